From an optimization exercise on the open Yosys and OpenROAD flow, aimed at small area and a short achievable clock period; shortcuts taken in it are not production practice. The RTL was checked by simulation tests, not by an equivalence proof against the original design. Order is by start time. A run may have started before the one above it ended, and the first run may already hold edits. Not every run is shown, and edits may drop behaviour that the tests do not exercise. No activity file was given, so power comes from the tool's default toggle rates.

===== design.v =====
module vx_topk #(
    parameter integer K = 16
) (
    input  wire          clk,
    input  wire          rst,           
    input  wire          in_valid,
    input  wire          in_last,       
    input  wire [31:0]   in_key,        
    input  wire [2:0]    in_ktype,      
    input  wire          in_desc,       
    input  wire          in_drop_nan,   
    output reg           out_valid,
    output reg  [K*32-1:0] out_key,     
    output reg  [K*16-1:0] out_tag,     
    output reg  [4:0]    out_count,     
    output reg           out_nan_seen,  
    output reg           out_err        
);
    localparam [2:0] KT_FP32 = 3'd0, KT_BF16 = 3'd1, KT_FP16 = 3'd2,
                     KT_INT32 = 3'd3, KT_UINT32 = 3'd4, KT_UINT16 = 3'd5;
    reg         row_open;
    reg  [2:0]  row_ktype;
    reg         row_desc, row_drop;
    reg  [15:0] row_idx;
    reg         row_nan;
    wire        first   = !row_open;
    wire [2:0]  ktype   = first ? in_ktype    : row_ktype;
    wire        desc    = first ? in_desc     : row_desc;
    wire        dropnan = first ? in_drop_nan : row_drop;
    wire [15:0] tag     = first ? 16'd0       : row_idx;
    wire        kt_bad  = (ktype == 3'd6) || (ktype == 3'd7);
    reg  [31:0] w_key;      
    reg         k_nan;
    reg         k_float;
    reg  [4:0]  h_lz;
    integer     j;
    always @* begin
        w_key   = in_key;
        k_nan   = 1'b0;
        k_float = 1'b0;
        h_lz    = 5'd0;
        case (ktype)
            KT_FP32: begin
                k_float = 1'b1;
                k_nan   = (in_key[30:23] == 8'hFF) && (in_key[22:0] != 0);
                w_key   = in_key;
            end
            KT_BF16: begin
                k_float = 1'b1;
                k_nan   = (in_key[14:7] == 8'hFF) && (in_key[6:0] != 0);
                w_key   = {in_key[15:0], 16'd0};
            end
            KT_FP16: begin
                k_float = 1'b1;
                k_nan   = (in_key[14:10] == 5'h1F) && (in_key[9:0] != 0);
                if (in_key[14:10] == 5'h1F)
                    w_key = {in_key[15], 8'hFF, in_key[9:0], 13'd0};
                else if (in_key[14:10] != 0)
                    w_key = {in_key[15], 3'd0, in_key[14:10] + 5'd0, in_key[9:0], 13'd0} +
                            {1'b0, 8'd112, 23'd0};
                else if (in_key[9:0] == 0)
                    w_key = {in_key[15], 31'd0};
                else begin
                    for (j = 0; j < 10; j = j + 1)
                        if (in_key[j]) h_lz = 5'd9 - j[4:0];
                    w_key = {in_key[15], 8'd112 - {3'd0, h_lz},
                             ((in_key[9:0] << (h_lz + 5'd1)) & 10'h3FF), 13'd0};
                end
            end
            KT_INT32, KT_UINT32: w_key = in_key;
            KT_UINT16: w_key = {16'd0, in_key[15:0]};
            default: w_key = in_key;
        endcase
        if (k_nan) w_key = 32'h7FC00000;
    end
    reg  [31:0] ord;
    always @* begin
        if (k_float) begin
            if (w_key[30:0] == 0)      ord = 32'h80000000;        
            else if (w_key[31])        ord = {1'b0, ~w_key[30:0]};
            else                       ord = {1'b1, w_key[30:0]};
        end else if (ktype == KT_INT32) begin
            ord = w_key ^ 32'h80000000;
        end else begin
            ord = w_key;
        end
    end
    wire [32:0] n_cmp = k_nan ? {1'b1, 32'd0} : {1'b0, desc ? ~ord : ord};
    wire take = in_valid && !kt_bad && !(k_nan && dropnan);
    reg  [32:0] e_cmp [0:K-1];
    reg  [31:0] e_key [0:K-1];
    reg  [15:0] e_tag [0:K-1];
    reg         e_vld [0:K-1];
    reg         live  [0:K-1];
    reg         goes_before[0:K-1];    
    integer     i;
    always @* begin
        for (i = 0; i < K; i = i + 1) begin
            live[i]   = e_vld[i] && !first;
            goes_before[i] = !live[i] || (n_cmp < e_cmp[i]);
        end
    end
    reg  [32:0] x_cmp [0:K-1];
    reg  [31:0] x_key [0:K-1];
    reg  [15:0] x_tag [0:K-1];
    reg         x_vld [0:K-1];
    reg         prev_before;
    reg  [32:0] p_cmp;      
    reg  [31:0] p_key;
    reg  [15:0] p_tag;
    reg         p_vld;
    always @* begin
        prev_before = 1'b0;
        p_cmp = 33'd0;
        p_key = 32'd0;
        p_tag = 16'd0;
        p_vld = 1'b0;
        for (i = 0; i < K; i = i + 1) begin
            if (!take) begin
                x_cmp[i] = e_cmp[i];
                x_key[i] = e_key[i];
                x_tag[i] = e_tag[i];
                x_vld[i] = live[i];
            end else if (!goes_before[i]) begin
                x_cmp[i] = e_cmp[i];
                x_key[i] = e_key[i];
                x_tag[i] = e_tag[i];
                x_vld[i] = live[i];
            end else if (!prev_before) begin
                x_cmp[i] = n_cmp;
                x_key[i] = w_key;
                x_tag[i] = tag;
                x_vld[i] = 1'b1;
            end else begin
                x_cmp[i] = p_cmp;
                x_key[i] = p_key;
                x_tag[i] = p_tag;
                x_vld[i] = p_vld;
            end
            prev_before = goes_before[i];
            p_cmp = e_cmp[i];
            p_key = e_key[i];
            p_tag = e_tag[i];
            p_vld = live[i];
        end
    end
    always @(posedge clk) begin
        for (i = 0; i < K; i = i + 1) begin
            e_cmp[i] <= x_cmp[i];
            e_key[i] <= x_key[i];
            e_tag[i] <= x_tag[i];
        end
        if (rst) begin
            for (i = 0; i < K; i = i + 1) e_vld[i] <= 1'b0;
            row_open <= 1'b0;
        end else if (in_valid) begin
            for (i = 0; i < K; i = i + 1) e_vld[i] <= x_vld[i];
            row_open <= !in_last;
        end
        if (in_valid) begin
            if (first) begin
                row_ktype <= in_ktype;
                row_desc  <= in_desc;
                row_drop  <= in_drop_nan;
            end
            row_idx <= tag + 16'd1;
            row_nan <= (first ? 1'b0 : row_nan) | k_nan;
        end
    end
    reg  [4:0]  cnt;
    always @* begin
        cnt = 5'd0;
        for (i = 0; i < K; i = i + 1)
            if (x_vld[i]) cnt = cnt + 5'd1;
    end
    always @(posedge clk) begin
        if (rst) out_valid <= 1'b0;
        else     out_valid <= in_valid && in_last;
        if (in_valid && in_last) begin
            for (i = 0; i < K; i = i + 1) begin
                out_key[32*i +: 32] <= (x_vld[i] && !kt_bad) ? x_key[i] : 32'hFFFFFFFF;
                out_tag[16*i +: 16] <= (x_vld[i] && !kt_bad) ? x_tag[i] : 16'hFFFF;
            end
            out_count    <= kt_bad ? 5'd0 : cnt;
            out_nan_seen <= !kt_bad && ((first ? 1'b0 : row_nan) | k_nan);
            out_err      <= kt_bad;
        end
    end
endmodule

===== run.sh =====
#!/bin/bash
# synth_recipe.tcl (not shown) runs the flow's synth.tcl, then flattens the netlist and writes it again
# the make line also repeats each setting of config.mk as NAME=value (left out here)
make -C /OpenROAD-flow-scripts/flow DESIGN_CONFIG=/design/flow/config.mk WORK_HOME=/design/flow/orfs CLKGATE_MAP_FILE= SYNTH_SCRIPT=/design/flow/synth_recipe.tcl finish

===== config.mk =====
export PLATFORM = sky130hd
export DESIGN_NAME = vx_topk
export DESIGN_NICKNAME = vx_topk
export VERILOG_FILES = /design/flow/design.v
export SDC_FILE = /design/flow/constraint.sdc
export NUM_CORES = 4
export LEC_CHECK = 0
export CAP_MARGIN = 20
export CORE_MARGIN = 2
export CORE_UTILIZATION = 40
export SETUP_SLACK_MARGIN = 2
export SLEW_MARGIN = 20

===== constraint.sdc =====
create_clock -name core_clock -period 22.0 [get_ports {clk}]
set_input_delay 4.4000 -clock core_clock [delete_from_list [all_inputs] [get_ports {clk}]]
set_output_delay 4.4000 -clock core_clock [all_outputs]
set_load 0.01 [all_outputs]

==> results_dict.tcl, run 1 <==
set metrics [dict create \
    outcome "timing/DRC/antenna clean" \
    p_sw_share_pct 31.4 \
    p_seq_share_pct 43.2 \
    power.density_nw_per_um2 96.7 \
    synthFlopType "edfxtp_1" \
    ys_async_sr_fraction_pct 0 \
    hpwl_um 288000 \
    finClkSkew_ns 0.110 \
    wirelength_um 406000 \
    fin_crit_ns 18.93 \
    syn_area_um2 99600 \
    netlist_instances 9793 \
    cp_num_buf_inv 10 \
    p_int_w 0.00797 \
    ioPinCount 817 \
    port_buffers 816 \
    die_h_um 503 \
    route.layer.met1.wl_um 163000 \
    num_vias 78000 \
    start_util_pct 40.1 \
    die_w_um 503 \
    syn_area_per_cell_um2 10.2 \
    min_path_type "flop to flop" \
    required_ns 22.75 \
    max_stage_delay_ns 0.54 \
    gp_congestion 0.943 \
    ant_nets 0 \
    cts-hold-fix-buffers 0 \
    p_switching_w 0.00365 \
    ff2ff_path_depth 76 \
    layout.nets 11000 \
    cts-buffers-inserted 224 \
    arrival_ns 19.68 \
    wl_per_cell_um 29.0 \
    rsz0062_at_grt "false" \
    synth_commonest_cells "nand2_1 (1403), edfxtp_1 (1325), o21ai_0 (1237)" \
    min-delay-start "e_tag[0][7]" \
    hold_viol_final 0 \
    ir_drop_mv 0.0937 \
    synth_warnings 11 \
    finalCritPeriodShare_pct 86.1 \
    top_layer "met5" \
    tns_ns 0 \
    cts_tree "done" \
    route.detailed.drc 0 \
    r2r-start "row_open" \
    drive_gt1_share_pct 7.35 \
    grt_antenna_before_repair 18 \
    r2r_end "out_count[4]" \
    dieArea_um2 253000 \
    ys_seq_area_share_pct 55.7 \
    tightest_slew_ns 1.26 \
    critPathMaxFanout 10 \
    row_count 183 \
    first_pass_iters 7 \
    worst_path_most_repeated_cell "ha_1" \
    placed_area_um2 112000 \
    cts_root_buf "clkbuf_16" \
    cts_max_level 4 \
    cts_sinks 2111 \
    hold_path_end "e_tag[0][7]" \
    p_comb_share_pct 21.8 \
    synth_area_leader_cell "edfxtp_1" \
    crit_type "input port to flop" \
    dr_wl_met3_um 27700 \
    viasPerCell 5.57 \
    grt_max_degree 158 \
    whs_ns 0.465 \
    max_clock_freq_mhz 52.8 \
    clk_pin_slew_ns 0.07 \
    yosysTopAreaCellShare_pct 39.9 \
    crit_family "compound AO/OA/AOI/OAI gates" \
    holdPathStages 2 \
    max_slew_margin_pct 15.6 \
    p_leak_nw 45.8 \
    reg2reg_slack_ns 6.55 \
    setup_viol 0 \
    grt_pass1_vias 75700 \
    slew_violations 0 \
    grt_pass1_wl_um 565000 \
    area_growth_pct 20.6 \
    design_area_um2 120000 \
    cp-end-kind "flop" \
    synth_most_common_cell "nand2_1" \
    synthDistinctLibCells 100 \
    clk_latency_ns 0.93 \
    gr-usage-all-layers_pct 31.3 \
    worst_setup_path_start_kind "input port" \
    met2_length_um 191000 \
    worst_path_max_delay_cell "clkdlybuf4s50_1" \
    synth-edff-count 1325 \
    core_area_um2 248000 \
    crit_cells 81 \
    cts_buffer_depth 3 \
    p_clk_share_pct 35.0 \
    drt_iter0_markers 7877 \
    max_cap_violations 0 \
    netlist_top_cells_area "edfxtp_1 (40%), dfxtp_1 (16%), ha_1 (6.7%)" \
    gr-total-overflow 0 \
    ys_ff_latch 2111 \
]
==> metrics by stage <==
step	utilization (%)	cells	power (W)	worst slack, ns
2_1_floorplan	-	9793	0.00648	3.35
3_3_place_gp	45.1	13600	0.00753	1.34
3_5_place_dp	45.1	13600	0.00758	1.54
4_1_cts	48.3	14000	0.0116	2.42
5_1_grt	48.4	14000	0.0121	2.07
6_report	48.4	14000	0.0116	3.07
==> layout make-up <==
type / count / area [µm²]
sequential: 2111 / 55500
clock buffer: 322 / 6590
fill: 22900 / 128000
antenna: 5 / 12.5
tap: 3330 / 4170
timing repair buffer: 1076 / 10300
clock inverter: 105 / 1370
inverter: 593 / 2230
multi-input combinational: 6456 / 40000
==> worst reg2reg max path: cells and delay by family, from the launching register on <==
family / cells / cell delay, ns
AOI/OAI and AO/OA: 23 / 3.58
buffers and inverters: 8 / 1.13
and+or+nand+nor: 23 / 3.96
DFF: 1 / 0.52
muxes: 7 / 2.16
xor gates and xnor gates: 2 / 0.24
adders and majority gates: 13 / 3.68
==> cells in the final DEF (no fill, tap or decap), types with 429 or more instances in the layout <==
cell type,count
nand2_1,1389
edfxtp_1,1325
inv_1,575
ha_1,529
dfxtp_1,785
nand2b_1,817
a21oi_1,537
clkdlybuf4s50_1,812
mux2i_1,429
nor2_1,519
o21ai_0,1232
==> metal layers <==
metal	vias to the layer above	track usage, %
met5	-	0
met4	2	15.8
met3	721	4.73
met2	3312	51.5
met1	38700	40.0
li1	35200	-
==> power groups by stage <==
stage	combinational (W)	sequential, W	clock [W]
2_1_floorplan	0.00148	0.00500	0
3_3_place_gp	0.00245	0.00508	0
3_5_place_dp	0.00248	0.00509	0
4_1_cts	0.00250	0.00501	0.00410
5_1_grt	0.00276	0.00506	0.00426
6_report	0.00253	0.00502	0.00407
==> worst max path at each step <==
stage / startpoint / endpoint
after CTS: in_key[10] / out_count[4]
after detailed placement: in_key[10] / out_count[4]
final: in_key[3] / out_count[4]
after global routing: in_key[3] / out_count[4]
after global placement: in_key[10] / out_count[4]
after floorplan: in_key[0] / out_count[4]
==> sequential cells by signal, indices dropped and copies added, names as in the netlist, 3 cells and up <==
| name | cells |
|---|---|
| e_cmp | 528 |
| e_key | 512 |
| out_key | 512 |
| e_tag | 256 |
| out_tag | 256 |
| e_vld | 16 |
| row_idx | 16 |
| out_count | 5 |
| row_ktype | 3 |
==> kinds of logic (layout without fill, tap and decap cells) <==
kind of cell	count (synthesis)	count (layout)	share of synthesized area (%)
AND/OR/NAND/NOR	3203	3203	15.2
adder cells (fa/ha/maj)	531	531	6.67
flip-flops	2111	2111	55.7
multiplexers	456	456	4.62
AO/OA/AOI/OAI	2145	2145	11.9
XOR/XNOR	121	121	1.22
buffers and inverters	1226	2096	4.67
other	0	5	0
==> what timing repair did <==
item                       4_1_cts  5_1_grt
setup buffers                    0        4
setup endpoints to repair        0        4
gates resized for setup          0       30
==> inputs of run 2 (changes only) <==
==> design.v (replaced) <==
module vx_topk #(
    parameter integer K = 16
) (
    input  wire          clk,
    input  wire          rst,           
    input  wire          in_valid,
    input  wire          in_last,       
    input  wire [31:0]   in_key,        
    input  wire [2:0]    in_ktype,      
    input  wire          in_desc,       
    input  wire          in_drop_nan,   
    output reg           out_valid,
    output reg  [K*32-1:0] out_key,     
    output reg  [K*16-1:0] out_tag,     
    output wire [4:0]    out_count,     
    output wire          out_nan_seen,  
    output wire          out_err        
);
    localparam [2:0] KT_FP32 = 3'd0, KT_BF16 = 3'd1, KT_FP16 = 3'd2,
                     KT_INT32 = 3'd3, KT_UINT32 = 3'd4, KT_UINT16 = 3'd5;
    integer i, j;
    reg         s0_vld, s0_last;
    reg  [31:0] s0_key;
    reg  [2:0]  s0_kt;
    reg         s0_desc, s0_drop;
    always @(posedge clk) begin
        s0_vld  <= in_valid && !rst;
        s0_last <= in_last;
        s0_key  <= in_key;
        s0_kt   <= in_ktype;
        s0_desc <= in_desc;
        s0_drop <= in_drop_nan;
    end
    reg         row_open;
    reg  [2:0]  row_kt;
    reg         row_desc, row_drop;
    wire        first   = !row_open;
    wire [2:0]  ktype   = first ? s0_kt   : row_kt;
    wire        desc    = first ? s0_desc : row_desc;
    wire        dropnan = first ? s0_drop : row_drop;
    wire        kt_bad  = (ktype == 3'd6) || (ktype == 3'd7);
    always @(posedge clk) begin
        if (rst)         row_open <= 1'b0;
        else if (s0_vld) row_open <= !s0_last;
        if (s0_vld && first) begin
            row_kt   <= s0_kt;
            row_desc <= s0_desc;
            row_drop <= s0_drop;
        end
    end
    reg  [31:0] w_key;      
    reg         k_nan;
    reg  [4:0]  h_lz;
    wire [31:0] ik = s0_key;
    always @* begin
        w_key   = ik;
        k_nan   = 1'b0;
        h_lz    = 5'd0;
        case (ktype)
            KT_FP32: begin
                k_nan   = (ik[30:23] == 8'hFF) && (ik[22:0] != 0);
                w_key   = ik;
            end
            KT_BF16: begin
                k_nan   = (ik[14:7] == 8'hFF) && (ik[6:0] != 0);
                w_key   = {ik[15:0], 16'd0};
            end
            KT_FP16: begin
                k_nan   = (ik[14:10] == 5'h1F) && (ik[9:0] != 0);
                if (ik[14:10] == 5'h1F)
                    w_key = {ik[15], 8'hFF, ik[9:0], 13'd0};
                else if (ik[14:10] != 0)
                    w_key = {ik[15], 3'd0, ik[14:10], ik[9:0], 13'd0} +
                            {1'b0, 8'd112, 23'd0};
                else if (ik[9:0] == 0)
                    w_key = {ik[15], 31'd0};
                else begin
                    for (j = 0; j < 10; j = j + 1)
                        if (ik[j]) h_lz = 5'd9 - j[4:0];
                    w_key = {ik[15], 8'd112 - {3'd0, h_lz},
                             ((ik[9:0] << (h_lz + 5'd1)) & 10'h3FF), 13'd0};
                end
            end
            KT_UINT16: w_key = {16'd0, ik[15:0]};
            default:   w_key = ik;
        endcase
        if (k_nan) w_key = 32'h7FC00000;
    end
    wire k_float = (ktype == KT_FP32) || (ktype == KT_BF16) || (ktype == KT_FP16);
    wire k_sint  = (ktype == KT_INT32);
    reg         s1_vld, s1_last, s1_first, s1_take, s1_nan, s1_bad;
    reg  [31:0] s1_key;
    reg         s1_float, s1_sint, s1_desc, s1_zero;
    always @(posedge clk) begin
        s1_vld   <= s0_vld && !rst;
        s1_last  <= s0_last;
        s1_first <= first;
        s1_take  <= !kt_bad && !(k_nan && dropnan);
        s1_nan   <= k_nan;
        s1_bad   <= kt_bad;
        s1_key   <= w_key;
        s1_float <= k_float;
        s1_sint  <= k_sint;
        s1_desc  <= desc;
        s1_zero  <= (w_key[30:0] == 31'd0);
    end
    reg  [4:0]  cnt;           
    reg  [15:0] idx;           
    reg         r_nan, r_bad;
    wire        take = s1_vld && s1_take;
    wire [15:0] tag  = s1_first ? 16'd0 : idx;
    wire [4:0]  cur  = s1_first ? 5'd0 : cnt;    
    wire n31 = s1_key[31];
    reg  [5:0] rt;            
    always @* begin
        rt = 6'd0;
        if (s1_nan) begin
            rt = 6'd0;                          
        end else if (s1_float) begin
            if (!s1_desc) begin
                if (!n31) rt = {3'b000, 3'b001};                     
                else      rt = {3'b100, s1_zero ? 3'b001 : 3'b111};   
            end else begin
                if (!n31) rt = {s1_zero ? 3'b001 : 3'b111, 3'b100};  
                else      rt = {3'b001, 3'b000};                     
            end
        end else begin
            if (!s1_desc) begin
                if (!n31) rt = {s1_sint ? 3'b000 : 3'b111, 3'b001};
                else      rt = {3'b001, s1_sint ? 3'b111 : 3'b000};
            end else begin
                if (!n31) rt = {s1_sint ? 3'b111 : 3'b000, 3'b100};
                else      rt = {3'b100, s1_sint ? 3'b000 : 3'b111};
            end
        end
    end
    function [1:0] mag_cmp(input [30:0] n, input [30:0] e);
        reg [31:0] g, p;
        integer l, k, w;
        begin
            g = {1'b0, ~n & e};
            p = {1'b1, ~n | e};
            w = 32;
            for (l = 0; l < 5; l = l + 1) begin
                w = w / 2;
                for (k = 0; k < 16; k = k + 1)
                    if (k < w) begin
                        g[k] = g[2*k+1] | (p[2*k+1] & g[2*k]);
                        p[k] = p[2*k+1] & p[2*k];
                    end
            end
            mag_cmp = {g[0] | p[0], g[0]};
        end
    endfunction
    reg  [31:0] q_key [0:K-1];
    reg  [15:0] q_tag [0:K-1];
    reg  [K-1:0] gb;          
    reg  [1:0]  cm;
    reg  [31:0] v;
    reg         e_nan;
    always @* begin
        for (i = 0; i < K; i = i + 1) begin
            v     = ~q_key[i];
            cm    = mag_cmp(s1_key[30:0], v[30:0]);
            e_nan = s1_float && (&v[30:22]);
            if (cur <= i)
                gb[i] = 1'b1;
            else if (e_nan && !s1_nan)
                gb[i] = 1'b1;
            else if (v[31])
                gb[i] = cm[0] ? rt[3] : cm[1] ? rt[4] : rt[5];
            else
                gb[i] = cm[0] ? rt[0] : cm[1] ? rt[1] : rt[2];
        end
    end
    reg  [K-1:0] s_new, s_sh, s_hold;
    always @* begin
        for (i = 0; i < K; i = i + 1) begin
            s_new[i]  = take && gb[i] && (i == 0 || !gb[(i+K-1)%K]);
            s_sh[i]   = take && gb[i] && (i != 0 && gb[(i+K-1)%K]);
            s_hold[i] = !(take && gb[i]);
        end
    end
    always @(posedge clk) begin
        for (i = 0; i < K; i = i + 1) begin
            q_key[i] <= ~(({32{s_hold[i]}} & ~q_key[i]) |
                          ({32{s_new[i]}}  & s1_key) |
                          ({32{s_sh[i]}}   & ~q_key[(i+K-1)%K]));
            q_tag[i] <= ~(({16{s_hold[i]}} & ~q_tag[i]) |
                          ({16{s_new[i]}}  & tag) |
                          ({16{s_sh[i]}}   & ~q_tag[(i+K-1)%K]));
        end
        if (s1_vld) begin
            cnt   <= cur + {4'd0, take && (cur != K)};
            idx   <= tag + 16'd1;
            r_nan <= (!s1_first && r_nan) || s1_nan;
            r_bad <= s1_bad;
        end
    end
    always @(posedge clk) begin
        if (rst) out_valid <= 1'b0;
        else     out_valid <= s1_vld && s1_last;
    end
    always @* begin
        for (i = 0; i < K; i = i + 1) begin
            out_key[32*i +: 32] = ~({32{cnt > i}} & q_key[i]);
            out_tag[16*i +: 16] = ~({16{cnt > i}} & q_tag[i]);
        end
    end
    assign out_count    = cnt;
    assign out_nan_seen = r_nan;
    assign out_err      = r_bad;
endmodule
==> run 2 against run 1 <==
Clock-buffer cell count shrank 183. Highest routed layer unchanged. Flip-flop and latch count shrank 1232. Routed wire length shrank 39%. Largest power group is now combinational logic. Still clean.
==> results_dict.tcl, run 2 <==
set metrics [dict create \
    cts_sinks 879 \
    start_util_pct 40.4 \
    row_count 128 \
    synthSimpleGateAreaFrac_pct 14.7 \
    reg_top3 "q_key x480, q_tag x240" \
    max_slew_margin_pct 20.7 \
    grt_antenna_before_repair 15 \
    cp_num_buf_inv 2 \
    gr-usage-all-layers_pct 37.2 \
    layout.nets 6273 \
    cts_buffer_depth 3 \
    drive_gt1_share_pct 8.71 \
    arrival_ns 4.46 \
    dieArea_um2 126000 \
    finClkSkew_ns 0.0321 \
    cts-buffers-inserted 101 \
    power.density_nw_per_um2 141 \
    p_seq_share_pct 38.2 \
    finalCritPeriodShare_pct 40.3 \
    grt_pass1_wl_um 341000 \
    viasPerCell 6.22 \
    num_vias 49400 \
    max_clock_freq_mhz 113 \
    cts-hold-fix-buffers 0 \
    rsz0062_at_grt "false" \
    synth_fa_ha_area_share_pct 0.231 \
    p_comb_share_pct 41.6 \
    syn_area_per_cell_um2 8.64 \
    p_int_w 0.00493 \
    slew_violations 0 \
    die_h_um 355 \
    netlist_instances 5706 \
    grt_pass1_vias 45100 \
    total_power_w 0.00866 \
    p_clk_share_pct 20.2 \
    path_cells "buf_4 > or2_4 > nor2_1 > nand2_4 > nand2_1 > clkdlybuf4s50_1" \
    fin_crit_ns 8.86 \
    min_path_type "flop to flop" \
    synthFlopType "dfxtp_1" \
    synthMuxAreaShare_pct 24.1 \
    gp_congestion 1.02 \
    synth_warnings 3 \
    synth_compound_area_share_pct 15.9 \
    cts_max_level 3 \
    cts_root_buf "clkbuf_16" \
    mostFrequentLayoutCell "nand2_1" \
    synth_commonest_cells "nand2_1 (1242), dfxtp_1 (803), mux2i_1 (793)" \
    yosysTopAreaCellShare_pct 32.6 \
    ant_nets 0 \
    drt_iter0_markers 7630 \
    postCtsResizedCells 0 \
    die_w_um 355 \
    ys_seq_area_share_pct 37.2 \
    ioPinCount 817 \
    setup_viol 0 \
    regMostFlops "q_key" \
    crit_type "flop to primary output" \
    synth_area_leader_cell "dfxtp_1" \
    ir_drop_mv 0.0723 \
    core_area_um2 122000 \
    synth_comb_area_leader "multiplexers" \
    route.detailed.drc 0 \
    wl_per_cell_um 31.0 \
    cts_tree "done" \
    post-cts-setup-buffers 0 \
    max_stage_delay_ns 0.84 \
    tns_ns 0 \
    clk_latency_ns 0.73 \
    tightest_slew_ns 1.19 \
    cp-end-kind "primary output" \
    ys_ff_latch 879 \
    gr-total-overflow 0 \
    grt_max_degree 97 \
    worst_setup_path_start_kind "flop" \
    crit_family "simple AND/OR/NAND/NOR gates" \
    p_leak_nw 24.4 \
    synth_most_common_cell "nand2_1" \
    hold_viol_final 0 \
    port_buffers 816 \
    synthDistinctLibCells 92 \
    wirelength_um 246000 \
    netlist_top_cells_area "dfxtp_1 (33%), mux2i_1 (16%), nand2_1 (9.5%)" \
    first_pass_iters 10 \
    final_cell_mix "nand2_1 (1237), clkdlybuf4s50_1 (816), dfxtp_1 (800)" \
    area_growth_pct 24.3 \
    required_ns 17.60 \
    p_sw_share_pct 43.0 \
    critPathMaxFanout 61 \
    synth-edff-count 76 \
    worst_path_max_delay_cell "or2_4" \
    outcome "timing/DRC/antenna clean" \
    hpwl_um 177000 \
    largest_reg_flops 480 \
    synth_xor_xnor_area_share_pct 0.355 \
    max_cap_violations 0 \
    ys_async_sr_fraction_pct 0 \
    clk_pin_slew_ns 0.06 \
    p_switching_w 0.00373 \
    syn_area_um2 49300 \
]
run 2: cell count changes after synthesis, moves of 163 or more:
cell | previous run | this run
o21ai_0 | 1237 | 232
mux2_2 | 26 | 189
nand2b_1 | 819 | 34
edfxtp_1 | 1325 | 76
a21oi_1 | 542 | 79
ha_1 | 530 | 5
o21ai_1 | 5 | 274
clkbuf_1 | 550 | 206
buf_2 | 8 | 173
nor2_1 | 539 | 106
inv_1 | 588 | 262
mux2i_1 | 430 | 793
run 2: cell families after synthesis:
group / count (synthesis)
AND/OR/NAND/NOR: 1696
AO/OA/AOI/OAI: 1197
multiplexers: 1126
flip-flops: 879
buffers and inverters: 778
XOR/XNOR: 20
adder cells (fa/ha/maj): 10
run 2: final timing paths:
check	start	to	slack (ns)	cells after the start
max	cnt[4]	out_tag[40]	13.14	6
min	s0_last	s1_last	0.36	0
max reg2reg	s1_key[19]	q_tag[5][1]	15.59	12
min reg2reg	s0_last	s1_last	0.36	0
run 2: power by group through the flow:
stage / logic (W) / clock network [W] / registers (W)
floorplan: 0.00203 / 0 / 0.00275
global placement: 0.00347 / 0 / 0.00327
detailed placement: 0.00352 / 0 / 0.00327
CTS: 0.00354 / 0.00175 / 0.00324
global route: 0.00383 / 0.00182 / 0.00334
finish: 0.00360 / 0.00175 / 0.00331
run 2: layer usage:
metal  part of all wire, %  global-route usage (%)  vias to the layer above
met3                    10                    7.65                      609
met1                    40                    48.4                    24000
met5                 0.018                       0                        -
met2                    43                    56.5                     3330
met4                   6.9                    22.4                        8
li1                      -                       -                    21400
run 2: cell type report:
| type | instances | area, µm² |
|---|---|---|
| clock inverters | 48 | 485 |
| repair buffers | 927 | 9030 |
| fillers | 11600 | 60800 |
| diodes | 4 | 10.0 |
| well taps | 1625 | 2030 |
| inverters | 269 | 1010 |
| multi-input cells | 4049 | 27500 |
| flip-flops and latches | 879 | 18400 |
| clock buffers | 139 | 2870 |
run 2: per-stage QoR:
step | area [µm²] | hold slack (ns) | std cells | setup slack, ns | util (%)
detailed placement | 57900 | 0.355 | 7749 | 13.91 | 47.4
floorplan | 49300 | 0.331 | 5706 | 15.80 | -
global placement | 57900 | 0.354 | 7748 | 14.07 | 47.4
CTS | 61300 | 0.361 | 7936 | 13.14 | 50.2
global route | 61300 | 0.363 | 7936 | 13.03 | 50.2
finish | 61300 | 0.358 | 7940 | 13.14 | 50.2
==> inputs of run 3 (changes only) <==
--- a/design.v
+++ b/design.v
@@ -106,3 +106,3 @@
     end
-    reg  [4:0]  cnt;           
+    reg  [K-1:0] lv;           
     reg  [15:0] idx;           
@@ -111,3 +111,3 @@
     wire [15:0] tag  = s1_first ? 16'd0 : idx;
-    wire [4:0]  cur  = s1_first ? 5'd0 : cnt;    
+    wire [K-1:0] cur = s1_first ? {K{1'b0}} : lv;    
     wire n31 = s1_key[31];
@@ -165,3 +165,3 @@
             e_nan = s1_float && (&v[30:22]);
-            if (cur <= i)
+            if (!cur[i])
                 gb[i] = 1'b1;
@@ -193,3 +193,3 @@
         if (s1_vld) begin
-            cnt   <= cur + {4'd0, take && (cur != K)};
+            lv    <= take ? {cur[K-2:0], 1'b1} : cur;
             idx   <= tag + 16'd1;
@@ -205,5 +205,11 @@
         for (i = 0; i < K; i = i + 1) begin
-            out_key[32*i +: 32] = ~({32{cnt > i}} & q_key[i]);
-            out_tag[16*i +: 16] = ~({16{cnt > i}} & q_tag[i]);
-        end
+            out_key[32*i +: 32] = ~({32{lv[i]}} & q_key[i]);
+            out_tag[16*i +: 16] = ~({16{lv[i]}} & q_tag[i]);
+        end
+    end
+    reg  [4:0] cnt;
+    always @* begin
+        cnt = 5'd0;
+        for (i = 0; i < K; i = i + 1)
+            if (lv[i]) cnt = i + 1;
     end
==> run 3 against run 2 <==
Still clean. Worst setup slack improved by 0.46 ns. Core utilization grew 0.30 points. Non-clock buffer count grew 9. Flip-flop and latch count rose by 11. Combinational power down 16%. Final cell count shrank 1.2%. Via count fell by 0.81%. Die area grew 1.8%. Routed wire length up 1.4%. Critical endpoint is now out_count[1].
==> results_dict.tcl, run 3 <==
set metrics [dict create \
    outcome "timing/DRC/antenna clean" \
    wirelength_um 250000 \
    cts_sinks 890 \
    synth_commonest_cells "mux2i_1 (911), nand2_1 (907), dfxtp_1 (803)" \
    ys_seq_area_share_pct 37.2 \
    synthMuxAreaShare_pct 30.0 \
    largest_reg_flops 480 \
    cts_buffer_depth 3 \
    cts_tree "done" \
    postCtsResizedCells 0 \
    rsz0062_at_grt "false" \
    reg_top3 "q_key x480, q_tag x240" \
    synth-edff-count 87 \
    fin_crit_ns 8.40 \
    setup_viol 0 \
    ir_drop_mv 0.0741 \
    path_cells "buf_4 > buf_4 > nor3_1 > nor3_1 > nor3_1 > nor3_1 > nor2_1 > clkdlybuf4s50_1" \
    first_pass_iters 14 \
    arrival_ns 4.00 \
    final_cell_mix "mux2i_1 (910), nand2_1 (907), clkdlybuf4s50_1 (816)" \
    synth_area_leader_cell "dfxtp_1" \
    synth_most_common_cell "mux2i_1" \
    synthFlopType "dfxtp_1" \
    yosysTopAreaCellShare_pct 32.0 \
    synth_warnings 3 \
    max_slew_margin_pct 12.3 \
    worst_setup_path_start_kind "flop" \
    max_clock_freq_mhz 119 \
    p_sw_share_pct 40.7 \
    cp-end-kind "primary output" \
    hpwl_um 178000 \
    row_count 129 \
    die_w_um 358 \
    worst_path_max_delay_cell "nor3_1" \
    p_seq_share_pct 39.4 \
    layout.nets 6160 \
    cts_max_level 3 \
    clk_pin_slew_ns 0.06 \
    grt_max_degree 55 \
    num_vias 49000 \
    viasPerCell 6.24 \
    synth_fa_ha_area_share_pct 0.155 \
    r2r_end "q_tag[13][13]" \
    critPathMaxFanout 32 \
    gp_congestion 0.972 \
    synthSimpleGateAreaFrac_pct 11.2 \
    ioPinCount 817 \
    regMostFlops "q_key" \
    required_ns 17.60 \
    area_growth_pct 24.9 \
    mostFrequentLayoutCell "mux2i_1" \
    dieArea_um2 128000 \
    p_int_w 0.00469 \
    grt_pass1_wl_um 346000 \
    gr-total-overflow 0 \
    crit_family "buffers and inverters" \
    core_area_um2 124000 \
    synth_xor_xnor_area_share_pct 0.349 \
    route.detailed.drc 0 \
    power.density_nw_per_um2 126 \
    met2_length_um 110000 \
    post-cts-setup-buffers 0 \
    die_h_um 358 \
    drt_iter0_markers 7270 \
    max_stage_delay_ns 0.71 \
    synth_comb_area_leader "multiplexers" \
    crit_type "flop to primary output" \
    p_comb_share_pct 38.1 \
    p_switching_w 0.00321 \
    min_path_type "flop to flop" \
    cts_root_buf "clkbuf_16" \
    reg2reg_slack_ns 15.67 \
    clk_latency_ns 0.71 \
    ys_ff_latch 890 \
    ys_async_sr_fraction_pct 0 \
    netlist_top_cells_area "dfxtp_1 (32%), mux2i_1 (18%), mux2_2 (10%)" \
    wl_per_cell_um 31.8 \
    synthDistinctLibCells 77 \
    top_layer "met5" \
    tightest_slew_ns 1.30 \
    grt_pass1_vias 45800 \
    port_buffers 816 \
    cts-buffers-inserted 102 \
    ff2ff_path_depth 11 \
    p_leak_nw 28.5 \
    gr-usage-all-layers_pct 37.2 \
    route.layer.met1.wl_um 100000 \
    min-delay-start "s0_last" \
    holdPathStages 0 \
    syn_area_um2 50200 \
    tns_ns 0 \
    netlist_instances 5582 \
    finalCritPeriodShare_pct 38.2 \
    hold_path_end "s1_last" \
    worst_path_most_repeated_cell "nor3_1" \
    whs_ns 0.354 \
    start_util_pct 40.4 \
    hold_viol_final 0 \
    syn_area_per_cell_um2 8.99 \
    grt_antenna_before_repair 18 \
    synth_compound_area_share_pct 13.2 \
    dr_wl_met3_um 24700 \
    drive_gt1_share_pct 12.9 \
    r2r-start "s1_key[15]" \
    slew_violations 0 \
    cts-hold-fix-buffers 0 \
    ant_nets 0 \
    p_clk_share_pct 22.5 \
    cp_num_buf_inv 3 \
    max_cap_violations 0 \
    finClkSkew_ns 0.0226 \
]
run 3: cell count changes after synthesis, sizes merged, moves of 87 or more:
cell   change
buf       -87
mux2i    +118
inv      +194
nand2    -335
mux2     +174
o21ai    -217
run 3: cell families (layout without fill, tap and decap cells):
group                      Yosys count  after routing
other                                0              6
DFF                                890            890
buffers and inverters              972           1593
muxes                             1419           1419
adders and majority gates            7              7
xor gates and xnor gates            20             20
AOI/OAI and AO/OA                  962            962
and+or+nand+nor                   1312           1312
run 3: cell type report:
| class | count | area (µm²) |
|---|---|---|
| fill | 11600 | 61400 |
| multi-input combinational | 3720 | 27700 |
| sequential | 890 | 18700 |
| timing repair buffer | 936 | 9070 |
| clock buffer | 167 | 3180 |
| tap | 1637 | 2050 |
| inverter | 466 | 1750 |
| clock inverter | 24 | 272 |
| antenna | 6 | 15.0 |
run 3: routing by layer:
layer | track usage, % | vias to the layer above
li1 | - | 21000
met3 | 7.72 | 641
met1 | 48.5 | 23900
met5 | 0 | -
met4 | 19.4 | 16
met2 | 58.0 | 3388
run 3: worst max path at each step:
| stage | startpoint | endpoint | cells after the start |
|---|---|---|---|
| detailed placement | lv[4] | out_count[1] | 9 |
| global route | lv[1] | out_count[1] | 10 |
| floorplan | lv[1] | out_count[0] | 10 |
| global placement | lv[4] | out_count[1] | 9 |
| finish | lv[7] | out_count[1] | 8 |
| CTS | lv[4] | out_count[1] | 9 |
run 3: power groups by stage:
stage | combinational, W | sequential, W | clock [W]
floorplan | 0.00176 | 0.00267 | 0
global route | 0.00319 | 0.00314 | 0.00185
detailed placement | 0.00294 | 0.00308 | 0
global placement | 0.00289 | 0.00308 | 0
finish | 0.00301 | 0.00311 | 0.00178
CTS | 0.00295 | 0.00305 | 0.00179
run 3: stage by stage:
stage               total power [W]  cells  cell area [µm²]  utilization [%]  setup slack [ns]
floorplan                   0.00443   5582            50200                -             16.25
global placement            0.00596   7649            59200             47.7             14.58
detailed placement          0.00602   7649            59200             47.7             14.57
CTS                         0.00779   7840            62700             50.5             13.79
global route                0.00819   7840            62700             50.5             13.65
finish                      0.00790   7846            62700             50.5             13.60
==> inputs of run 4 (changes only) <==
==> flow/run.sh (new file) <==
#!/bin/bash
# The standard layout, with timing repair aimed at a setup slack of 15 ns
# (the clock period and constraints are unchanged). make's output goes to
# make_finish.log in the work folder; ORFS's per-step logs are under orfs/logs.
set -o pipefail
bash standard.sh SETUP_SLACK_MARGIN=15 finish > make_finish.log 2>&1
==> standard.sh (new file) <==
#!/bin/bash
# synth_recipe.tcl (not shown) runs the flow's synth.tcl, then flattens the netlist and writes it again
# the make line also repeats each setting of config.mk as NAME=value (left out here)
make -C /OpenROAD-flow-scripts/flow DESIGN_CONFIG=/design/flow/config.mk WORK_HOME=/design/flow/orfs CLKGATE_MAP_FILE= SYNTH_SCRIPT=/design/flow/synth_recipe.tcl "${@:-finish}"
--- a/config.mk
+++ b/config.mk
@@ -9,4 +9,3 @@
 export CORE_MARGIN = 2
-export CORE_UTILIZATION = 40
-export SETUP_SLACK_MARGIN = 2
+export CORE_UTILIZATION = 55
 export SLEW_MARGIN = 20
removed: run.sh
==> run 4 against run 3 <==
Still clean. Flip-flop and latch count is the same. Final area decreased by 0.65%. Sequential share of layout area rose by 0.19 points. Critical path depth up 3. Core utilization is 18 points higher. Die area fell by 27%. Critical endpoint is now out_count[0]. Largest power group unchanged.
==> results_dict.tcl, run 4 <==
set metrics [dict create \
    hold_viol_final 0 \
    rsz0062_at_grt "true" \
    cts_max_level 3 \
    final_cell_mix "mux2i_1 (910), nand2_1 (907), clkdlybuf4s50_1 (813)" \
    setup_viol 0 \
    num_vias 49900 \
    max_slew_margin_pct 7.09 \
    die_h_um 306 \
    arrival_ns 2.74 \
    min_path_type "flop to flop" \
    wl_per_cell_um 31.8 \
    drt_iter0_markers 8336 \
    ys_async_sr_fraction_pct 0 \
    viasPerCell 6.75 \
    min-delay-start "s0_last" \
    port_buffers 816 \
    ys_seq_area_share_pct 37.2 \
    required_ns 17.60 \
    largest_reg_flops 480 \
    synth_warnings 3 \
    dieArea_um2 93700 \
    power.density_nw_per_um2 126 \
    hpwl_um 161000 \
    design_area_um2 62300 \
    synthDistinctLibCells 77 \
    grt_max_degree 81 \
    synth_commonest_cells "mux2i_1 (911), nand2_1 (907), dfxtp_1 (803)" \
    wirelength_um 235000 \
    p_clk_share_pct 22.2 \
    synth-edff-count 87 \
    critPathMaxFanout 28 \
    synth_most_common_cell "mux2i_1" \
    r2r-start "s1_key[3]" \
    cts_tree "done" \
    slew_violations 0 \
    gr-total-overflow 0 \
    area_growth_pct 24.1 \
    p_leak_nw 28.6 \
    cts_root_buf "clkbuf_16" \
    cp-end-kind "primary output" \
    max_clock_freq_mhz 140 \
    netlist_instances 5582 \
    outcome "timing/DRC/antenna clean" \
    p_seq_share_pct 39.5 \
    ff2ff_path_depth 11 \
    max_stage_delay_ns 0.41 \
    synth_area_leader_cell "dfxtp_1" \
    gp_congestion 0.989 \
    p_switching_w 0.00317 \
    ant_nets 0 \
    path_cells "buf_8 > inv_1 > a21oi_1 > o21bai_1 > a21oi_1 > o21bai_1 > a21oi_1 > o21bai_1 > a21oi_2 > nor2_2 > dlymetal6s2s_1" \
    drive_gt1_share_pct 13.0 \
    grt_pass1_wl_um 330000 \
    reg2reg_slack_ns 15.58 \
    finalCritPeriodShare_pct 32.4 \
    max_cap_violations 0 \
    p_int_w 0.00467 \
    grt_antenna_before_repair 17 \
    layout.nets 6160 \
    ys_ff_latch 890 \
    worst_setup_path_start_kind "flop" \
    core_area_um2 90300 \
    cts-buffers-inserted 96 \
    worst_path_max_delay_cell "edfxtp_1" \
    ioPinCount 817 \
    regMostFlops "q_key" \
    first_pass_iters 14 \
    tightest_slew_ns 1.38 \
    p_sw_share_pct 40.4 \
    row_count 110 \
    tns_ns 0 \
    netlist_top_cells_area "dfxtp_1 (32%), mux2i_1 (18%), mux2_2 (10%)" \
    start_util_pct 55.6 \
    ir_drop_mv 0.0776 \
    die_w_um 306 \
    reg_top3 "q_key x480, q_tag x240" \
    clk_pin_slew_ns 0.06 \
    hold_path_end "s1_last" \
    route.detailed.drc 0 \
    r2r_end "q_tag[4][11]" \
    p_comb_share_pct 38.3 \
    cp_num_buf_inv 3 \
    gr-usage-all-layers_pct 47.9 \
    grt_pass1_vias 46400 \
    syn_area_um2 50200 \
    syn_area_per_cell_um2 8.99 \
    cts_buffer_depth 3 \
    synthFlopType "dfxtp_1" \
    mostFrequentLayoutCell "mux2i_1" \
    crit_family "compound AO/OA/AOI/OAI gates" \
    finClkSkew_ns 0.0439 \
    holdPathStages 0 \
    fin_crit_ns 7.14 \
    placed_area_um2 58500 \
    cts_sinks 890 \
    clk_latency_ns 0.73 \
    crit_type "flop to primary output" \
    yosysTopAreaCellShare_pct 32.0 \
]
## run 4: cell counts after synthesis
No cell type changed its count.
## run 4: layer usage
metal / vias to the layer above / GRT usage (%) / part of all wire (%)
li1: 21000 / - / -
met3: 943 / 15.2 / 13
met4: 20 / 34.7 / 8.8
met1: 23900 / 58.1 / 36
met2: 3997 / 71.8 / 42
met5: - / 0 / 0.051
## run 4: cell families after synthesis
family                   synth area share [%]
flip-flops                               37.2
buffers and inverters                    7.82
AO/OA/AOI/OAI                            13.2
adder cells (fa/ha/maj)                 0.155
AND/OR/NAND/NOR                          11.2
multiplexers                             30.0
XOR/XNOR                                0.349
## run 4: what timing repair did
action                                  4_1_cts  5_1_grt
endpoints found under the setup margin      220        4
hold buffers                                  0        0
cloned                                        1        1
resized for setup                            30        6
setup buffers                                17        1
pin swaps                                     0        1
hold endpoints to repair                      0        0
## run 4: stage by stage
step | hold slack, ns | setup slack, ns | power [W] | util [%] | std cells
floorplan | 0.331 | 16.25 | 0.00443 | - | 5582
global placement | 0.341 | 14.52 | 0.00587 | 64.8 | 7172
detailed placement | 0.350 | 14.51 | 0.00594 | 64.8 | 7172
CTS | 0.359 | 14.64 | 0.00767 | 68.9 | 7372
global route | 0.362 | 14.80 | 0.00808 | 69.0 | 7376
finish | 0.359 | 14.86 | 0.00784 | 69.0 | 7386
## run 4: power by group through the flow
stage | clock network (W) | logic (W) | registers, W
finish | 0.00174 | 0.00301 | 0.00310
global route | 0.00180 | 0.00317 | 0.00311
CTS | 0.00173 | 0.00291 | 0.00302
detailed placement | 0 | 0.00289 | 0.00305
global placement | 0 | 0.00282 | 0.00304
floorplan | 0 | 0.00176 | 0.00267
## run 4: how the worst max path moves through the flow
| stage | from | cells past startpoint | end |
|---|---|---|---|
| floorplan | lv[1] | 10 | out_count[0] |
| global placement | lv[2] | 10 | out_count[0] |
| detailed placement | lv[2] | 10 | out_count[0] |
| CTS | lv[1] | 11 | out_count[0] |
| global route | lv[1] | 11 | out_count[0] |
| finish | lv[1] | 11 | out_count[0] |
## run 4: layout make-up
cell class	instances	area [µm²]
antenna	10	25.0
tap	1176	1470
sequential	890	18700
clock inverter	37	505
clock buffer	145	2840
fill	7460	28000
timing repair buffer	942	9290
inverter	466	1750
multi-input combinational	3720	27700
==> inputs of run 5 (changes only) <==
--- a/design.v
+++ b/design.v
@@ -107,2 +107,3 @@
     reg  [K-1:0] lv;           
+    reg  [4:0]  cnt;           
     reg  [15:0] idx;           
@@ -136,22 +137,5 @@
     end
-    function [1:0] mag_cmp(input [30:0] n, input [30:0] e);
-        reg [31:0] g, p;
-        integer l, k, w;
-        begin
-            g = {1'b0, ~n & e};
-            p = {1'b1, ~n | e};
-            w = 32;
-            for (l = 0; l < 5; l = l + 1) begin
-                w = w / 2;
-                for (k = 0; k < 16; k = k + 1)
-                    if (k < w) begin
-                        g[k] = g[2*k+1] | (p[2*k+1] & g[2*k]);
-                        p[k] = p[2*k+1] & p[2*k];
-                    end
-            end
-            mag_cmp = {g[0] | p[0], g[0]};
-        end
-    endfunction
-    reg  [31:0] q_key [0:K-1];
-    reg  [15:0] q_tag [0:K-1];
+    wire [47:0] v_ent [0:K-1];
+    wire [47:0] vn_ent [0:K-1];
+    wire [1:0]  cm_ent [0:K-1];
     reg  [K-1:0] gb;          
@@ -162,4 +146,4 @@
         for (i = 0; i < K; i = i + 1) begin
-            v     = ~q_key[i];
-            cm    = mag_cmp(s1_key[30:0], v[30:0]);
+            v     = v_ent[i][47:16];
+            cm    = cm_ent[i];
             e_nan = s1_float && (&v[30:22]);
@@ -175,21 +159,38 @@
     end
-    reg  [K-1:0] s_new, s_sh, s_hold;
-    always @* begin
+    wire        clr = s1_vld && s1_first;
+    reg  [K-1:0] gbt, s_new, s_sh, s_hold;
+    always @* begin
+        for (i = 0; i < K; i = i + 1)
+            gbt[i] = take && gb[i];
         for (i = 0; i < K; i = i + 1) begin
-            s_new[i]  = take && gb[i] && (i == 0 || !gb[(i+K-1)%K]);
-            s_sh[i]   = take && gb[i] && (i != 0 && gb[(i+K-1)%K]);
-            s_hold[i] = !(take && gb[i]);
-        end
-    end
-    always @(posedge clk) begin
-        for (i = 0; i < K; i = i + 1) begin
-            q_key[i] <= ~(({32{s_hold[i]}} & ~q_key[i]) |
-                          ({32{s_new[i]}}  & s1_key) |
-                          ({32{s_sh[i]}}   & ~q_key[(i+K-1)%K]));
-            q_tag[i] <= ~(({16{s_hold[i]}} & ~q_tag[i]) |
-                          ({16{s_new[i]}}  & tag) |
-                          ({16{s_sh[i]}}   & ~q_tag[(i+K-1)%K]));
-        end
+            s_new[i]  = gbt[i] && (i == 0 || !gbt[(i+K-1)%K]);
+            s_sh[i]   = gbt[i] && (i != 0 && gbt[(i+K-1)%K]) && !clr;
+            s_hold[i] = !gbt[i] && !clr;
+        end
+    end
+    genvar g;
+    generate
+        for (g = 0; g < K; g = g + 1) begin : g_slot
+            vx_topk_cmp u_cmp (
+                .n  (s1_key[30:0]),
+                .en (vn_ent[g][46:16]),
+                .lt (cm_ent[g][0]),
+                .le (cm_ent[g][1])
+            );
+            vx_topk_slot #(.W(48)) u_slot (
+                .clk  (clk),
+                .hold (s_hold[g]),
+                .ins  (s_new[g]),
+                .shift(s_sh[g]),
+                .nn   (~{s1_key, tag}),
+                .pn   (vn_ent[(g+K-1)%K]),
+                .q    (v_ent[g]),
+                .qn   (vn_ent[g])
+            );
+        end
+    endgenerate
+    always @(posedge clk) begin
         if (s1_vld) begin
             lv    <= take ? {cur[K-2:0], 1'b1} : cur;
+            cnt   <= (s1_first ? 5'd0 : cnt) + {4'd0, take && !cur[K-1]};
             idx   <= tag + 16'd1;
@@ -205,11 +206,5 @@
         for (i = 0; i < K; i = i + 1) begin
-            out_key[32*i +: 32] = ~({32{lv[i]}} & q_key[i]);
-            out_tag[16*i +: 16] = ~({16{lv[i]}} & q_tag[i]);
-        end
-    end
-    reg  [4:0] cnt;
-    always @* begin
-        cnt = 5'd0;
-        for (i = 0; i < K; i = i + 1)
-            if (lv[i]) cnt = i + 1;
+            out_key[32*i +: 32] = v_ent[i][47:16];
+            out_tag[16*i +: 16] = v_ent[i][15:0];
+        end
     end
@@ -219 +214,41 @@
 endmodule
+module vx_topk_slot #(
+    parameter integer W = 48
+) (
+    input  wire         clk,
+    input  wire         hold,
+    input  wire         ins,
+    input  wire         shift,
+    input  wire [W-1:0] nn,
+    input  wire [W-1:0] pn,
+    output reg  [W-1:0] q,
+    output wire [W-1:0] qn
+);
+    assign qn = ~q;
+    always @(posedge clk)
+        q <= ~(({W{hold}} & qn) | ({W{ins}} & nn) | ({W{shift}} & pn));
+endmodule
+module vx_topk_cmp (
+    input  wire [30:0] n,
+    input  wire [30:0] en,
+    output wire        lt,
+    output wire        le
+);
+    reg [31:0] g, p;
+    integer l, k, w;
+    always @* begin
+        g = {1'b0, ~(n | en)};
+        p = {1'b1, ~(n & en)};
+        w = 32;
+        for (l = 0; l < 5; l = l + 1) begin
+            w = w / 2;
+            for (k = 0; k < 16; k = k + 1)
+                if (k < w) begin
+                    g[k] = g[2*k+1] | (p[2*k+1] & g[2*k]);
+                    p[k] = p[2*k+1] & p[2*k];
+                end
+        end
+    end
+    assign lt = g[0];
+    assign le = g[0] | p[0];
+endmodule
==> flow/run.sh (replaced) <==
#!/bin/bash
# The standard layout (standard.sh), with two changes to how it is
# made; the clock period and constraints are unchanged:
#  - each port gets a sky130_fd_sc_hd__buf_1 as its port buffer;
#  - timing repair aims at a setup slack of 15.8 ns.
# make's full output goes to make_finish.log in the work folder; ORFS's
# per-step logs are under orfs/logs.
set -o pipefail
bash standard.sh "BUFFER_PORTS_ARGS=-buffer_cell sky130_fd_sc_hd__buf_1" \
    SETUP_SLACK_MARGIN=15.8 finish > make_finish.log 2>&1
--- a/config.mk
+++ b/config.mk
@@ -8,4 +8,8 @@
 export CAP_MARGIN = 20
+export CELL_PAD_IN_SITES_DETAIL_PLACEMENT = 1
+export CELL_PAD_IN_SITES_GLOBAL_PLACEMENT = 1
 export CORE_MARGIN = 2
-export CORE_UTILIZATION = 55
+export CORE_UTILIZATION = 40
+export PLACE_DENSITY = 0.45
 export SLEW_MARGIN = 20
+export SYNTH_HIERARCHICAL = 1
==> run 5 against run 4 <==
Largest power group is now clock. Final area shrank 21%. Total power shrank 46%. Fmax grew 20%. Sequential power shrank 43%. Synthesized area shrank 16%. Sequential share of layout area grew 7.1 points. Worst setup slack gained 1.2 ns. Clock power grew 3%. Critical endpoint is now out_key[263]. Combinational power shrank 78%. Routed wire length grew 1.2%. Clock-buffer cell count grew 3.
==> results_dict.tcl, run 5 <==
set metrics [dict create \
    outcome "timing/DRC/antenna clean" \
    clk_pin_slew_ns 0.06 \
    dieArea_um2 108000 \
    whs_ns 0.368 \
    power.density_nw_per_um2 85.4 \
    cts_tree "done" \
    ys_async_sr_fraction_pct 0 \
    grt_pass1_wl_um 329000 \
    design_area_um2 49500 \
    max_stage_delay_ns 0.64 \
    route.detailed.drc 0 \
    netlist_instances 4469 \
    viasPerCell 6.98 \
    ys_seq_area_share_pct 43.7 \
    max_cap_violations 0 \
    cts_root_buf "clkbuf_16" \
    largest_reg_flops 768 \
    cts_buffer_depth 3 \
    synth_most_common_cell "a222oi_1" \
    startpoint "g_slot[8].u_slot.q[23]" \
    setup_ws_ns 16.05 \
    netlist_top_cells_area "dfxtp_1 (41%), a222oi_1 (21%), inv_1 (7.3%)" \
    tns_ns 0 \
    syn_area_um2 42000 \
    wl_per_cell_um 35.6 \
    place_ws_ns 16.77 \
    mostFrequentLayoutCell "a222oi_1" \
    ir_drop_mv 0.0665 \
    wirelength_um 238000 \
    grt_pass1_vias 44500 \
    row_count 118 \
    min-delay-start "s0_last" \
    cts_max_level 3 \
    drive_gt1_share_pct 7.73 \
    crit_family "flip-flops" \
    cp-end-kind "primary output" \
    fin_crit_ns 5.95 \
    worst_path_max_delay_cell "dfxtp_1" \
    ys_ff_latch 895 \
    cp_num_buf_inv 1 \
    final_cells 6682 \
    max_slew_margin_pct 16.8 \
    grt_antenna_before_repair 5 \
    gr-total-overflow 0 \
    rsz0062_at_grt "false" \
    cts_sinks 895 \
    drt_iter0_markers 10200 \
    synth_commonest_cells "a222oi_1 (884), dfxtp_1 (851), inv_1 (818)" \
    synth_area_leader_cell "dfxtp_1" \
    regMostFlops "g_slot.u_slot.q" \
    setup_viol 0 \
    start_util_pct 40.5 \
    arrival_ns 1.55 \
    synthDistinctLibCells 89 \
    finClkSkew_ns 0.0338 \
    syn_area_per_cell_um2 9.40 \
    layout.nets 5264 \
    reg_top3 "g_slot.u_slot.q x768, s0_key x32, s1_key x32" \
    synth-edff-count 44 \
    crit_type "flop to primary output" \
    grt_max_degree 66 \
    final_cell_mix "a222oi_1 (884), dfxtp_1 (841), inv_1 (818)" \
    hold_viol_final 0 \
    finalCritPeriodShare_pct 27.1 \
    die_h_um 328 \
    area_growth_pct 17.8 \
    core_area_um2 104000 \
    cts-buffers-inserted 100 \
    num_vias 46600 \
    fill_cells 12200 \
    ant_nets 0 \
    clk_latency_ns 0.71 \
    max_clock_freq_mhz 168 \
    tightest_slew_ns 1.25 \
    gp_congestion 0.974 \
    path_cells "buf_1" \
    yosysTopAreaCellShare_pct 40.6 \
    first_pass_iters 13 \
    min_path_type "flop to flop" \
    critPathMaxFanout 2 \
    placed_area_um2 46000 \
    post-cts-setup-buffers 0 \
    required_ns 17.60 \
    hpwl_um 171000 \
    cts-hold-fix-buffers 0 \
    worst_setup_path_start_kind "flop" \
    die_w_um 328 \
    synthFlopType "dfxtp_1" \
    p_leak_nw 23.5 \
    synth_warnings 9 \
    ioPinCount 817 \
    port_buffers 816 \
    placed_cells 6495 \
    slew_violations 0 \
    r2r-start "s1_key[28]" \
    postCtsResizedCells 0 \
    gr-usage-all-layers_pct 41.9 \
]
==> run 5: changes by cell type in the layout (fill, tap and decap cells not counted), sizes merged, moves of 43 or more <==
| cell | before | now |
|---|---|---|
| mux2i | 911 | 16 |
| buf | 122 | 937 |
| clkdlybuf4s50 | 813 | 0 |
| a222oi | 132 | 884 |
| nand2 | 907 | 291 |
| mux2 | 490 | 4 |
| inv | 467 | 820 |
| o21ai | 294 | 201 |
| o31ai | 41 | 131 |
| nor3 | 140 | 54 |
| nand3 | 26 | 82 |
| dfxtp | 803 | 851 |
| o211ai | 4 | 51 |
| edfxtp | 87 | 44 |
==> run 5: per-module statistics from Yosys (local to each module, per instance), excerpt <==
module,cells,flip-flops and latches,cell area (µm²),copies in the design
vx_topk_cmp,69,0,439,16
vx_topk,821,127,7340,1
==> run 5: routing by layer <==
layer  up-vias  global-route usage [%]  part of all wire, %
met2      3283                    65.0                   44
met4         8                    26.1                  7.0
met3       591                    11.1                   12
li1      19400                       -                    -
met5         -                       0                0.025
met1     23400                    51.9                   37
==> run 5: kinds of logic after synthesis <==
family	synth area share [%]
AO/OA/AOI/OAI	33.3
XOR/XNOR	0.459
adder cells (fa/ha/maj)	0.530
buffers and inverters	12.0
flip-flops	43.7
multiplexers	1.35
other	0.00893
AND/OR/NAND/NOR	8.68
==> run 5: worst paths after layout <==
path	endpoint	slack, ns	cells past startpoint
worst max-delay path	out_key[263]	16.05	1
worst max register to register	g_slot[6].u_slot.q[1]	16.60	13
worst min register to register	s1_last	0.37	0
worst min-delay path	s1_last	0.37	0
==> run 5: layout make-up <==
type / count / area [µm²] / area share (%)
flip-flops and latches: 895 / 18400 / 37.1
clock inverters: 37 / 526 / 1.06
clock buffers: 148 / 2950 / 5.96
diodes: 1 / 2.50 / 0.00506
well taps: 1380 / 1730 / 3.49
inverters: 819 / 3070 / 6.22
multi-input cells: 2465 / 18800 / 38.1
repair buffers: 937 / 3980 / 8.05
==> run 5: stage by stage <==
step,utilization (%),power [W]
3_3_place_gp,44.3,0.00243
5_1_grt,47.6,0.00433
3_5_place_dp,44.3,0.00243
4_1_cts,47.6,0.00421
2_1_floorplan,-,0.00214
6_report,47.6,0.00422
==> run 5: report_power, final <==
part           internal, W  switching, W
combinational     0.000170      0.000494
sequential         0.00170     0.0000635
clock              0.00105      0.000746
total              0.00292       0.00130
==> inputs of run 6 (changes only) <==
--- a/config.mk
+++ b/config.mk
@@ -8,8 +8,4 @@
 export CAP_MARGIN = 20
-export CELL_PAD_IN_SITES_DETAIL_PLACEMENT = 1
-export CELL_PAD_IN_SITES_GLOBAL_PLACEMENT = 1
 export CORE_MARGIN = 2
 export CORE_UTILIZATION = 40
-export PLACE_DENSITY = 0.45
 export SLEW_MARGIN = 20
-export SYNTH_HIERARCHICAL = 1
==> run 6 against run 5 <==
Sequential power up 6%. Routed wire length up 10%. Final cell count up 15%. Core utilization down 0.63 points. First-iteration DRC count down 16%. Global-route usage down 0.088 points. Fmax down 5.9%. Flip-flop and latch count unchanged. Final area up 10%. Non-clock buffer count up 27. Clock power up 2%.
==> results_dict.tcl, run 6 <==
set metrics [dict create \
    start_util_pct 40.2 \
    synthDistinctLibCells 97 \
    netlist_instances 5490 \
    layout.nets 6093 \
    slew_violations 0 \
    gr-usage-all-layers_pct 41.8 \
    setup_viol 0 \
    grt_pass1_wl_um 365000 \
    core_area_um2 116000 \
    cts-buffers-inserted 102 \
    gr-total-overflow 0 \
    cts_root_buf "clkbuf_16" \
    required_ns 22.60 \
    fin_crit_ns 6.32 \
    grt_antenna_before_repair 6 \
    clk_latency_ns 0.73 \
    ir_drop_mv 0.0738 \
    hpwl_um 190000 \
    clk_pin_slew_ns 0.06 \
    tightest_slew_ns 1.22 \
    ioPinCount 817 \
    arrival_ns 6.92 \
    wirelength_um 262000 \
    netlist_top_cells_area "dfxtp_1 (37%), mux2i_1 (5.6%), nor2_1 (5.4%)" \
    max_clock_freq_mhz 158 \
    fill_cells 11500 \
    finClkSkew_ns 0.0394 \
    syn_area_per_cell_um2 8.47 \
    final_util_pct 47.0 \
    die_w_um 345 \
    synth_commonest_cells "dfxtp_1 (851), nor2_1 (664), inv_1 (515)" \
    design_area_um2 54400 \
    drt_iter0_markers 8545 \
    synth-edff-count 44 \
    multi_input_area_um2 24400 \
    ys_async_sr_fraction_pct 0 \
    regArea_um2 18400 \
    largest_reg_flops 768 \
    ys_ff_latch 895 \
    port_buffers 816 \
    first_pass_iters 14 \
    ys_seq_area_share_pct 39.5 \
    yosysTopAreaCellShare_pct 36.6 \
    cp-end-kind "flop" \
    cts_max_level 3 \
    place_ws_ns 15.57 \
    setup_ws_ns 15.68 \
    crit_type "flop to flop" \
    mostFrequentLayoutCell "dfxtp_1" \
    num_vias 51200 \
    placed_area_um2 50800 \
    route.detailed.drc 0 \
    synthFlopType "dfxtp_1" \
    worst_setup_path_start_kind "flop" \
    ant_nets 0 \
    outcome "timing/DRC/antenna clean" \
    finalCritPeriodShare_pct 28.7 \
    power.density_nw_per_um2 84.6 \
    p_leak_nw 22.8 \
    max_cap_violations 0 \
    max_slew_margin_pct 18.9 \
    cts_tree "done" \
    gp_congestion 1.02 \
    regMostFlops "g_slot.u_slot.q" \
    critPathMaxFanout 33 \
    grt_pass1_vias 46500 \
    die_h_um 345 \
    hold_viol_final 0 \
    dieArea_um2 119000 \
    cts_buffer_depth 3 \
    drive_gt1_share_pct 7.35 \
    grt_max_degree 97 \
    wl_per_cell_um 34.3 \
    area_growth_pct 17.0 \
    rsz0062_at_grt "false" \
    row_count 125 \
    reg_top3 "g_slot.u_slot.q x768, s0_key x32, s1_key x32" \
    synth_most_common_cell "dfxtp_1" \
    synth_warnings 3 \
    viasPerCell 6.69 \
    cts-hold-fix-buffers 0 \
    synth_area_leader_cell "dfxtp_1" \
    syn_area_um2 46500 \
    cts_sinks 895 \
    min_path_type "flop to flop" \
    tns_ns 0 \
    final_cell_mix "dfxtp_1 (849), buf_1 (815), nor2_1 (637)" \
]
[run 6: metal layers]
layer	wire length, µm	global-route usage (%)
met5	45	0
met4	18700	24.2
met3	36200	14.0
met2	110000	62.5
met1	97400	52.5
[run 6: cell families (layout without fill, tap and decap cells)]
kind of cell / Yosys count / in the layout / synth area share (%)
other: 0 / 2 / 0
flip-flops: 895 / 895 / 39.5
AND/OR/NAND/NOR: 1510 / 1510 / 15.3
XOR/XNOR: 21 / 21 / 0.395
multiplexers: 283 / 283 / 6.47
AO/OA/AOI/OAI: 1629 / 1629 / 27.1
adder cells (fa/ha/maj): 116 / 116 / 2.52
buffers and inverters: 1036 / 1678 / 8.77
[run 6: path summary, 6_finish.rpt]
| path | start | end | slack [ns] | depth (start not counted) |
|---|---|---|---|---|
| setup reg to reg | s1_key[1] | g_slot[0].u_slot.q[15] | 15.68 | 12 |
| setup / recovery | s1_key[1] | g_slot[0].u_slot.q[15] | 15.68 | 12 |
| hold / removal | s0_last | s1_last | 0.36 | 0 |
| hold reg to reg | s0_last | s1_last | 0.36 | 0 |
[run 6: stage by stage]
step	cells	total power (W)	hold slack, ns
CTS	7651	0.00455	0.359
global placement	7461	0.00275	0.345
floorplan	5490	0.00235	0.331
global route	7656	0.00470	0.373
finish	7658	0.00460	0.356
detailed placement	7462	0.00276	0.346
[run 6: worst max-delay path: stages (launching register included)]
cell      delay [ns]
dfxtp_1         0.33
buf_4           0.28
inv_1           0.48
o221ai_1        0.44
o22ai_1         0.20
maj3_1          0.45
o21ai_0         0.64
o211ai_1        0.32
a211oi_1        0.69
mux2i_1         0.33
o21ai_4         0.71
buf_4           0.75
mux2_2          0.41
[run 6: where the power goes]
| group | switching, W | internal [W] | total (W) |
|---|---|---|---|
| sequential | 0.000142 | 0.00173 | 0.00188 |
| clock | 0.000770 | 0.00106 | 0.00183 |
| combinational | 0.000632 | 0.000265 | 0.000897 |
| total | 0.00154 | 0.00306 | 0.00460 |
[run 6: repair_timing]
item	in CTS	in global routing
pin swaps	0	1
endpoints found under the setup margin	30	31
endpoints found under the hold margin	0	0
resized for setup	1	1
setup buffers	0	2
[run 6: area by class of cell]
cell class | instances | area share [%]
multi-input combinational | 3559 | 44.9
sequential | 895 | 33.7
timing repair buffer | 964 | 7.77
clock buffer | 157 | 5.65
inverter | 525 | 3.63
tap | 1524 | 3.50
clock inverter | 32 | 0.800
antenna | 2 | 0.00920
==> inputs of run 7 (changes only) <==
--- a/config.mk
+++ b/config.mk
@@ -10,2 +10,4 @@
 export CORE_UTILIZATION = 40
+export CTS_CLUSTER_DIAMETER = 100
+export CTS_CLUSTER_SIZE = 20
 export SLEW_MARGIN = 20
==> run 7 against run 6 <==
Synthesized area unchanged. Still clean on timing, DRC and antenna. Clock skew up 0.013 ns. Final cell count down 1.6%. Via count down 0.39%. Final area down 3.8%. Clock-buffer cell count down 94. Routed wire length down 0.41%. Critical endpoint is now out_key[31].
==> results_dict.tcl, run 7 <==
set metrics [dict create \
    ys_seq_area_share_pct 39.5 \
    ioPinCount 817 \
    drive_gt1_share_pct 5.84 \
    final_cell_mix "dfxtp_1 (849), buf_1 (816), nor2_1 (636)" \
    r2r-start "s1_key[1]" \
    start_util_pct 40.2 \
    drt_iter0_markers 8799 \
    reg2reg_slack_ns 15.88 \
    synth_fa_ha_area_share_pct 2.52 \
    ys_ff_latch 895 \
    grt_antenna_before_repair 6 \
    holdPathStages 0 \
    netlist_instances 5490 \
    synth-edff-count 44 \
    syn_area_per_cell_um2 8.47 \
    p_leak_nw 21.8 \
    clk_pin_slew_ns 0.09 \
    port_buffers 816 \
    gr-usage-all-layers_pct 41.7 \
    finClkSkew_ns 0.0524 \
    grt_pass1_vias 46000 \
    wirelength_um 261000 \
    required_ns 17.60 \
    critPathMaxFanout 6 \
    synth_area_leader_cell "dfxtp_1" \
    synth_compound_area_share_pct 27.1 \
    power.density_nw_per_um2 73.5 \
    cts-buffers-inserted 52 \
    grt_pass1_wl_um 364000 \
    fin_crit_ns 6.23 \
    max_stage_delay_ns 0.67 \
    die_h_um 345 \
    die_w_um 345 \
    area_growth_pct 12.6 \
    hpwl_um 190000 \
    hold_path_end "s1_last" \
    yosysTopAreaCellShare_pct 36.6 \
    wl_per_cell_um 34.7 \
    path_cells "buf_1" \
    worst_setup_path_start_kind "flop" \
    finalCritPeriodShare_pct 28.3 \
    synthMuxAreaShare_pct 6.47 \
    outcome "timing/DRC/antenna clean" \
    ff2ff_path_depth 12 \
    cts_tree "done" \
    max_slew_margin_pct 17.2 \
    cts_root_buf "clkbuf_16" \
    fill_cells 11700 \
    dieArea_um2 119000 \
    mostFrequentLayoutCell "dfxtp_1" \
    ys_async_sr_fraction_pct 0 \
    viasPerCell 6.77 \
    synth_xor_xnor_area_share_pct 0.395 \
    grt_max_degree 97 \
    cts_max_level 2 \
    min-delay-start "s0_last" \
    tightest_slew_ns 1.24 \
    setup_viol 0 \
    crit_type "flop to primary output" \
    slew_violations 0 \
    design_area_um2 52400 \
    ir_drop_mv 0.0621 \
    num_vias 51000 \
    worst_path_max_delay_cell "dfxtp_1" \
    cp-end-kind "primary output" \
    synthFlopType "dfxtp_1" \
    placed_area_um2 50800 \
    max_clock_freq_mhz 161 \
    whs_ns 0.360 \
    gp_congestion 1.02 \
    ant_nets 0 \
    hold_viol_final 0 \
    first_pass_iters 14 \
    cts_sinks 895 \
    row_count 125 \
    synthSimpleGateAreaFrac_pct 15.3 \
    layout.nets 6041 \
    r2r_end "g_slot[1].u_slot.q[37]" \
    gr-total-overflow 0 \
    max_cap_violations 0 \
    clk_latency_ns 0.74 \
    synth_commonest_cells "dfxtp_1 (851), nor2_1 (664), inv_1 (515)" \
    synth_warnings 3 \
    synthDistinctLibCells 97 \
    total_power_w 0.00385 \
    core_area_um2 116000 \
    netlist_top_cells_area "dfxtp_1 (37%), mux2i_1 (5.6%), nor2_1 (5.4%)" \
    cp_num_buf_inv 1 \
    cts-hold-fix-buffers 0 \
    tns_ns 0 \
    reg_top3 "g_slot.u_slot.q x768, s0_key x32, s1_key x32" \
    arrival_ns 1.83 \
    synth_comb_area_leader "compound AO/OA/AOI/OAI gates" \
    syn_area_um2 46500 \
    rsz0062_at_grt "false" \
    synth_most_common_cell "dfxtp_1" \
    min_path_type "flop to flop" \
    cts_buffer_depth 3 \
    crit_family "flip-flops" \
    route.detailed.drc 0 \
    regMostFlops "g_slot.u_slot.q" \
    largest_reg_flops 768 \
]
## run 7: worst max-delay path by stage
stage | start | end | slack (ns) | cells after the start
floorplan | g_slot[5].u_slot.q[47] | out_key[191] | 17.16 | 0
global placement | s1_key[13] | g_slot[4].u_slot.q[42] | 15.64 | 12
detailed placement | s1_key[13] | g_slot[4].u_slot.q[26] | 15.57 | 12
CTS | g_slot[9].u_slot.q[47] | out_key[319] | 15.86 | 1
global route | g_slot[10].u_slot.q[47] | out_key[351] | 15.81 | 1
finish | g_slot[0].u_slot.q[47] | out_key[31] | 15.78 | 1
## run 7: final cells by class
| cell class | instances | area, µm² | area share, % |
|---|---|---|---|
| multi-input combinational | 3559 | 24400 | 46.6 |
| sequential | 895 | 18400 | 35.1 |
| timing repair buffer | 962 | 4220 | 8.05 |
| tap | 1524 | 1910 | 3.64 |
| clock buffer | 63 | 1400 | 2.66 |
| inverter | 525 | 1970 | 3.77 |
| clock inverter | 8 | 77.6 | 0.148 |
| antenna | 3 | 7.51 | 0.0143 |
## run 7: kinds of logic after synthesis
| kind of cell | count (synthesis) |
|---|---|
| buffers and inverters | 1036 |
| XOR/XNOR | 21 |
| flip-flops | 895 |
| adder cells (fa/ha/maj) | 116 |
| AND/OR/NAND/NOR | 1510 |
| multiplexers | 283 |
| AO/OA/AOI/OAI | 1629 |
## run 7: repair_timing
action	in CTS	in global routing
endpoints found under the hold margin	0	0
resized for setup	1	1
endpoints found under the setup margin	30	31
pin swaps	0	1
setup buffers	0	2
## run 7: report_power, final
part | leakage (nW) | total (W) | internal, W | switching, W
Combinational | 13.7 | 0.000898 | 0.000265 | 0.000633
Sequential | 7.37 | 0.00187 | 0.00173 | 0.000143
Clock | 0.720 | 0.00108 | 0.000451 | 0.000626
Total | 21.8 | 0.00385 | 0.00245 | 0.00140
## run 7: metal layers
layer | up-vias | track usage, % | wire length (µm) | share of wire (%)
li1 | 21200 | - | - | -
met4 | 2 | 24.1 | 19400 | 7.4
met2 | 3975 | 62.2 | 109000 | 42
met1 | 25100 | 52.3 | 96700 | 37
met3 | 745 | 13.9 | 36200 | 14
met5 | - | 0 | 13 | 0.0050
## run 7: through the flow
stage / setup WS [ns] / util [%] / instances
2_1_floorplan: 17.16 / - / 5490
3_3_place_gp: 15.64 / 43.9 / 7461
3_5_place_dp: 15.57 / 43.9 / 7462
4_1_cts: 15.86 / 45.2 / 7533
5_1_grt: 15.81 / 45.2 / 7536
6_report: 15.78 / 45.2 / 7539
==> inputs of run 8 (changes only) <==
--- a/config.mk
+++ b/config.mk
@@ -8,2 +8,4 @@
 export CAP_MARGIN = 20
+export CELL_PAD_IN_SITES_DETAIL_PLACEMENT = 1
+export CELL_PAD_IN_SITES_GLOBAL_PLACEMENT = 1
 export CORE_MARGIN = 2
@@ -12,2 +14,4 @@
 export CTS_CLUSTER_SIZE = 20
+export PLACE_DENSITY = 0.45
 export SLEW_MARGIN = 20
+export SYNTH_HIERARCHICAL = 1
==> run 8 against run 7 <==
Final area fell by 9.3%. Flip-flop and latch count did not move. Hold slack improved by 0.012 ns. Critical path type unchanged. Largest cell class unchanged.
==> results_dict.tcl, run 8 <==
set metrics [dict create \
    outcome "timing/DRC/antenna clean" \
    cts-buffers-inserted 51 \
    r2r_end "g_slot[6].u_slot.q[5]" \
    synthFlopType "dfxtp_1" \
    p_seq_share_pct 50.4 \
    route.layer.met1.wl_um 87700 \
    rsz0062_at_grt "false" \
    p_switching_w 0.00115 \
    synth_area_leader_cell "dfxtp_1" \
    place_ws_ns 16.77 \
    synth_most_common_cell "a222oi_1" \
    worst_setup_path_start_kind "flop" \
    regMostFlops "g_slot.u_slot.q" \
    grt_pass1_vias 43600 \
    met2_length_um 104000 \
    ant_nets 0 \
    ys_async_sr_fraction_pct 0 \
    synthDistinctLibCells 89 \
    cts_sinks 895 \
    tightest_slew_ns 1.22 \
    syn_area_per_cell_um2 9.40 \
    postCtsResizedCells 0 \
    top_layer "met5" \
    max_slew_margin_pct 18.8 \
    setup_viol 0 \
    finClkSkew_ns 0.0300 \
    hpwl_um 171000 \
    clk_latency_ns 0.70 \
    synth_warnings 9 \
    grt_antenna_before_repair 7 \
    min-delay-start "s0_last" \
    die_h_um 328 \
    cts_tree "done" \
    worst_path_max_delay_cell "dfxtp_1" \
    first_pass_iters 17 \
    p_leak_nw 22.6 \
    cts-hold-fix-buffers 0 \
    crit_family "flip-flops" \
    start_util_pct 40.5 \
    ys_seq_area_share_pct 43.7 \
    ys_ff_latch 895 \
    power.density_nw_per_um2 73.7 \
    slew_violations 0 \
    area_growth_pct 13.0 \
    num_vias 46000 \
    total_power_w 0.00350 \
    p_clk_share_pct 30.6 \
    p_comb_share_pct 19.0 \
    dieArea_um2 108000 \
    route.detailed.drc 0 \
    finalCritPeriodShare_pct 27.1 \
    largest_reg_flops 768 \
    post-cts-setup-buffers 0 \
    required_ns 17.60 \
    dr_wl_met3_um 27900 \
    hold_viol_final 0 \
    reg_top3 "g_slot.u_slot.q x768, s0_key x32, s1_key x32" \
    drt_iter0_markers 9777 \
    netlist_instances 4469 \
    max_cap_violations 0 \
    max_stage_delay_ns 0.64 \
    die_w_um 328 \
    gp_congestion 0.974 \
    cts_root_buf "clkbuf_16" \
    row_count 118 \
    syn_area_um2 42000 \
    ff2ff_path_depth 13 \
    synth-edff-count 44 \
    ioPinCount 817 \
    arrival_ns 1.55 \
    grt_max_degree 66 \
    hold_path_end "s1_last" \
    port_buffers 816 \
    gr-usage-all-layers_pct 41.5 \
    cp_num_buf_inv 1 \
    tns_ns 0 \
    cts_buffer_depth 3 \
    reg2reg_slack_ns 16.56 \
    synth_commonest_cells "a222oi_1 (884), dfxtp_1 (851), inv_1 (818)" \
    drive_gt1_share_pct 6.03 \
    setup_ws_ns 16.05 \
    layout.nets 5215 \
    core_area_um2 104000 \
    wl_per_cell_um 35.9 \
    min_path_type "flop to flop" \
    crit_type "flop to primary output" \
    mostFrequentLayoutCell "a222oi_1" \
    path_cells "buf_1" \
    final_cell_mix "a222oi_1 (884), dfxtp_1 (841), inv_1 (818)" \
    p_int_w 0.00234 \
    clk_pin_slew_ns 0.09 \
    netlist_top_cells_area "dfxtp_1 (41%), a222oi_1 (21%), inv_1 (7.3%)" \
    p_sw_share_pct 33.0 \
    wirelength_um 236000 \
    max_clock_freq_mhz 168 \
    cts_max_level 2 \
    critPathMaxFanout 2 \
    viasPerCell 7.01 \
    ir_drop_mv 0.0612 \
    final_util_pct 45.7 \
    yosysTopAreaCellShare_pct 40.6 \
    r2r-start "s1_key[28]" \
    gr-total-overflow 0 \
    cp-end-kind "primary output" \
    fin_crit_ns 5.95 \
    grt_pass1_wl_um 326000 \
    holdPathStages 0 \
]
run 8: kinds of logic after synthesis:
group	count (synthesis)	share of synthesized area (%)
XOR/XNOR	22	0.459
adder cells (fa/ha/maj)	21	0.530
multiplexers	36	1.35
AND/OR/NAND/NOR	717	8.68
buffers and inverters	1111	12.0
flip-flops	895	43.7
other	1	0.00893
AO/OA/AOI/OAI	1666	33.3
run 8: metrics by stage:
| stage | cells | hold slack, ns | instance area [µm²] |
|---|---|---|---|
| after global placement | 6495 | 0.355 | 46000 |
| after CTS | 6566 | 0.373 | 47500 |
| after global routing | 6567 | 0.372 | 47500 |
| after floorplan | 4471 | 0.331 | 42000 |
| after detailed placement | 6495 | 0.360 | 46000 |
| final | 6568 | 0.371 | 47500 |
run 8: final cells by class:
type / instances / area (µm²)
Antenna cell: 1 / 2.50
Multi-Input combinational cell: 2465 / 18800
Clock buffer: 64 / 1370
Inverter: 819 / 3070
Timing Repair Buffer: 937 / 3980
Fill cell: 12300 / 56300
Tap cell: 1380 / 1730
Sequential cell: 895 / 18400
Clock inverter: 7 / 125
run 8: how the worst max path moves through the flow:
stage,from,cells past startpoint,to
6_report,g_slot[8].u_slot.q[23],1,out_key[263]
3_3_place_gp,g_slot[8].u_slot.q[23],1,out_key[263]
4_1_cts,g_slot[8].u_slot.q[23],1,out_key[263]
2_1_floorplan,cnt[2],0,out_count[2]
3_5_place_dp,s1_key[28],13,g_slot[6].u_slot.q[1]
5_1_grt,g_slot[8].u_slot.q[23],1,out_key[263]
run 8: modules after synthesis, one instance, submodules excluded, a selection:
| module | cells | area [µm²] | copies in the design |
|---|---|---|---|
| vx_topk | 821 | 7340 | 1 |
| vx_topk_cmp | 69 | 439 | 16 |
run 8: power by group through the flow:
stage          Sequential, W  Clock, W  Combinational [W]
2_1_floorplan        0.00184         0           0.000300
3_3_place_gp         0.00180         0           0.000629
3_5_place_dp         0.00180         0           0.000634
4_1_cts              0.00176   0.00108           0.000637
5_1_grt              0.00177   0.00113           0.000690
6_report             0.00176   0.00107           0.000666
run 8: routing by layer:
layer	vias to the layer above	global-route usage, %
met4	12	26.2
met2	3086	64.1
met5	-	0
li1	19200	-
met1	23200	51.5
met3	567	11.0

## static timing again, ports no longer ideal
Ports are ideal in the flow. The routed layouts listed here were re-timed in OpenROAD. Step 1 assumes that a clkbuf_16 drives the clock port and a buf_2 every other input. Step 2 times the ports against the registers' clock, not the clock port: input delays grow and output delays shrink by t, the midpoint of the rising clock arrivals with the driver on. a / b / c = ideal ports / drivers / drivers and shift; a / b = the first two.
| run | shift t [ns] | slack for setup (ns) | hold WS [ns] | latest minus earliest clock arrival (ns) |
|---|---|---|---|---|
| run 1 | 0.977 | 3.067 / 3.142 / 2.165 | 0.465 / 0.465 / 0.465 | 0.111 / 0.111 |
| run 2 | 0.787 | 13.143 / 13.065 / 13.852 | 0.358 / 0.358 / 0.358 | 0.033 / 0.032 |
| run 3 | 0.786 | 13.599 / 13.517 / 14.302 | 0.354 / 0.354 / 0.354 | 0.022 / 0.023 |
| run 4 | 0.782 | 14.865 / 14.787 / 15.569 | 0.359 / 0.359 / 0.359 | 0.045 / 0.045 |
| run 5 | 0.776 | 16.048 / 15.964 / 16.599 | 0.368 / 0.368 / 0.368 | 0.038 / 0.037 |
| run 6 | 0.798 | 15.676 / 15.676 / 15.676 | 0.356 / 0.356 / 0.356 | 0.040 / 0.040 |
| run 7 | 0.797 | 15.775 / 15.695 / 15.875 | 0.360 / 0.360 / 0.360 | 0.053 / 0.052 |
| run 8 | 0.766 | 16.046 / 15.964 / 16.564 | 0.371 / 0.371 / 0.371 | 0.033 / 0.033 |
After both steps every run listed still meets setup and hold. The setup slack of run 1, which loses most, moves by +0.075 ns with the drivers and by -0.902 ns with both steps.
